Source: an optimization exercise on an open RTL-to-GDS flow (aim: small area, a short achievable clock period and few clock cycles). Production flows keep margins and buffers that such runs may drop.
The RTL was checked by simulation tests, not by an equivalence proof against the original design.
Runs are listed by start time; runs that overlapped did not see each other's results, and the first one shown may already differ from the original design.
Not every run is shown, and edits may drop behaviour that the tests do not exercise.

## flow/config.mk

```make
export PLATFORM = sky130hd
export DESIGN_NAME = svetva_chain
export DESIGN_NICKNAME = svetva_chain
export VERILOG_FILES = /design/flow/design.v
export SDC_FILE = /design/flow/constraint.sdc
export NUM_CORES = 4
export LEC_CHECK = 0
export CAP_MARGIN = 20
export CORE_MARGIN = 2
export CORE_UTILIZATION = 40
export SLEW_MARGIN = 20
```

## flow/constraint.sdc

```tcl
create_clock -name core_clock -period 12.5 [get_ports {clk}]
set_input_delay 2.5000 -clock core_clock [delete_from_list [all_inputs] [get_ports {clk}]]
set_output_delay 2.5000 -clock core_clock [all_outputs]
set_load 0.01 [all_outputs]
```

## flow/design.v

```verilog
module svetva_chain (
    input  wire         clk,
    input  wire         rst,
    input  wire         cmd_valid,
    output wire         cmd_ready,
    input  wire         cmd_open,
    input  wire [63:0]  cmd_uid,
    input  wire [7:0]   cmd_ring,
    input  wire [31:0]  cmd_rcount,
    input  wire [31:0]  cmd_seq,
    input  wire         in_valid,
    output wire         in_ready,
    input  wire [31:0]  in_data,
    output wire [255:0] chain,
    output reg          done
);
    localparam [1:0] S_IDLE = 2'd0, S_RUN = 2'd1, S_FIN = 2'd2;
    function [31:0] rotr(input [31:0] x, input integer n);
        rotr = (x >> n) | (x << (32 - n));
    endfunction
    function [31:0] bsig0(input [31:0] x);
        bsig0 = rotr(x, 2) ^ rotr(x, 13) ^ rotr(x, 22);
    endfunction
    function [31:0] bsig1(input [31:0] x);
        bsig1 = rotr(x, 6) ^ rotr(x, 11) ^ rotr(x, 25);
    endfunction
    function [31:0] ssig0(input [31:0] x);
        ssig0 = rotr(x, 7) ^ rotr(x, 18) ^ (x >> 3);
    endfunction
    function [31:0] ssig1(input [31:0] x);
        ssig1 = rotr(x, 17) ^ rotr(x, 19) ^ (x >> 10);
    endfunction
    function [31:0] bswap(input [31:0] x);
        bswap = {x[7:0], x[15:8], x[23:16], x[31:24]};
    endfunction
    localparam [255:0] IV = {32'h6a09e667, 32'hbb67ae85, 32'h3c6ef372, 32'ha54ff53a,
                             32'h510e527f, 32'h9b05688c, 32'h1f83d9ab, 32'h5be0cd19};
    reg  [1:0]   state;
    reg          op_open;       
    reg  [63:0]  uid_r;
    reg  [7:0]   ring_r;
    reg  [31:0]  rcount_r;
    reg  [31:0]  seq_r;
    reg  [15:0]  len_r;         
    reg  [10:0]  blk;           
    reg  [5:0]   t;             
    reg  [31:0]  c_w [0:7];     
    reg  [31:0]  h_w [0:7];     
    reg  [31:0]  a, b, c, d, e, f, g, h;
    reg  [31:0]  w   [0:15];    
    genvar gi;
    generate
        for (gi = 0; gi < 8; gi = gi + 1) begin : g_chain
            assign chain[32*gi +  7:32*gi +  0] = c_w[gi][31:24];
            assign chain[32*gi + 15:32*gi +  8] = c_w[gi][23:16];
            assign chain[32*gi + 23:32*gi + 16] = c_w[gi][15:8];
            assign chain[32*gi + 31:32*gi + 24] = c_w[gi][7:0];
        end
    endgenerate
    wire [14:0] m       = {blk, t[3:0]};                 
    wire [16:0] msg_len = 17'd96 + {1'b0, len_r};        
    wire [16:0] pos     = {m, 2'b00};                    
    wire [16:0] left    = msg_len - pos;                 
    wire        last_blk = op_open ? 1'b1
                         : (blk != 11'd0) && (blk == msg_len[16:6] + {10'd0, (msg_len[5:0] > 6'd55)});
    wire        need_in = !op_open && (m >= 15'd8) && (pos < msg_len);
    wire [31:0] in_be   = bswap(in_data);
    reg  [31:0] msg_word;
    always @(*) begin
        msg_word = 32'd0;
        if (op_open) begin
            case (t[3:0])
                4'd0:  msg_word = 32'h53564554;              
                4'd1:  msg_word = 32'h56412d43;              
                4'd2:  msg_word = bswap(uid_r[31:0]);
                4'd3:  msg_word = bswap(uid_r[63:32]);
                4'd4:  msg_word = {ring_r, 24'd0};
                4'd5:  msg_word = bswap(rcount_r);
                4'd6:  msg_word = bswap(seq_r);
                4'd7:  msg_word = 32'h80000000;
                4'd15: msg_word = 32'd224;                   
                default: msg_word = 32'd0;
            endcase
        end else if (m < 15'd8) begin
            msg_word = c_w[m[2:0]];
        end else if (pos < msg_len) begin
            case (left > 17'd3 ? 2'd0 : left[1:0])
                2'd1:    msg_word = {in_be[31:24], 8'h80, 16'd0};
                2'd2:    msg_word = {in_be[31:16], 8'h80, 8'd0};
                2'd3:    msg_word = {in_be[31:8], 8'h80};
                default: msg_word = in_be;
            endcase
        end else if (pos == msg_len) begin
            msg_word = 32'h80000000;
        end else if (last_blk && t[3:0] == 4'd15) begin
            msg_word = {12'd0, msg_len, 3'b000};
        end
    end
    reg  [31:0] k_t;
    always @(*) begin
        case (t)
            6'd0: k_t = 32'h428a2f98;
            6'd1: k_t = 32'h71374491;
            6'd2: k_t = 32'hb5c0fbcf;
            6'd3: k_t = 32'he9b5dba5;
            6'd4: k_t = 32'h3956c25b;
            6'd5: k_t = 32'h59f111f1;
            6'd6: k_t = 32'h923f82a4;
            6'd7: k_t = 32'hab1c5ed5;
            6'd8: k_t = 32'hd807aa98;
            6'd9: k_t = 32'h12835b01;
            6'd10: k_t = 32'h243185be;
            6'd11: k_t = 32'h550c7dc3;
            6'd12: k_t = 32'h72be5d74;
            6'd13: k_t = 32'h80deb1fe;
            6'd14: k_t = 32'h9bdc06a7;
            6'd15: k_t = 32'hc19bf174;
            6'd16: k_t = 32'he49b69c1;
            6'd17: k_t = 32'hefbe4786;
            6'd18: k_t = 32'h0fc19dc6;
            6'd19: k_t = 32'h240ca1cc;
            6'd20: k_t = 32'h2de92c6f;
            6'd21: k_t = 32'h4a7484aa;
            6'd22: k_t = 32'h5cb0a9dc;
            6'd23: k_t = 32'h76f988da;
            6'd24: k_t = 32'h983e5152;
            6'd25: k_t = 32'ha831c66d;
            6'd26: k_t = 32'hb00327c8;
            6'd27: k_t = 32'hbf597fc7;
            6'd28: k_t = 32'hc6e00bf3;
            6'd29: k_t = 32'hd5a79147;
            6'd30: k_t = 32'h06ca6351;
            6'd31: k_t = 32'h14292967;
            6'd32: k_t = 32'h27b70a85;
            6'd33: k_t = 32'h2e1b2138;
            6'd34: k_t = 32'h4d2c6dfc;
            6'd35: k_t = 32'h53380d13;
            6'd36: k_t = 32'h650a7354;
            6'd37: k_t = 32'h766a0abb;
            6'd38: k_t = 32'h81c2c92e;
            6'd39: k_t = 32'h92722c85;
            6'd40: k_t = 32'ha2bfe8a1;
            6'd41: k_t = 32'ha81a664b;
            6'd42: k_t = 32'hc24b8b70;
            6'd43: k_t = 32'hc76c51a3;
            6'd44: k_t = 32'hd192e819;
            6'd45: k_t = 32'hd6990624;
            6'd46: k_t = 32'hf40e3585;
            6'd47: k_t = 32'h106aa070;
            6'd48: k_t = 32'h19a4c116;
            6'd49: k_t = 32'h1e376c08;
            6'd50: k_t = 32'h2748774c;
            6'd51: k_t = 32'h34b0bcb5;
            6'd52: k_t = 32'h391c0cb3;
            6'd53: k_t = 32'h4ed8aa4a;
            6'd54: k_t = 32'h5b9cca4f;
            6'd55: k_t = 32'h682e6ff3;
            6'd56: k_t = 32'h748f82ee;
            6'd57: k_t = 32'h78a5636f;
            6'd58: k_t = 32'h84c87814;
            6'd59: k_t = 32'h8cc70208;
            6'd60: k_t = 32'h90befffa;
            6'd61: k_t = 32'ha4506ceb;
            6'd62: k_t = 32'hbef9a3f7;
            default: k_t = 32'hc67178f2;
        endcase
    end
    wire [31:0] w_sched = ssig1(w[14]) + w[9] + ssig0(w[1]) + w[0];
    wire [31:0] w_t     = (t < 6'd16) ? msg_word : w_sched;
    wire [31:0] ch      = (e & f) ^ (~e & g);
    wire [31:0] maj     = (a & b) ^ (a & c) ^ (b & c);
    wire [31:0] t1      = h + bsig1(e) + ch + k_t + w_t;
    wire [31:0] t2      = bsig0(a) + maj;
    wire        stall   = (state == S_RUN) && (t < 6'd16) && need_in && !in_valid;
    assign cmd_ready = (state == S_IDLE);
    assign in_ready  = (state == S_RUN) && (t < 6'd16) && need_in;
    wire [31:0] sum0 = h_w[0] + a;
    wire [31:0] sum1 = h_w[1] + b;
    wire [31:0] sum2 = h_w[2] + c;
    wire [31:0] sum3 = h_w[3] + d;
    wire [31:0] sum4 = h_w[4] + e;
    wire [31:0] sum5 = h_w[5] + f;
    wire [31:0] sum6 = h_w[6] + g;
    wire [31:0] sum7 = h_w[7] + h;
    integer i;
    always @(posedge clk) begin
        if (rst) begin
            state <= S_IDLE;
            done  <= 1'b0;
            blk   <= 11'd0;
            t     <= 6'd0;
            for (i = 0; i < 8; i = i + 1)
                c_w[i] <= 32'd0;
        end else begin
            done <= 1'b0;
            case (state)
                S_IDLE: begin
                    if (cmd_valid) begin
                        state <= S_RUN;
                        blk   <= 11'd0;
                        t     <= 6'd0;
                    end
                end
                S_RUN: begin
                    if (!stall) begin
                        t <= t + 6'd1;
                        if (t == 6'd63)
                            state <= S_FIN;
                    end
                end
                default: begin  
                    if (last_blk) begin
                        state <= S_IDLE;
                        done  <= 1'b1;
                        c_w[0] <= sum0; c_w[1] <= sum1; c_w[2] <= sum2; c_w[3] <= sum3;
                        c_w[4] <= sum4; c_w[5] <= sum5; c_w[6] <= sum6; c_w[7] <= sum7;
                    end else begin
                        state <= S_RUN;
                        blk   <= blk + 11'd1;
                    end
                end
            endcase
        end
    end
    always @(posedge clk) begin
        case (state)
            S_IDLE: begin
                if (cmd_valid) begin
                    op_open  <= cmd_open;
                    uid_r    <= cmd_uid;
                    ring_r   <= cmd_ring;
                    rcount_r <= cmd_rcount;
                    seq_r    <= cmd_seq;
                    {a, b, c, d, e, f, g, h} <= IV;
                    {h_w[0], h_w[1], h_w[2], h_w[3], h_w[4], h_w[5], h_w[6], h_w[7]} <= IV;
                end
            end
            S_RUN: begin
                if (!stall) begin
                    h <= g;
                    g <= f;
                    f <= e;
                    e <= d + t1;
                    d <= c;
                    c <= b;
                    b <= a;
                    a <= t1 + t2;
                    for (i = 0; i < 15; i = i + 1)
                        w[i] <= w[i + 1];
                    w[15] <= w_t;
                    if (!op_open && t == 6'd1 && blk == 11'd1)
                        len_r <= in_data[15:0];
                end
            end
            default: begin  
                h_w[0] <= sum0; h_w[1] <= sum1; h_w[2] <= sum2; h_w[3] <= sum3;
                h_w[4] <= sum4; h_w[5] <= sum5; h_w[6] <= sum6; h_w[7] <= sum7;
                {a, b, c, d, e, f, g, h} <= {sum0, sum1, sum2, sum3, sum4, sum5, sum6, sum7};
            end
        endcase
    end
endmodule
```

## flow/run.sh

```bash
#!/bin/bash
# synth_recipe.tcl (not shown) runs the flow's synth.tcl, then flattens the netlist and writes it again
# the make line also repeats each setting of config.mk as NAME=value (left out here)
make -C /OpenROAD-flow-scripts/flow DESIGN_CONFIG=/design/flow/config.mk WORK_HOME=/design/flow/orfs CLKGATE_MAP_FILE= SYNTH_SCRIPT=/design/flow/synth_recipe.tcl finish
```

==> impl_metrics.toml, run 1 <==
[status]
status = "finished clean"

[logic_synthesis]
syn-cell-area_um2 = 83300
syn_nets = 8504
synth_area_leaders = "edfxtp_1 42%, dfxtp_1 7.4%, ha_1 6.2%"
synth-seq-cells = 1485
async_flop_share_pct = 0
synth_seq_area_share_pct = 49.8
synthFlopType = "edfxtp_1"
syn-mean-instance-area_um2 = 10.8
synth_top_area_cell = "edfxtp_1"
synth_edf_count = 1177
netlist.area_leader.share_pct = 42.4
synth_cell_type_count = 112
yosys_warnings = 4
syn_inst = 7720

[final_layout]
layout-drive-gt1-share_pct = 7.15
synthToLayoutAreaGrowth_pct = 16.2
fin_cells = 11100
final_util_pct = 46.7
layout_commonest_cell = "edfxtp_1"
final_nets = 8883
final_cell_mix = "1177 x edfxtp_1, 740 x nand2_1, 639 x a21oi_1"
fill_cells = 19100

[floorplanning]
io_pins = 432
die_area_um2 = 212000
core_area_um2 = 207000
start_util_pct = 40.2
die_w_um = 460
die_h_um = 460
rows = 167

[place]
dp_slack_ns = 0.119
place.gp.congestion = 1.02
io_buffer_count = 431
post-dp-hpwl_um = 282000
dp.cells = 10700

[global_routing]
globalRouteMet1Util_pct = 43.8
use_met2_pct = 51.7
use_met3_pct = 6.94
grt_pass1_wl_um = 501000
grt_pass1_vias = 63000
grt-ovfl-total = 0
antenna_found_initial = 36
grt_usage_pct = 33.8
top_usage_layer = "met2"
grt_max_degree = 169

[worst_hold_path]
min_from = "w[10][2]$_DFFE_PP_"
hold_depth = 0
hold_path_class = "reg -> reg"

[route]
vias = 66900
drt_iter0_markers = 9065
postRouteAntennaNets = 0
drc = 0
wl_um = 367000
dr.pass1.iters = 10
wire_per_inst_um = 33.2
viasPerCell = 6.05

[worst_setup_path]
worstPathMaxFanout = 6
cp_data_required_time_ns = 13.04
cp-end-kind = "flip-flop"
start_kind = "flip-flop"
cp.arrival_ns = 12.45
rr_worst_depth = 47
crit_slowest_cell = "fa_1"
critPathLaunch = "len_r[5]$_DFFE_PP_"
criticalPathCategory = "reg -> reg"
worst_path_largest_cell_delay_ns = 0.50
rr_startpoint = "len_r[5]$_DFFE_PP_"

[clock_network]
numCtsBuffers = 167
cts_sinks = 1485
path_clk_slew_ns = 0.06
htreeDepth = 4
insertion_delay_ns = 0.87
cts-root-buf = "clkbuf_16"
cts.path.max_buffers = 3
cts_tree = "done"

[sta]
max_freq_ghz = 0.0839
tightest_slew_ns = 1.39
drv_slew = 0
period_share_pct = 95.3
finalHoldViolCount = 0
slew_headroom_pct = 6.75
min_period_ns = 11.92
finalSetupTns_ns = 0
fin_skew_ns = 0.0619
finalSetupViolations = 0
worst_slack_ns = 0.585

[job]
drv_cap = 0
-- metal layers --
metal  share of wire, %  vias to the layer above
met5              0.044                        -
met4                7.4                       22
met3                9.0                      780
met2                 44                     3707
met1                 39                    33400
li1                   -                    29000
-- cells by family (layout without fill, tap and decap cells) --
logic type	count (synthesis)	after routing	synth area share, %
AO/OA/AOI/OAI	2094	2094	16.7
XOR/XNOR	614	614	6.51
adder cells (fa/ha/maj)	615	615	11.0
buffers and inverters	784	1305	3.68
flip-flops	1485	1485	49.8
multiplexers	74	74	1.01
other	0	23	0
AND/OR/NAND/NOR	2054	2054	11.3
-- final cells by class --
cell class	instances	area [um2]	area share, %
clock inverters	88	1070	1.10
repair buffers	601	5670	5.85
well taps	2788	3490	3.60
flip-flops and latches	1485	41500	42.9
multi-input cells	5451	39000	40.2
clock buffers	223	4560	4.71
inverters	393	1480	1.53
diodes	23	57.6	0.0595
-- worst max-delay path: cells and delay by family, from the launching register on --
| kind | cells | cell delay, ns |
|---|---|---|
| muxes | 1 | 0.21 |
| xor gates and xnor gates | 3 | 0.82 |
| and+or+nand+nor | 3 | 0.61 |
| buffers and inverters | 8 | 1.05 |
| adders and majority gates | 8 | 3.25 |
| DFF | 1 | 0.44 |
| AOI/OAI and AO/OA | 24 | 5.20 |
-- cells in the mapped netlist (40+ instances only) --
cell type and number:
a211oi_1 88, a31oi_1 96, dfxtp_1 308, nor2b_1 58
xnor2_1 432, edfxtp_1 1177, ha_1 415, fa_1 196
o21a_1 120, nand3_1 118, a22o_1 92, buf_2 41
nor2_1 583, and3_1 61, o211ai_1 40, nand2_1 741
clkbuf_1 322, o21ai_0 309, a222oi_1 55, nor3_1 122
mux2_2 59, nand2b_1 54, a21o_1 186, a22oi_1 64
xor2_1 178, and2_1 131, a21oi_1 640, o21bai_1 41
inv_1 386, a221oi_1 40
-- final timing paths --
| check | end | slack, ns |
|---|---|---|
| worst max-delay path | a[29]$_DFFE_PP_ | 0.58 |
| worst min-delay path | w[9][2]$_DFFE_PP_ | 0.38 |
| worst max register to register | a[29]$_DFFE_PP_ | 0.58 |
| worst min register to register | w[9][2]$_DFFE_PP_ | 0.38 |
-- stage by stage --
step / area [um2] / hold WS, ns
after global routing: 96700 / 0.393
after detailed placement: 91000 / 0.405
after floorplan: 83300 / 0.400
after global placement: 91000 / 0.400
final: 96800 / 0.384
after CTS: 96600 / 0.375
-- repair_timing --
| action | CTS | global route |
|---|---|---|
| hold buffers | 0 | 0 |
| setup endpoints to repair | 1 | 13 |
| setup buffers | 0 | 3 |
| cloned | 0 | 0 |
| gates resized for setup | 1 | 14 |
| pin swaps | 0 | 4 |
-- flip-flops by register name, summed over array words and instances, names as in the netlist, 64 cells and up --
signal / cells
c_w: 256
h_w: 256
uid_r: 64
w: 512
Testbench counts, summed over its fixed seeds: cycles 138,146.
Power of run 1 is not shown: the default activity estimate is doubtful for this run.
==> inputs of run 2 (changes only) <==
==> flow/design.v (replaced) <==
module svetva_chain (
    input  wire         clk,
    input  wire         rst,
    input  wire         cmd_valid,
    output wire         cmd_ready,
    input  wire         cmd_open,
    input  wire [63:0]  cmd_uid,
    input  wire [7:0]   cmd_ring,
    input  wire [31:0]  cmd_rcount,
    input  wire [31:0]  cmd_seq,
    input  wire         in_valid,
    output wire         in_ready,
    input  wire [31:0]  in_data,
    output wire [255:0] chain,
    output reg          done
);
    function [31:0] rotr(input [31:0] x, input integer n);
        rotr = (x >> n) | (x << (32 - n));
    endfunction
    function [31:0] bsig0(input [31:0] x);
        bsig0 = rotr(x, 2) ^ rotr(x, 13) ^ rotr(x, 22);
    endfunction
    function [31:0] bsig1(input [31:0] x);
        bsig1 = rotr(x, 6) ^ rotr(x, 11) ^ rotr(x, 25);
    endfunction
    function [31:0] ssig0(input [31:0] x);
        ssig0 = rotr(x, 7) ^ rotr(x, 18) ^ (x >> 3);
    endfunction
    function [31:0] ssig1(input [31:0] x);
        ssig1 = rotr(x, 17) ^ rotr(x, 19) ^ (x >> 10);
    endfunction
    function [31:0] bswap(input [31:0] x);
        bswap = {x[7:0], x[15:8], x[23:16], x[31:24]};
    endfunction
    function [63:0] csa(input [31:0] x, input [31:0] y, input [31:0] z);
        csa = {((x & y) | (x & z) | (y & z)) << 1, x ^ y ^ z};
    endfunction
    localparam [31:0] IV0 = 32'h6a09e667, IV1 = 32'hbb67ae85,
                      IV2 = 32'h3c6ef372, IV3 = 32'ha54ff53a,
                      IV4 = 32'h510e527f, IV5 = 32'h9b05688c,
                      IV6 = 32'h1f83d9ab, IV7 = 32'h5be0cd19;
    reg          busy;          
    reg          pre;           
    reg          op_open;       
    reg  [5:0]   t;             
    reg  [1:0]   rcur;          
    reg  [17:0]  rem;           
    reg          d_cur;         
    reg          d_nxt;         
    reg  [16:0]  lenw;          
    reg          gl;            
    reg          run_last;      
    reg  [31:0]  ibuf;          
    reg          ibuf_v;
    reg  [31:0]  a, b, c, d, e, f, g, h;
    reg  [31:0]  H0, H1, H2, H3, H4, H5, H6, H7;    
    reg  [31:0]  wq [0:15];     
    reg  [31:0]  kw;            
    reg  [31:0]  pa;            
    reg  [31:0]  pe;            
    assign chain = {bswap(H7), bswap(H6), bswap(H5), bswap(H4),
                    bswap(H3), bswap(H2), bswap(H1), bswap(H0)};
    wire        accept  = !busy && cmd_valid;
    wire        opn     = busy ? op_open : cmd_open;
    wire        hi      = (t >= 6'd61);                        
    wire        gw      = hi || (t <= 6'd12);                  
    wire [3:0]  j       = t[3:0] + 4'd3;                       
    wire [1:0]  nblk    = pre ? 2'd0 : (rcur == 2'd2 ? 2'd2 : rcur + 2'd1);
    wire [1:0]  gbk     = hi ? nblk : rcur;                    
    wire        rreg    = (gbk == 2'd2) || (gbk == 2'd1 && j[3]);    
    wire        rem_lt4 = rem[17] || (rem[16:2] == 15'd0);
    wire        w_len   = (gbk == 2'd1) && (j == 4'd1);        
    wire        w_dec   = (gbk == 2'd2) || (gbk == 2'd1 && j >= 4'd2);   
    function data_of(input [1:0] gb, input [3:0] jj, input df);
        case (gb)
            2'd0:    data_of = jj[3];
            2'd1:    data_of = !jj[3] || df;
            default: data_of = df;
        endcase
    endfunction
    wire        need_cur = busy && !op_open && gw && data_of(gbk, j, d_cur);
    wire [5:0]  t1       = t + 6'd1;
    wire        hi1      = (t1 >= 6'd61) || (t == 6'd63);
    wire        gw1      = (t1 >= 6'd61) || (t1 <= 6'd12);
    wire [1:0]  gbk1     = hi1 ? nblk : rcur;
    wire        need_nxt = busy && !op_open && gw1 && !(t == 6'd63 && !pre && run_last)
                         && data_of(gbk1, t1[3:0] + 4'd3, gw ? d_nxt : d_cur);
    wire        stall    = need_cur && !ibuf_v;
    assign cmd_ready = !busy;
    assign in_ready  = busy && ((need_cur && !ibuf_v) || need_nxt);
    wire [31:0] in_be = bswap(ibuf);
    reg  [31:0] hword;
    always @(*) begin
        case (j[2:0])
            3'd0: hword = H0;
            3'd1: hword = H1;
            3'd2: hword = H2;
            3'd3: hword = H3;
            3'd4: hword = H4;
            3'd5: hword = H5;
            3'd6: hword = H6;
            default: hword = H7;
        endcase
    end
    reg  [31:0] msg;
    always @(*) begin
        msg = 32'd0;
        if (opn) begin
            case (j)
                4'd0:  msg = 32'h53564554;                    
                4'd1:  msg = 32'h56412d43;                    
                4'd2, 4'd3, 4'd4, 4'd5, 4'd6: msg = hword;    
                4'd7:  msg = 32'h80000000;
                4'd15: msg = 32'd224;                         
                default: msg = 32'd0;
            endcase
        end else if (gbk == 2'd0 && !j[3]) begin
            msg = hword;                                      
        end else if (!rreg || !rem_lt4) begin
            msg = in_be;
        end else if (d_cur) begin
            case (rem[1:0])
                2'd1:    msg = {in_be[31:24], 8'h80, 16'd0};
                2'd2:    msg = {in_be[31:16], 8'h80, 8'd0};
                default: msg = {in_be[31:8], 8'h80};
            endcase
        end else if (!rem[17]) begin
            msg = 32'h80000000;
        end else if (gl && j == 4'd15) begin
            msg = {12'd0, lenw, 3'b000};
        end
    end
    wire [31:0] sched = ssig1(wq[14]) + wq[9] + ssig0(wq[1]) + wq[0];
    wire [31:0] w_new = gw ? msg : sched;
    reg  [31:0] k_nx;
    always @(*) begin
        case (t)
            6'd0: k_nx = 32'hb5c0fbcf;
            6'd1: k_nx = 32'he9b5dba5;
            6'd2: k_nx = 32'h3956c25b;
            6'd3: k_nx = 32'h59f111f1;
            6'd4: k_nx = 32'h923f82a4;
            6'd5: k_nx = 32'hab1c5ed5;
            6'd6: k_nx = 32'hd807aa98;
            6'd7: k_nx = 32'h12835b01;
            6'd8: k_nx = 32'h243185be;
            6'd9: k_nx = 32'h550c7dc3;
            6'd10: k_nx = 32'h72be5d74;
            6'd11: k_nx = 32'h80deb1fe;
            6'd12: k_nx = 32'h9bdc06a7;
            6'd13: k_nx = 32'hc19bf174;
            6'd14: k_nx = 32'he49b69c1;
            6'd15: k_nx = 32'hefbe4786;
            6'd16: k_nx = 32'h0fc19dc6;
            6'd17: k_nx = 32'h240ca1cc;
            6'd18: k_nx = 32'h2de92c6f;
            6'd19: k_nx = 32'h4a7484aa;
            6'd20: k_nx = 32'h5cb0a9dc;
            6'd21: k_nx = 32'h76f988da;
            6'd22: k_nx = 32'h983e5152;
            6'd23: k_nx = 32'ha831c66d;
            6'd24: k_nx = 32'hb00327c8;
            6'd25: k_nx = 32'hbf597fc7;
            6'd26: k_nx = 32'hc6e00bf3;
            6'd27: k_nx = 32'hd5a79147;
            6'd28: k_nx = 32'h06ca6351;
            6'd29: k_nx = 32'h14292967;
            6'd30: k_nx = 32'h27b70a85;
            6'd31: k_nx = 32'h2e1b2138;
            6'd32: k_nx = 32'h4d2c6dfc;
            6'd33: k_nx = 32'h53380d13;
            6'd34: k_nx = 32'h650a7354;
            6'd35: k_nx = 32'h766a0abb;
            6'd36: k_nx = 32'h81c2c92e;
            6'd37: k_nx = 32'h92722c85;
            6'd38: k_nx = 32'ha2bfe8a1;
            6'd39: k_nx = 32'ha81a664b;
            6'd40: k_nx = 32'hc24b8b70;
            6'd41: k_nx = 32'hc76c51a3;
            6'd42: k_nx = 32'hd192e819;
            6'd43: k_nx = 32'hd6990624;
            6'd44: k_nx = 32'hf40e3585;
            6'd45: k_nx = 32'h106aa070;
            6'd46: k_nx = 32'h19a4c116;
            6'd47: k_nx = 32'h1e376c08;
            6'd48: k_nx = 32'h2748774c;
            6'd49: k_nx = 32'h34b0bcb5;
            6'd50: k_nx = 32'h391c0cb3;
            6'd51: k_nx = 32'h4ed8aa4a;
            6'd52: k_nx = 32'h5b9cca4f;
            6'd53: k_nx = 32'h682e6ff3;
            6'd54: k_nx = 32'h748f82ee;
            6'd55: k_nx = 32'h78a5636f;
            6'd56: k_nx = 32'h84c87814;
            6'd57: k_nx = 32'h8cc70208;
            6'd58: k_nx = 32'h90befffa;
            6'd59: k_nx = 32'ha4506ceb;
            6'd60: k_nx = 32'hbef9a3f7;
            6'd61: k_nx = 32'hc67178f2;
            6'd62: k_nx = 32'h428a2f98;
            6'd63: k_nx = 32'h71374491;
            default: k_nx = 32'h0;
        endcase
    end
    wire [31:0] s1v = bsig1(e);
    wire [31:0] chv = (e & f) ^ (~e & g);
    wire [31:0] s0v = bsig0(a);
    wire [31:0] mjv = (a & b) ^ (a & c) ^ (b & c);
    wire [63:0] ca1 = csa(pa, s1v, chv);
    wire [63:0] ca2 = csa(s0v, mjv, ca1[31:0]);
    wire [63:0] ca3 = csa(ca1[63:32], ca2[63:32], ca2[31:0]);
    wire [31:0] a_nx = ca3[31:0] + ca3[63:32];
    wire [63:0] ce1 = csa(pe, s1v, chv);
    wire [31:0] e_nx = ce1[31:0] + ce1[63:32];
    wire [31:0] hsa  = (t == 6'd61) ? H3 : (t == 6'd62) ? H2 : H1;
    wire [31:0] hse  = (t == 6'd61) ? H7 : (t == 6'd62) ? H6 : H5;
    wire [31:0] ad_a = a + hsa;
    wire [31:0] ad_e = e + hse;
    wire        t63  = (t == 6'd63);
    wire [31:0] hsrc = t63 ? (pre ? IV7 : H7) : g;
    wire [31:0] dsrc = t63 ? (pre ? IV3 : H3) : c;
    wire [31:0] fa0  = (t == 6'd62) ? H0 : 32'd0;
    wire [31:0] fe4  = (t == 6'd62) ? H4 : 32'd0;
    wire [63:0] cp1  = csa(hsrc, kw, fa0);
    wire [63:0] cq1  = csa(dsrc, hsrc, kw);
    wire [63:0] cq2  = csa(cq1[31:0], cq1[63:32], fe4);
    wire        run  = busy && !stall && !pre;    
    integer i;
    always @(posedge clk) begin
        if (!stall) begin
            for (i = 0; i < 15; i = i + 1)
                wq[i] <= wq[i + 1];
            wq[15] <= w_new;
            kw <= k_nx + wq[15];
            pa <= cp1[31:0] + cp1[63:32];
            pe <= cq2[31:0] + cq2[63:32];
            if (pre) begin
                {a, b, c, d, e, f, g, h} <= {IV0, IV1, IV2, IV3, IV4, IV5, IV6, IV7};
            end else if (t63) begin
                a <= a_nx; b <= ad_a; c <= H2; d <= H3;
                e <= e_nx; f <= ad_e; g <= H6; h <= H7;
            end else begin
                a <= a_nx; b <= a; c <= b; d <= c;
                e <= e_nx; f <= e; g <= f; h <= g;
            end
        end
        ibuf <= in_data;
    end
    always @(posedge clk) begin
        if (rst) begin
            {H0, H1, H2, H3, H4, H5, H6, H7} <= 256'd0;
        end else if (accept) begin
            if (cmd_open) begin
                H2 <= bswap(cmd_uid[31:0]);
                H3 <= bswap(cmd_uid[63:32]);
                H4 <= {cmd_ring, 24'd0};
                H5 <= bswap(cmd_rcount);
                H6 <= bswap(cmd_seq);
            end
        end else if (run) begin
            if (t == 6'd13 && rcur == 2'd0)
                {H0, H1, H2, H3, H4, H5, H6, H7} <= {IV0, IV1, IV2, IV3, IV4, IV5, IV6, IV7};
            if (t == 6'd61) begin H3 <= ad_a; H7 <= ad_e; end
            if (t == 6'd62) begin H2 <= ad_a; H6 <= ad_e; end
            if (t63) begin H0 <= a_nx; H1 <= ad_a; H4 <= e_nx; H5 <= ad_e; end
        end
    end
    always @(posedge clk) begin
        if (rst) begin
            busy    <= 1'b0;
            pre     <= 1'b1;
            t       <= 6'd61;
            rcur    <= 2'd0;
            done    <= 1'b0;
            ibuf_v  <= 1'b0;
        end else begin
            done   <= 1'b0;
            ibuf_v <= in_valid && in_ready;
            if (accept) begin
                busy    <= 1'b1;
                op_open <= cmd_open;
                t       <= 6'd62;
            end else if (busy && !stall) begin
                t <= t + 6'd1;
                if (t63) begin
                    if (pre) begin
                        pre <= 1'b0;
                    end else if (run_last) begin
                        busy <= 1'b0;
                        done <= 1'b1;
                        pre  <= 1'b1;
                        t    <= 6'd61;
                        rcur <= 2'd0;
                    end else if (rcur != 2'd2) begin
                        rcur <= rcur + 2'd1;
                    end
                end
            end
        end
    end
    always @(posedge clk) begin
        if (accept || (busy && !stall)) begin
            if (gw) begin
                if (w_len) begin
                    rem   <= 18'd24 + {2'b00, ibuf[15:0]};
                    lenw  <= 17'd96 + {1'b0, ibuf[15:0]};
                    d_cur <= 1'b1;
                    d_nxt <= 1'b1;
                end else if (w_dec) begin
                    rem   <= rem - 18'd4;
                    d_cur <= d_nxt;
                    d_nxt <= !rem[17] && ((rem[16:4] != 13'd0) || (rem[3] && rem[2:0] != 3'd0));
                end
                if (j == 4'd0)
                    gl <= rreg && rem_lt4;
                else if (rreg && rem_lt4 && j <= 4'd13)
                    gl <= 1'b1;
            end
            if (t == 6'd13 && !pre)
                run_last <= op_open || gl;
        end
    end
endmodule
==> run 2 against run 1 <==
Against the previous run:
- critical path depth shrank 37
- flip-flop and latch count shrank 345
- first-iteration DRC count grew 13%
- wire length shrank 3.6%
- cell count shrank 10%
- die area shrank 15%
- clock skew shrank 0.0067 ns
- hold slack lost 0.0085 ns
==> impl_metrics.toml, run 2 <==
[status]
status = "finished clean"

[route]
wl_um = 354000
dr.max_layer_used = "met5"
dr.pass1.iters = 7
wl_met1_um = 146000
drc = 0
vias = 61300
viasPerCell = 6.18
wire_per_inst_um = 35.7
route.met3.wl_um = 43200
met2_length_um = 141000
postRouteAntennaNets = 0
drt_iter0_markers = 10300

[final_layout]
multi_input_comb_area_um2 = 36000
largest_reg_flops = 512
fin_cells = 9921
synthToLayoutAreaGrowth_pct = 16.5
seqCellArea_um2 = 31200
top_register = "wq"
final_cell_mix = "840 x edfxtp_1, 811 x nand2_1, 578 x nor2_1"
final_nets = 8187
fill_cells = 16700
layout_commonest_cell = "edfxtp_1"
layout-drive-gt1-share_pct = 6.53

[sta]
tightest_slew_ns = 1.30
finalHoldViolCount = 0
rsz0062_at_grt = "no"
finalSetupViolations = 0
drv_slew = 0
fin_skew_ns = 0.0552
max_freq_ghz = 0.125
worst_slack_ns = 4.51
slew_headroom_pct = 12.8
min_period_ns = 7.99
period_share_pct = 64.0

[clock_network]
path_clk_slew_ns = 0.07
cts.repair.resized = 0
htreeDepth = 4
numCtsBuffers = 133
cts_sinks = 1140
postCtsSetupBuffers = 0
insertion_delay_ns = 0.84
cts_tree = "done"
ctsHoldBuffers = 0
cts.path.max_buffers = 3
cts-root-buf = "clkbuf_16"

[worst_hold_path]
hold_path_class = "reg -> reg"
min_from = "wq[10][13]$_DFFE_PN_"

[floorplanning]
io_pins = 432
rows = 154
die_h_um = 425
core_area_um2 = 176000
die_area_um2 = 180000
die_w_um = 425
start_util_pct = 40.2

[worst_setup_path]
worstPathMaxFanout = 47
cp_cell_sequence = "buf_4 -> clkinv_1 -> buf_4 -> xnor2_1 -> o41ai_1 -> o21ai_0 -> o211ai_1 -> o21ai_0 -> o41ai_1 -> clkdlybuf4s50_1"
rr_worst_depth = 21
cp-end-kind = "output pin"
cp.arrival_ns = 5.49
critPathTopFamily = "compound AO/OA/AOI/OAI gates"
criticalPathCategory = "reg -> out"
crit_slowest_cell = "o41ai_1"
cp_data_required_time_ns = 10.00
worst_path_largest_cell_delay_ns = 0.92
rr_endpoint = "pe[30]$_DFFE_PN_"
rr_startpoint = "t[5]$_SDFFE_PP1P_"
cp.buffers_inverters = 4
critPathLaunch = "t[5]$_SDFFE_PP1P_"
start_kind = "flip-flop"
rrSetupSlack_ns = 5.23
crit_end = "in_ready"
crit_cells = 10

[logic_synthesis]
synthFlopType = "edfxtp_1"
synth_most_common_cell = "edfxtp_1"
syn_inst = 7168
synth_edf_count = 840
async_flop_share_pct = 0
syn_nets = 7903
syn-mean-instance-area_um2 = 9.88
netlist.area_leader.share_pct = 35.6
yosys_warnings = 2
synth-seq-cells = 1140
synth_common_cells = "840 x edfxtp_1, 818 x nand2_1, 583 x nor2_1, 559 x inv_1, 495 x a21oi_1"
synth_top_area_cell = "edfxtp_1"
synth_cell_type_count = 99
synth_seq_area_share_pct = 44.1
syn-cell-area_um2 = 70800
synth_area_leaders = "edfxtp_1 36%, dfxtp_1 8.5%, fa_1 8.0%"

[place]
post-dp-hpwl_um = 277000
place.gp.congestion = 1.08
dp.cells = 9654
io_buffer_count = 431
dp_slack_ns = 5.29

[global_routing]
grt_pass1_vias = 56300
grt_max_degree = 210
grt-ovfl-total = 0
antenna_found_initial = 40
grt_usage_pct = 38.3
grt_pass1_wl_um = 475000

[job]
drv_cap = 0
==> run 2: cell count changes in the layout (fill, tap and decap cells not counted), moves of 42 or more <==
cell	change
fa_1	+88
edfxtp_1	-337
xnor2_1	-57
inv_1	+172
a22o_1	-86
mux2i_1	+80
and2_1	-112
nand3b_1	+53
o21a_1	-69
o221ai_1	+42
ha_1	-139
a21oi_1	-146
nand2_1	+71
a222oi_1	-49
==> run 2: through the flow <==
step | TNS, ns | cell area, um2 | hold slack [ns] | utilization (%)
2_1_floorplan | -2905.98 | 71000 | 0.400 | -
3_3_place_gp | 0 | 77800 | 0.400 | 44.2
5_1_grt | 0 | 82500 | 0.389 | 46.8
3_5_place_dp | 0 | 77800 | 0.405 | 44.2
4_1_cts | 0 | 82400 | 0.378 | 46.8
6_report | 0 | 82500 | 0.376 | 46.9
==> run 2: final cells by class <==
type,instances,area share (%)
clock buffer,172,4.45
timing repair buffer,591,6.76
antenna,20,0.0606
clock inverter,72,1.13
inverter,562,2.57
multi-input combinational,5024,43.6
sequential,1140,37.9
tap,2340,3.55
==> run 2: worst min path at each step <==
stage,cells after the start,slack (ns),end
after floorplan,0,0.40,wq[10][0]$_DFFE_PN_
after CTS,0,0.38,wq[12][10]$_DFFE_PN_
after detailed placement,0,0.40,wq[10][10]$_DFFE_PN_
after global placement,0,0.40,wq[11][26]$_DFFE_PN_
final,0,0.38,wq[9][13]$_DFFE_PN_
after global routing,0,0.39,wq[9][13]$_DFFE_PN_
==> run 2: layer usage <==
layer  track usage (%)  vias up
li1                  -    25900
met1              54.2    30400
met2              52.4     4205
met3              10.9      708
met4              20.9       28
met5                 0        -
==> run 2: cells by family (layout without fill, tap and decap cells) <==
group	Yosys count	after routing	share of synthesized area (%)
AO/OA/AOI/OAI	1795	1795	16.5
XOR/XNOR	529	529	6.54
adder cells (fa/ha/maj)	564	564	13.0
buffers and inverters	1004	1397	5.40
flip-flops	1140	1140	44.1
multiplexers	121	121	1.85
other	0	20	0
AND/OR/NAND/NOR	2015	2015	12.7
Testbench counts for the RTL of run 2, summed over its fixed seeds: cycles 136,456.
Power of run 2 is left out: the tool's default activity adds up to more than one toggle a clock period on the data nets, which glitch-free logic cannot reach.
==> inputs of run 3 (changes only) <==
==> flow/design.v (replaced) <==
module svetva_chain (
    input  wire         clk,
    input  wire         rst,
    input  wire         cmd_valid,
    output wire         cmd_ready,
    input  wire         cmd_open,
    input  wire [63:0]  cmd_uid,
    input  wire [7:0]   cmd_ring,
    input  wire [31:0]  cmd_rcount,
    input  wire [31:0]  cmd_seq,
    input  wire         in_valid,
    output wire         in_ready,
    input  wire [31:0]  in_data,
    output wire [255:0] chain,
    output reg          done
);
    function [31:0] rotr(input [31:0] x, input integer n);
        rotr = (x >> n) | (x << (32 - n));
    endfunction
    function [31:0] bsig0(input [31:0] x);
        bsig0 = rotr(x, 2) ^ rotr(x, 13) ^ rotr(x, 22);
    endfunction
    function [31:0] bsig1(input [31:0] x);
        bsig1 = rotr(x, 6) ^ rotr(x, 11) ^ rotr(x, 25);
    endfunction
    function [31:0] ssig0(input [31:0] x);
        ssig0 = rotr(x, 7) ^ rotr(x, 18) ^ (x >> 3);
    endfunction
    function [31:0] ssig1(input [31:0] x);
        ssig1 = rotr(x, 17) ^ rotr(x, 19) ^ (x >> 10);
    endfunction
    function [31:0] bswap(input [31:0] x);
        bswap = {x[7:0], x[15:8], x[23:16], x[31:24]};
    endfunction
    function [63:0] csa(input [31:0] x, input [31:0] y, input [31:0] z);
        csa = {((x & y) | (x & z) | (y & z)) << 1, x ^ y ^ z};
    endfunction
    localparam [31:0] IV0 = 32'h6a09e667, IV1 = 32'hbb67ae85,
                      IV2 = 32'h3c6ef372, IV3 = 32'ha54ff53a,
                      IV4 = 32'h510e527f, IV5 = 32'h9b05688c,
                      IV6 = 32'h1f83d9ab, IV7 = 32'h5be0cd19;
    reg          busy;          
    reg          pre;           
    reg          op_open;       
    reg  [5:0]   t;             
    reg  [1:0]   rcur;          
    reg          run_last;      
    reg  [17:0]  rem;           
    reg          d_cur;         
    reg          d_nxt;         
    reg  [16:0]  lenw;          
    reg          gl;            
    reg  [31:0]  ibuf;          
    reg          ibuf_v;
    reg          need;          
    reg  [3:0]   rcnt;          
    reg          f61, f62, f63;         
    reg          gw;            
    reg  [3:0]   j;             
    reg  [1:0]   gbk;           
    reg          f13;           
    reg  [31:0]  a, b, c, d, e, f, g, h;
    reg  [31:0]  H0, H1, H2, H3, H4, H5, H6, H7;    
    reg  [31:0]  wq [0:15];     
    reg  [31:0]  pa;            
    assign chain = {bswap(H7), bswap(H6), bswap(H5), bswap(H4),
                    bswap(H3), bswap(H2), bswap(H1), bswap(H0)};
    wire        accept  = !busy && cmd_valid;
    wire        rot     = (rcnt != 4'd0);
    wire        stall   = rot || (need && !ibuf_v);    
    wire        step    = busy && !stall;
    wire        finish  = step && f63 && !pre && run_last;
    assign cmd_ready = !busy;
    assign in_ready  = busy && !op_open && (!ibuf_v || (need && !rot));
    reg  [5:0]  t_n;
    reg         pre_n;
    reg  [1:0]  rcur_n;
    always @(*) begin
        t_n    = t;
        pre_n  = pre;
        rcur_n = rcur;
        if (accept) begin
            t_n = 6'd62;
        end else if (step) begin
            t_n = t + 6'd1;
            if (f63) begin
                pre_n = 1'b0;
                if (!pre) begin
                    if (run_last) begin
                        t_n   = 6'd61;
                        pre_n = 1'b1;
                        rcur_n = 2'd0;
                    end else if (rcur != 2'd2) begin
                        rcur_n = rcur + 2'd1;
                    end
                end
            end
        end
    end
    wire        hi_n   = (t_n >= 6'd61);
    wire        gw_n   = hi_n || (t_n <= 6'd12);
    wire [3:0]  j_n    = t_n[3:0] + 4'd3;
    wire [1:0]  gbk_n  = !hi_n ? rcur_n : pre_n ? 2'd0 : (rcur_n == 2'd2 ? 2'd2 : rcur_n + 2'd1);
    wire        rreg    = (gbk == 2'd2) || (gbk == 2'd1 && j[3]);    
    wire        rem_lt4 = rem[17] || (rem[16:2] == 15'd0);
    wire        w_len   = (gbk == 2'd1) && (j == 4'd1);              
    wire        w_dec   = (gbk == 2'd2) || (gbk == 2'd1 && j >= 4'd2);
    wire        mk      = gw && (accept || step);                    
    wire        d_cur_n = !mk ? d_cur : w_len ? 1'b1 : w_dec ? d_nxt : d_cur;
    function data_of(input [1:0] gb, input [3:0] jj, input df);
        case (gb)
            2'd0:    data_of = jj[3];
            2'd1:    data_of = !jj[3] || df;
            default: data_of = df;
        endcase
    endfunction
    wire        busy_n  = accept || (busy && !finish);
    wire        need_n  = busy_n && !(accept ? 1'b1 : op_open) && gw_n && data_of(gbk_n, j_n, d_cur_n);
    always @(posedge clk) begin
        if (rst) begin
            busy    <= 1'b0;
            pre     <= 1'b1;
            t       <= 6'd61;
            rcur    <= 2'd0;
            done    <= 1'b0;
            ibuf_v  <= 1'b0;
            need    <= 1'b0;
            rcnt    <= 4'd0;
            f61 <= 1'b1; f62 <= 1'b0; f63 <= 1'b0;
            gw  <= 1'b1; j <= 4'd0; gbk <= 2'd0; f13 <= 1'b0;
        end else begin
            busy   <= busy_n;
            done   <= finish;
            t      <= t_n;
            pre    <= pre_n;
            rcur   <= rcur_n;
            need   <= need_n;
            ibuf_v <= (in_valid && in_ready) || (ibuf_v && !(need && !rot));
            if (rot)
                rcnt <= rcnt - 4'd1;
            else if (busy && need && !ibuf_v)
                rcnt <= 4'd15;
            f61 <= (t_n == 6'd61);
            f62 <= (t_n == 6'd62);
            f63 <= (t_n == 6'd63);
            gw  <= gw_n;
            j   <= j_n;
            gbk <= gbk_n;
            f13 <= (t_n == 6'd13) && !pre_n;
            if (accept)
                op_open <= cmd_open;
        end
    end
    always @(posedge clk) begin
        if (in_valid && in_ready)
            ibuf <= in_data;
    end
    always @(posedge clk) begin
        if (mk) begin
            if (w_len) begin
                rem   <= 18'd24 + {2'b00, ibuf[15:0]};
                lenw  <= 17'd96 + {1'b0, ibuf[15:0]};
                d_cur <= 1'b1;
                d_nxt <= 1'b1;
            end else if (w_dec) begin
                rem   <= rem - 18'd4;
                d_cur <= d_nxt;
                d_nxt <= !rem[17] && ((rem[16:4] != 13'd0) || (rem[3] && rem[2:0] != 3'd0));
            end
            if (j == 4'd0)
                gl <= rreg && rem_lt4;
            else if (rreg && rem_lt4 && j <= 4'd13)
                gl <= 1'b1;
        end
        if (step && f13)
            run_last <= op_open || gl;
    end
    wire        opn   = busy ? op_open : cmd_open;
    wire [31:0] in_be = bswap(ibuf);
    reg  [31:0] hword;
    always @(*) begin
        case (j[2:0])
            3'd0: hword = H0;
            3'd1: hword = H1;
            3'd2: hword = H2;
            3'd3: hword = H3;
            3'd4: hword = H4;
            3'd5: hword = H5;
            3'd6: hword = H6;
            default: hword = H7;
        endcase
    end
    reg  [31:0] msg;
    always @(*) begin
        msg = 32'd0;
        if (opn) begin
            case (j)
                4'd0:  msg = 32'h53564554;                    
                4'd1:  msg = 32'h56412d43;                    
                4'd2, 4'd3, 4'd4, 4'd5, 4'd6: msg = hword;    
                4'd7:  msg = 32'h80000000;
                4'd15: msg = 32'd224;                         
                default: msg = 32'd0;
            endcase
        end else if (gbk == 2'd0 && !j[3]) begin
            msg = hword;                                      
        end else if (!rreg || !rem_lt4) begin
            msg = in_be;
        end else if (d_cur) begin
            case (rem[1:0])
                2'd1:    msg = {in_be[31:24], 8'h80, 16'd0};
                2'd2:    msg = {in_be[31:16], 8'h80, 8'd0};
                default: msg = {in_be[31:8], 8'h80};
            endcase
        end else if (!rem[17]) begin
            msg = 32'h80000000;
        end else if (gl && j == 4'd15) begin
            msg = {12'd0, lenw, 3'b000};
        end
    end
    wire [63:0] cs1   = csa(ssig1(wq[14]), wq[9], ssig0(wq[1]));
    wire [63:0] cs2   = csa(cs1[31:0], cs1[63:32], wq[0]);
    wire [31:0] sched = cs2[31:0] + cs2[63:32];
    wire [31:0] w_new = gw ? msg : sched;
    wire [5:0]  tk = t + 6'd1;
    reg  [31:0] k_lu;
    reg  [31:0] k_nx;
    always @(posedge clk)
        if (!stall)
            k_nx <= k_lu;
    always @(*) begin
        case (tk)
            6'd0: k_lu = 32'h71374491;
            6'd1: k_lu = 32'hb5c0fbcf;
            6'd2: k_lu = 32'he9b5dba5;
            6'd3: k_lu = 32'h3956c25b;
            6'd4: k_lu = 32'h59f111f1;
            6'd5: k_lu = 32'h923f82a4;
            6'd6: k_lu = 32'hab1c5ed5;
            6'd7: k_lu = 32'hd807aa98;
            6'd8: k_lu = 32'h12835b01;
            6'd9: k_lu = 32'h243185be;
            6'd10: k_lu = 32'h550c7dc3;
            6'd11: k_lu = 32'h72be5d74;
            6'd12: k_lu = 32'h80deb1fe;
            6'd13: k_lu = 32'h9bdc06a7;
            6'd14: k_lu = 32'hc19bf174;
            6'd15: k_lu = 32'he49b69c1;
            6'd16: k_lu = 32'hefbe4786;
            6'd17: k_lu = 32'h0fc19dc6;
            6'd18: k_lu = 32'h240ca1cc;
            6'd19: k_lu = 32'h2de92c6f;
            6'd20: k_lu = 32'h4a7484aa;
            6'd21: k_lu = 32'h5cb0a9dc;
            6'd22: k_lu = 32'h76f988da;
            6'd23: k_lu = 32'h983e5152;
            6'd24: k_lu = 32'ha831c66d;
            6'd25: k_lu = 32'hb00327c8;
            6'd26: k_lu = 32'hbf597fc7;
            6'd27: k_lu = 32'hc6e00bf3;
            6'd28: k_lu = 32'hd5a79147;
            6'd29: k_lu = 32'h06ca6351;
            6'd30: k_lu = 32'h14292967;
            6'd31: k_lu = 32'h27b70a85;
            6'd32: k_lu = 32'h2e1b2138;
            6'd33: k_lu = 32'h4d2c6dfc;
            6'd34: k_lu = 32'h53380d13;
            6'd35: k_lu = 32'h650a7354;
            6'd36: k_lu = 32'h766a0abb;
            6'd37: k_lu = 32'h81c2c92e;
            6'd38: k_lu = 32'h92722c85;
            6'd39: k_lu = 32'ha2bfe8a1;
            6'd40: k_lu = 32'ha81a664b;
            6'd41: k_lu = 32'hc24b8b70;
            6'd42: k_lu = 32'hc76c51a3;
            6'd43: k_lu = 32'hd192e819;
            6'd44: k_lu = 32'hd6990624;
            6'd45: k_lu = 32'hf40e3585;
            6'd46: k_lu = 32'h106aa070;
            6'd47: k_lu = 32'h19a4c116;
            6'd48: k_lu = 32'h1e376c08;
            6'd49: k_lu = 32'h2748774c;
            6'd50: k_lu = 32'h34b0bcb5;
            6'd51: k_lu = 32'h391c0cb3;
            6'd52: k_lu = 32'h4ed8aa4a;
            6'd53: k_lu = 32'h5b9cca4f;
            6'd54: k_lu = 32'h682e6ff3;
            6'd55: k_lu = 32'h748f82ee;
            6'd56: k_lu = 32'h78a5636f;
            6'd57: k_lu = 32'h84c87814;
            6'd58: k_lu = 32'h8cc70208;
            6'd59: k_lu = 32'h90befffa;
            6'd60: k_lu = 32'ha4506ceb;
            6'd61: k_lu = 32'hbef9a3f7;
            6'd62: k_lu = 32'hc67178f2;
            6'd63: k_lu = 32'h428a2f98;
            default: k_lu = 32'h0;
        endcase
    end
    wire [31:0] s1v = bsig1(e);
    wire [31:0] chv = (e & f) ^ (~e & g);
    wire [31:0] s0v = bsig0(a);
    wire [31:0] mjv = (a & b) ^ (a & c) ^ (b & c);
    wire [31:0] fa0 = f63 ? H0 : 32'd0;
    wire [31:0] fe4 = f63 ? H4 : 32'd0;
    wire [63:0] ct1 = csa(pa, s1v, chv);                   
    wire [63:0] ca2 = csa(fa0, mjv, s0v);
    wire [63:0] ca3 = csa(ct1[31:0], ct1[63:32], ca2[31:0]);
    wire [63:0] ca4 = csa(ca3[31:0], ca3[63:32], ca2[63:32]);
    wire [31:0] a_nx = ca4[31:0] + ca4[63:32];
    wire [63:0] ce2 = csa(ct1[31:0], ct1[63:32], d);
    wire [63:0] ce3 = csa(ce2[31:0], ce2[63:32], fe4);
    wire [31:0] e_nx = ce3[31:0] + ce3[63:32];
    wire [31:0] hsa  = f61 ? H3 : f62 ? H2 : H1;
    wire [31:0] hse  = f61 ? H7 : f62 ? H6 : H5;
    wire [31:0] ad_a = a + hsa;
    wire [31:0] ad_e = e + hse;
    wire [31:0] hsrc = f63 ? (pre ? IV7 : H7) : g;
    wire [63:0] cp1  = csa(hsrc, k_nx, wq[14]);
    wire        run  = step && !pre;            
    integer i;
    always @(posedge clk) begin
        for (i = 0; i < 15; i = i + 1)
            wq[i] <= wq[i + 1];
        wq[15] <= stall ? wq[0] : w_new;
    end
    always @(posedge clk) begin
        if (!stall) begin
            pa <= cp1[31:0] + cp1[63:32];
            if (pre) begin
                {a, b, c, d, e, f, g, h} <= {IV0, IV1, IV2, IV3, IV4, IV5, IV6, IV7};
            end else if (f63) begin
                a <= a_nx; b <= ad_a; c <= H2; d <= H3;
                e <= e_nx; f <= ad_e; g <= H6; h <= H7;
            end else begin
                a <= a_nx; b <= a; c <= b; d <= c;
                e <= e_nx; f <= e; g <= f; h <= g;
            end
        end
    end
    always @(posedge clk) begin
        if (rst) begin
            {H0, H1, H2, H3, H4, H5, H6, H7} <= 256'd0;
        end else if (accept) begin
            if (cmd_open) begin
                H2 <= bswap(cmd_uid[31:0]);
                H3 <= bswap(cmd_uid[63:32]);
                H4 <= {cmd_ring, 24'd0};
                H5 <= bswap(cmd_rcount);
                H6 <= bswap(cmd_seq);
            end
        end else if (run) begin
            if (f13 && rcur == 2'd0)
                {H0, H1, H2, H3, H4, H5, H6, H7} <= {IV0, IV1, IV2, IV3, IV4, IV5, IV6, IV7};
            if (f61) begin H3 <= ad_a; H7 <= ad_e; end
            if (f62) begin H2 <= ad_a; H6 <= ad_e; end
            if (f63) begin H0 <= a_nx; H1 <= ad_a; H4 <= e_nx; H5 <= ad_e; end
        end
    end
endmodule
==> flow/flow/run.sh (new file) <==
#!/bin/bash
# Layout flow: the standard ORFS flow (standard.sh: standard synthesis,
# floorplan, placement, CTS, routing, finish) with the clock, I/O constraints
# and every step unchanged; only ORFS's setup repair (repair_timing in
# floorplan, CTS and global routing) aims at a larger setup slack margin, so
# that it sizes up the critical paths further.
# make's full output goes to flow_make.log here; each ORFS step also keeps its
# own log under orfs/logs/.
set -euo pipefail
cd "$(dirname "$0")/.."
bash standard.sh SETUP_SLACK_MARGIN=7 finish > flow_make.log 2>&1
==> flow/standard.sh (new file) <==
#!/bin/bash
# synth_recipe.tcl (not shown) runs the flow's synth.tcl, then flattens the netlist and writes it again
# the make line also repeats each setting of config.mk as NAME=value (left out here)
make -C /OpenROAD-flow-scripts/flow DESIGN_CONFIG=/design/flow/config.mk WORK_HOME=/design/flow/orfs CLKGATE_MAP_FILE= SYNTH_SCRIPT=/design/flow/synth_recipe.tcl "${@:-finish}"
--- a/flow/config.mk
+++ b/flow/config.mk
@@ -7,5 +7,5 @@
 export LEC_CHECK = 0
 export CAP_MARGIN = 20
 export CORE_MARGIN = 2
-export CORE_UTILIZATION = 40
+export CORE_UTILIZATION = 50
 export SLEW_MARGIN = 20
removed: flow/run.sh
==> run 3 against run 2 <==
Against the previous run:
- cell count decreased by 13%
- highest routed layer unchanged
- critical path depth increased by 12
- non-clock buffer count grew 17
- first-iteration DRC count decreased by 28%
- critical path type is now reg -> reg
- synthesized cell count down 9.6%
==> impl_metrics.toml, run 3 <==
[logic_synthesis]
netlist.area_leader.share_pct = 25.3
synth_top_area_cell = "dfxtp_1"
synth-seq-cells = 1156
synth_most_common_cell = "dfxtp_1"
synth_area_leaders = "dfxtp_1 25%, edfxtp_1 17%, fa_1 8.9%"
syn-mean-instance-area_um2 = 9.73
syn_inst = 6483
syn-cell-area_um2 = 63100
async_flop_share_pct = 0
synthFlopType = "dfxtp_1"
synth_edf_count = 359
yosys_warnings = 2
synth_seq_area_share_pct = 42.4
synth_common_cells = "797 x dfxtp_1, 605 x nand2_1, 548 x nor2_1, 424 x a21oi_1, 422 x inv_1"
synth_cell_type_count = 103
syn_nets = 7156

[sta]
timing.hold.ws_ns = 0.289
tightest_slew_ns = 1.25
finalSetupViolations = 0
min_period_ns = 5.53
finalHoldViolCount = 0
finalSetupTns_ns = 0
slew_headroom_pct = 16.6
worst_slack_ns = 6.97
rsz0062_at_grt = "yes"
max_freq_ghz = 0.181
drv_slew = 0
fin_skew_ns = 0.0817
period_share_pct = 44.3

[worst_setup_path]
cp.arrival_ns = 6.23
rr_worst_depth = 22
cp_data_required_time_ns = 13.19
cp-end-kind = "flip-flop"
rrSetupSlack_ns = 6.97
criticalPathCategory = "reg -> reg"
start_kind = "flip-flop"
worstPathMaxFanout = 4

[route]
wire_per_inst_um = 30.8
drc = 0
wl_um = 265000
postRouteAntennaNets = 0
drt_iter0_markers = 7450
viasPerCell = 6.30
vias = 54000
dr.pass1.iters = 7

[global_routing]
grt_usage_pct = 40.0
grt_pass1_wl_um = 373000
grt-ovfl-total = 0
grt_pass1_vias = 51100
antenna_found_initial = 28
grt_max_degree = 162

[floorplanning]
start_util_pct = 50.3
core_area_um2 = 125000
rows = 130
die_w_um = 359
die_h_um = 359
die_area_um2 = 129000
io_pins = 432

[clock_network]
cts-root-buf = "clkbuf_16"
cts_tree = "done"
htreeDepth = 4
numCtsBuffers = 130
cts.path.max_buffers = 3
cts_sinks = 1156
insertion_delay_ns = 0.82
ctsHoldBuffers = 0
path_clk_slew_ns = 0.06

[status]
status = "finished clean"

[final_layout]
final_nets = 7486
top_register = "wq"
final_cell_mix = "786 x dfxtp_1, 598 x nand2_1, 545 x nor2_1"
largest_reg_flops = 512
layout_commonest_cell = "dfxtp_1"
synthToLayoutAreaGrowth_pct = 18.4
layout-drive-gt1-share_pct = 8.82

[place]
dp_slack_ns = 5.93
io_buffer_count = 431
place.gp.congestion = 1.02
post-dp-hpwl_um = 194000

[worst_hold_path]
hold_path_class = "reg -> reg"
hold_depth = 0

[job]
drv_cap = 0
==> run 3: cell count changes in the layout (fill, tap and decap cells not counted), moves of 39 or more <==
cell,before,now
nand3b_1,67,12
dfxtp_1,293,786
inv_1,556,416
a21oi_1,493,418
mux2i_1,93,257
nand2_1,811,598
edfxtp_1,840,359
a21o_1,150,111
a31oi_1,117,55
xnor2_1,372,289
o21ai_0,329,411
ha_1,274,215
==> run 3: through the flow <==
| stage | utilization (%) | instance area, um2 | std cells |
|---|---|---|---|
| after detailed placement | 55.0 | 69000 | 8258 |
| final | 59.6 | 74700 | 8583 |
| after floorplan | - | 63100 | 6483 |
| after CTS | 59.1 | 74100 | 8530 |
| after global placement | 55.0 | 68900 | 8257 |
| after global routing | 59.6 | 74700 | 8572 |
==> run 3: critical path: stages (launching register included) <==
cell	delay, ns
edfxtp_1	0.60
xnor2_2	0.29
fa_2	0.63
inv_2	0.05
fa_1	0.49
inv_2	0.04
fa_1	0.45
inv_2	0.08
ha_4	0.13
inv_2	0.04
fa_2	0.36
nor2b_4	0.15
o2111ai_4	0.15
a211oi_4	0.36
o211ai_1	0.14
buf_4	0.17
a21oi_4	0.20
a221oi_2	0.10
buf_4	0.17
o21ai_4	0.20
mux2i_2	0.27
a32oi_1	0.12
a211oi_1	0.24
==> run 3: cell families (layout without fill, tap and decap cells) <==
kind of cell / after synthesis / in the layout / share of synthesized area, %
other cells: 0 / 15 / 0
fa+ha+maj: 510 / 510 / 13.4
mux: 295 / 295 / 5.09
compound gates: 1609 / 1609 / 16.5
buf+inv: 838 / 1273 / 5.00
simple gates: 1609 / 1609 / 11.2
xor+xnor: 466 / 466 / 6.47
flops: 1156 / 1156 / 42.4
==> run 3: timing repair <==
action / in CTS / in global routing
pin swaps: 23 / 33
setup buffers: 34 / 38
endpoints found under the hold margin: 0 / 0
resized for setup: 43 / 62
gates cloned: 1 / 0
setup endpoints to repair: 68 / 45
==> run 3: path summary, 6_finish.rpt <==
check / startpoint / endpoint
worst max-delay path: e[26]$_SDFFCE_PP0N_ / H4[29]$_SDFFE_PP0P_
worst min-delay path: wq[13][31]$_DFF_P_ / wq[12][31]$_DFF_P_
worst max register to register: e[26]$_SDFFCE_PP0N_ / H4[29]$_SDFFE_PP0P_
worst min register to register: wq[13][31]$_DFF_P_ / wq[12][31]$_DFF_P_
==> run 3: cell type report <==
| class | instances | area [um2] |
|---|---|---|
| Antenna cell | 15 | 37.5 |
| Clock buffer | 176 | 3720 |
| Fill cell | 10900 | 50700 |
| Sequential cell | 1156 | 26800 |
| Tap cell | 1650 | 2060 |
| Clock inverter | 61 | 835 |
| Timing Repair Buffer | 608 | 5780 |
| Multi-Input combinational cell | 4489 | 33900 |
| Inverter | 428 | 1620 |
==> run 3: metal layers <==
metal | up-vias | track usage, % | wire length (um)
li1 | 23300 | - | -
met1 | 26700 | 54.9 | 106000
met2 | 3415 | 57.6 | 112000
met3 | 612 | 12.2 | 32800
met4 | 16 | 18.9 | 13900
met5 | - | 0.629 | 208
Testbench counts for the RTL of run 3, summed over its fixed seeds: cycles 136,456.
Power of run 3 is left out for the same reason.
==> inputs of run 4 (changes only) <==
==> flow/run.sh (new file) <==
#!/bin/bash
# synth_recipe.tcl (not shown) runs the flow's synth.tcl, then flattens the netlist and writes it again
# the make line also repeats each setting of config.mk as NAME=value (left out here)
make -C /OpenROAD-flow-scripts/flow DESIGN_CONFIG=/design/flow/config.mk WORK_HOME=/design/flow/orfs CLKGATE_MAP_FILE= SYNTH_SCRIPT=/design/flow/synth_recipe.tcl finish
removed: flow/flow/run.sh
removed: flow/standard.sh
==> run 4 against run 3 <==
Against the previous run:
- wire length shrank 2.1%
- register-to-register slack lost 1.6 ns
- synthesized area is the same
- critical path depth shrank 3
- cell area shrank 2.1%
- count of clock-buffer cells in the layout shrank 14
- flip-flop and latch count is the same
- utilization shrank 1.3 points
- clock skew grew 0.044 ns
- via count shrank 1.4%
- critical path type unchanged
- critical endpoint unchanged
- worst setup slack lost 1.6 ns
- highest routed layer unchanged
==> impl_metrics.toml, run 4 <==
[floorplanning]
core_area_um2 = 125000
die_area_um2 = 129000
io_pins = 432
die_w_um = 359
die_h_um = 359
rows = 130
start_util_pct = 50.3

[clock_network]
cts.path.max_buffers = 3
ctsHoldBuffers = 0
postCtsSetupBuffers = 0
cts_tree = "done"
path_clk_slew_ns = 0.06
cts-root-buf = "clkbuf_16"
cts_sinks = 1156
cts.repair.resized = 0
numCtsBuffers = 120
htreeDepth = 3
insertion_delay_ns = 0.82

[final_layout]
final_cell_mix = "788 x dfxtp_1, 598 x nand2_1, 546 x nor2_1"
final_util_pct = 58.3
layout_commonest_cell = "dfxtp_1"
layout-drive-gt1-share_pct = 6.52
fin_cells = 8491
final_nets = 7401
fill_cells = 10900
finish.instance_area_um2 = 73100
top_register = "wq"
largest_reg_flops = 512
synthToLayoutAreaGrowth_pct = 15.9

[logic_synthesis]
syn_inst = 6483
yosys_warnings = 2
synth_seq_area_share_pct = 42.4
syn-cell-area_um2 = 63100
syn-mean-instance-area_um2 = 9.73
synth_xor_area_share_pct = 6.47
synth_comb_area_leader = "compound AO/OA/AOI/OAI gates"
synth_edf_count = 359
synthMuxAreaShare_pct = 5.09
synth_cell_type_count = 103
synth_compound_area_share_pct = 16.5
synth_most_common_cell = "dfxtp_1"
synthFlopType = "dfxtp_1"
synth_fa_ha_area_share_pct = 13.4
async_flop_share_pct = 0
synth_top_area_cell = "dfxtp_1"
syn_nets = 7156
synth_common_cells = "797 x dfxtp_1, 605 x nand2_1, 548 x nor2_1, 424 x a21oi_1, 422 x inv_1"
synthSimpleGateAreaFrac_pct = 11.2
synth_area_leaders = "dfxtp_1 25%, edfxtp_1 17%, fa_1 8.9%"
synth-seq-cells = 1156
netlist.area_leader.share_pct = 25.3

[worst_setup_path]
cp.arrival_ns = 7.81
cp-end-kind = "flip-flop"
criticalPathCategory = "reg -> reg"
rr_endpoint = "H4[29]$_SDFFE_PP0P_"
cp_data_required_time_ns = 13.21
worstPathMaxFanout = 64
critPathTopFamily = "compound AO/OA/AOI/OAI gates"
rr_startpoint = "f63$_SDFF_PP0_"
rrSetupSlack_ns = 5.40
critPathLaunch = "f63$_SDFF_PP0_"
worst_path_largest_cell_delay_ns = 0.85
rr_worst_depth = 19
cp_cell_sequence = "buf_4 -> buf_4 -> nand2_1 -> fa_1 -> inv_1 -> ha_1 -> inv_1 -> fa_1 -> nor2b_1 -> o2111ai_1 -> a211oi_1 -> o211ai_1 -> a21oi_1 -> a221oi_1 -> buf_4 -> o21ai_0 -> mux2i_1 -> a32oi_1 -> a211oi_1"
start_kind = "flip-flop"
cp.buffers_inverters = 5
crit_slowest_cell = "buf_4"
path_common_cell = "buf_4"

[worst_hold_path]
hold_path_class = "reg -> reg"
hold_depth = 0
hold_path_end = "wq[12][27]$_DFF_P_"
min_from = "wq[13][27]$_DFF_P_"

[place]
placed_area_um2 = 68900
post-dp-hpwl_um = 193000
io_buffer_count = 431
place.gp.congestion = 1.04
dp.cells = 8256

[route]
dr.pass1.iters = 9
wire_per_inst_um = 30.5
wl_um = 259000
drc = 0
vias = 53300
drt_iter0_markers = 7202
postRouteAntennaNets = 0
viasPerCell = 6.28

[sta]
finalSetupViolations = 0
tightest_slew_ns = 1.27
drv_slew = 0
finalHoldViolCount = 0
slew_headroom_pct = 15.2
fin_skew_ns = 0.125
max_freq_ghz = 0.141
period_share_pct = 56.8
rsz0062_at_grt = "no"
finalSetupTns_ns = 0
min_period_ns = 7.10

[job]
drv_cap = 0

[global_routing]
grt_pass1_wl_um = 367000
grt_usage_pct = 39.2
grt_pass1_vias = 50300
grt-ovfl-total = 0
grt_max_degree = 111
antenna_found_initial = 21

[status]
status = "finished clean"
==> run 4: cell counts after synthesis <==
No cell type changed its count.
==> run 4: worst max-delay path by stage <==
stage,to,cells past startpoint
2_1_floorplan,wq[15][26]$_DFF_P_,8
3_3_place_gp,wq[15][29]$_DFF_P_,8
3_5_place_dp,H4[29]$_SDFFE_PP0P_,19
4_1_cts,H4[29]$_SDFFE_PP0P_,19
5_1_grt,H4[29]$_SDFFE_PP0P_,19
6_report,H4[29]$_SDFFE_PP0P_,19
==> run 4: routing by layer <==
layer | vias to the layer above | wire, um | GRT usage, %
met5 | - | 199 | 0.629
met4 | 14 | 12800 | 16.6
met2 | 3344 | 110000 | 57.6
met1 | 26200 | 104000 | 54.0
met3 | 558 | 31700 | 11.3
li1 | 23200 | - | -
==> run 4: cell families after synthesis <==
kind of cell               Yosys count
buffers and inverters              838
muxes                              295
and+or+nand+nor                   1609
DFF                               1156
AOI/OAI and AO/OA                 1609
adders and majority gates          510
xor gates and xnor gates           466
==> run 4: layout make-up <==
cell class,count,area [um2],share of cell area [%]
sequential,1156,26800,36.6
antenna,5,12.5,0.0171
clock buffer,162,3460,4.73
clock inverter,68,732,1.00
inverter,428,1620,2.21
multi-input combinational,4489,33400,45.7
timing repair buffer,533,5080,6.95
tap,1650,2060,2.82
==> run 4: per-stage QoR <==
stage | setup WS [ns] | hold WS (ns)
after floorplan | 2.31 | 0.310
after global placement | 5.72 | 0.310
after detailed placement | 5.74 | 0.312
after CTS | 5.69 | 0.278
after global routing | 5.26 | 0.282
final | 5.40 | 0.273
Power of run 4 is left out for the same reason.
==> inputs of run 5 (changes only) <==
==> flow/flow/run.sh (new file) <==
#!/bin/bash
# Layout flow: the standard ORFS flow (standard.sh: standard synthesis,
# floorplan, placement, CTS, routing, finish) with the clock, I/O constraints
# and every step unchanged; only ORFS's setup repair (repair_timing in
# floorplan, CTS and global routing) aims at a larger setup slack margin, so
# that it sizes up the critical paths further.
# make's full output goes to flow_make.log here; each ORFS step also keeps its
# own log under orfs/logs/.
set -euo pipefail
cd "$(dirname "$0")/.."
bash standard.sh SETUP_SLACK_MARGIN=8 finish > flow_make.log 2>&1
==> flow/standard.sh (new file) <==
#!/bin/bash
# synth_recipe.tcl (not shown) runs the flow's synth.tcl, then flattens the netlist and writes it again
# the make line also repeats each setting of config.mk as NAME=value (left out here)
make -C /OpenROAD-flow-scripts/flow DESIGN_CONFIG=/design/flow/config.mk WORK_HOME=/design/flow/orfs CLKGATE_MAP_FILE= SYNTH_SCRIPT=/design/flow/synth_recipe.tcl "${@:-finish}"
removed: flow/run.sh
==> run 5 against run 4 <==
Against the previous run:
- still clean on timing, DRC and antenna
- hold slack got worse by 0.015 ns
- synthesized area stayed put
- die area is the same
- utilization is 3.5 points higher
- critical path type unchanged
==> impl_metrics.toml, run 5 <==
[status]
status = "finished clean"

[sta]
finalHoldViolCount = 0
worst_slack_ns = 6.97
tightest_slew_ns = 1.18
max_freq_ghz = 0.181
rsz0062_at_grt = "yes"
slew_headroom_pct = 20.7
min_period_ns = 5.53
finalSetupTns_ns = 0
finalSetupViolations = 0
drv_slew = 0
period_share_pct = 44.2
fin_skew_ns = 0.110

[floorplanning]
die_h_um = 359
rows = 130
die_area_um2 = 129000
start_util_pct = 50.3
io_pins = 432
core_area_um2 = 125000
die_w_um = 359

[worst_setup_path]
rr_endpoint = "H0[28]$_SDFFE_PP0P_"
rrSetupSlack_ns = 6.97
cp.arrival_ns = 6.24
cp.buffers_inverters = 2
critPathTopFamily = "adder cells"
crit_cells = 19
critPathLaunch = "a[4]$_SDFFCE_PP0N_"
path_common_cell = "fa_1"
cp_cell_sequence = "xor2_2 -> xnor2_2 -> fa_1 -> inv_1 -> fa_1 -> fa_1 -> ha_2 -> inv_2 -> fa_2 -> nor2b_4 -> o31a_1 -> o221ai_4 -> a211oi_4 -> o2111ai_2 -> nand3_2 -> a31oi_4 -> o21a_1 -> or4_1 -> nand3_1"
crit_slowest_cell = "fa_1"
rr_worst_depth = 19
crit_end = "H0[28]$_SDFFE_PP0P_"
start_kind = "flip-flop"
cp-end-kind = "flip-flop"
cp_data_required_time_ns = 13.22
worst_path_largest_cell_delay_ns = 0.57
rr_startpoint = "a[4]$_SDFFCE_PP0N_"
criticalPathCategory = "reg -> reg"
worstPathMaxFanout = 3

[final_layout]
final_cell_mix = "719 x dfxtp_1, 593 x nand2_1, 539 x nor2_1"
largest_reg_flops = 512
fin_cells = 8694
synthToLayoutAreaGrowth_pct = 22.8
layout_commonest_cell = "dfxtp_1"
seqCellArea_um2 = 26900
layout-drive-gt1-share_pct = 14.2
final_nets = 7604
top_register = "wq"
fill_cells = 10500
multi_input_comb_area_um2 = 35500

[logic_synthesis]
async_flop_share_pct = 0
synth_most_common_cell = "dfxtp_1"
netlist.area_leader.share_pct = 25.3
syn-cell-area_um2 = 63100
synth_common_cells = "797 x dfxtp_1, 605 x nand2_1, 548 x nor2_1, 424 x a21oi_1, 422 x inv_1"
synth_area_leaders = "dfxtp_1 25%, edfxtp_1 17%, fa_1 8.9%"
syn-mean-instance-area_um2 = 9.73
syn_inst = 6483
synth-seq-cells = 1156
syn_nets = 7156
yosys_warnings = 2
synth_seq_area_share_pct = 42.4
synthFlopType = "dfxtp_1"
synth_cell_type_count = 103
synth_edf_count = 359
synth_top_area_cell = "dfxtp_1"

[place]
io_buffer_count = 431
dp.cells = 8246
post-dp-hpwl_um = 196000
dp_slack_ns = 5.92
place.gp.congestion = 1.04

[clock_network]
cts_tree = "done"
insertion_delay_ns = 0.82
numCtsBuffers = 120
cts.path.max_buffers = 3
path_clk_slew_ns = 0.06
ctsHoldBuffers = 0
cts-root-buf = "clkbuf_16"
cts_sinks = 1156
htreeDepth = 3

[route]
wl_um = 276000
drc = 0
drt_iter0_markers = 7575
dr.pass1.iters = 7
wire_per_inst_um = 31.7
viasPerCell = 6.32
postRouteAntennaNets = 0
vias = 54900

[job]
drv_cap = 0

[worst_hold_path]
min_from = "wq[13][26]$_DFF_P_"
hold_path_class = "reg -> reg"

[global_routing]
grt_max_degree = 135
antenna_found_initial = 21
grt_pass1_vias = 51500
grt_usage_pct = 40.9
grt-ovfl-total = 0
grt_pass1_wl_um = 380000
run 5: timing repair:
item	in CTS	in global routing
gates cloned	6	6
pin swaps	92	136
endpoints found under the setup margin	308	177
gates resized for setup	286	247
setup buffers	116	84
run 5: logic make-up after synthesis:
kind of cell,synth area share (%)
xor gates and xnor gates,6.47
buffers and inverters,5.00
adders and majority gates,13.4
DFF,42.4
and+or+nand+nor,11.2
AOI/OAI and AO/OA,16.5
muxes,5.09
run 5: worst min path at each step:
stage	slack, ns	cells after the start	endpoint
2_1_floorplan	0.31	0	wq[10][0]$_DFF_P_
3_3_place_gp	0.31	0	wq[14][14]$_DFF_P_
3_5_place_dp	0.31	0	wq[11][20]$_DFF_P_
4_1_cts	0.26	0	wq[12][26]$_DFF_P_
5_1_grt	0.26	0	wq[12][26]$_DFF_P_
6_report	0.26	0	wq[12][26]$_DFF_P_
run 5: stage by stage:
| step | instance area, um2 | hold WS (ns) | utilization, % |
|---|---|---|---|
| 6_report | 77500 | 0.258 | 61.8 |
| 3_5_place_dp | 69100 | 0.312 | 55.1 |
| 5_1_grt | 77500 | 0.264 | 61.8 |
| 3_3_place_gp | 69100 | 0.310 | 55.1 |
| 2_1_floorplan | 63400 | 0.310 | - |
| 4_1_cts | 75500 | 0.258 | 60.2 |
run 5: final cells by class:
class | instances | area share [%]
inverter | 428 | 2.11
multi-input combinational | 4491 | 45.8
tap | 1650 | 2.66
clock buffer | 173 | 4.49
clock inverter | 57 | 0.794
timing repair inverter | 1 | 0.0113
antenna | 5 | 0.0161
timing repair buffer | 733 | 9.35
sequential | 1156 | 34.7
run 5: metal layers:
metal | vias to the layer above | wire length [um] | GRT usage (%)
met5 | - | 542 | 0
met4 | 26 | 15100 | 18.8
met3 | 666 | 37300 | 14.0
met2 | 3708 | 116000 | 59.0
met1 | 27000 | 107000 | 55.3
li1 | 23500 | - | -
Power of run 5 is left out for the same reason.
==> inputs of run 6 (changes only) <==
--- a/flow/flow/run.sh
+++ b/flow/flow/run.sh
@@ -8,4 +8,4 @@
 # own log under orfs/logs/.
 set -euo pipefail
 cd "$(dirname "$0")/.."
-bash standard.sh SETUP_SLACK_MARGIN=8 finish > flow_make.log 2>&1
+bash standard.sh SETUP_SLACK_MARGIN=7.5 finish > flow_make.log 2>&1
==> run 6 against run 5 <==
Against the previous run:
- cell area shrank 1.7%
- first-iteration DRC count grew 1.5%
- global-route usage is 0.93 points lower
- register-to-register slack improved by 0.05 ns
- synthesized cell count unchanged
- via count decreased by 1.2%
- largest cell class unchanged
- highest routed layer unchanged
==> impl_metrics.toml, run 6 <==
[worst_setup_path]
start_kind = "flip-flop"
rr_endpoint = "H0[28]$_SDFFE_PP0P_"
cp-end-kind = "flip-flop"
rr_startpoint = "a[4]$_SDFFCE_PP0N_"
cp.arrival_ns = 6.22
worstPathMaxFanout = 3
rr_worst_depth = 19
rrSetupSlack_ns = 7.03
criticalPathCategory = "reg -> reg"
cp_data_required_time_ns = 13.25

[sta]
tightest_slew_ns = 1.18
period_share_pct = 43.8
drv_slew = 0
max_freq_ghz = 0.183
rsz0062_at_grt = "yes"
slew_headroom_pct = 20.8
finalSetupTns_ns = 0
min_period_ns = 5.47
finalHoldViolCount = 0
timing.hold.ws_ns = 0.295
fin_skew_ns = 0.0731
finalSetupViolations = 0

[global_routing]
grt_pass1_wl_um = 373000
grt_pass1_vias = 51000
grt_usage_pct = 40.0
grt_max_degree = 136
antenna_found_initial = 18
grt-ovfl-total = 0

[logic_synthesis]
synth_common_cells = "797 x dfxtp_1, 605 x nand2_1, 548 x nor2_1, 424 x a21oi_1, 422 x inv_1"
synth-seq-cells = 1156
syn_inst = 6483
synth_xor_area_share_pct = 6.47
async_flop_share_pct = 0
syn-cell-area_um2 = 63100
synth_comb_area_leader = "compound AO/OA/AOI/OAI gates"
netlist.area_leader.share_pct = 25.3
synth_cell_type_count = 103
synthSimpleGateAreaFrac_pct = 11.2
syn_nets = 7156
synthMuxAreaShare_pct = 5.09
synthFlopType = "dfxtp_1"
synth_fa_ha_area_share_pct = 13.4
synth_seq_area_share_pct = 42.4
synth_area_leaders = "dfxtp_1 25%, edfxtp_1 17%, fa_1 8.9%"
yosys_warnings = 2
syn-mean-instance-area_um2 = 9.73
synth_compound_area_share_pct = 16.5
synth_top_area_cell = "dfxtp_1"
synth_edf_count = 359
synth_most_common_cell = "dfxtp_1"

[final_layout]
finish.instance_area_um2 = 76200
final_nets = 7549
top_register = "wq"
synthToLayoutAreaGrowth_pct = 20.8
layout_commonest_cell = "dfxtp_1"
fin_cells = 8638
largest_reg_flops = 512
layout-drive-gt1-share_pct = 11.1
final_cell_mix = "766 x dfxtp_1, 596 x nand2_1, 543 x nor2_1"

[place]
post-dp-hpwl_um = 193000
dp.cells = 8247
place.gp.congestion = 1.04
placed_area_um2 = 69000
io_buffer_count = 431

[route]
postRouteAntennaNets = 0
drc = 0
wire_per_inst_um = 30.8
wl_um = 266000
vias = 54300
dr.pass1.iters = 8
viasPerCell = 6.28
drt_iter0_markers = 7690

[clock_network]
numCtsBuffers = 131
insertion_delay_ns = 0.82
cts.path.max_buffers = 3
cts_sinks = 1156
cts_tree = "done"
cts-root-buf = "clkbuf_16"
htreeDepth = 4
ctsHoldBuffers = 0
path_clk_slew_ns = 0.06

[floorplanning]
start_util_pct = 50.3
die_h_um = 359
io_pins = 432
rows = 130
core_area_um2 = 125000
die_w_um = 359
die_area_um2 = 129000

[status]
status = "finished clean"

[job]
drv_cap = 0

[worst_hold_path]
hold_path_end = "wq[9][31]$_DFF_P_"
min_from = "wq[10][31]$_DFF_P_"
hold_depth = 0
hold_path_class = "reg -> reg"
## run 6: worst max-delay path: stages (launching register included)
cell,delay (ns)
edfxtp_1,0.52
xor2_2,0.24
xnor2_2,0.29
fa_1,0.49
inv_2,0.07
fa_1,0.42
fa_1,0.52
ha_2,0.20
inv_2,0.04
fa_2,0.41
nor2b_4,0.13
o31a_1,0.21
o221ai_4,0.15
a211oi_4,0.39
o2111ai_2,0.24
nand3_2,0.19
a31oi_4,0.13
o21a_1,0.21
or4_1,0.46
nand3_1,0.08
## run 6: area by class of cell
type,instances,area (um2)
flip-flops and latches,1156,26800
multi-input cells,4489,34800
repair buffers,670,6490
diodes,6,15.0
clock inverters,56,778
well taps,1650,2060
inverters,428,1620
clock buffers,183,3680
fillers,10800,49200
## run 6: cell families (layout without fill, tap and decap cells)
kind of cell / after synthesis / count (layout)
AOI/OAI and AO/OA: 1609 / 1609
xor gates and xnor gates: 466 / 466
adders and majority gates: 510 / 510
buffers and inverters: 838 / 1337
DFF: 1156 / 1156
muxes: 295 / 295
other: 0 / 6
and+or+nand+nor: 1609 / 1609
## run 6: how the worst max path moves through the flow
stage / start / to
floorplan: e[7]$_SDFFCE_PP0N_ / e[31]$_SDFFCE_PP0N_
global placement: cmd_open / wq[15][29]$_DFF_P_
detailed placement: cmd_open / wq[15][29]$_DFF_P_
CTS: e[12]$_SDFFCE_PP1N_ / e[25]$_SDFFCE_PP0N_
global route: e[7]$_SDFFCE_PP0N_ / e[31]$_SDFFCE_PP0N_
finish: a[4]$_SDFFCE_PP0N_ / H0[28]$_SDFFE_PP0P_
## run 6: stage by stage
| stage | util [%] | setup WS (ns) |
|---|---|---|
| 6_report | 60.8 | 7.03 |
| 4_1_cts | 59.7 | 7.22 |
| 5_1_grt | 60.8 | 6.99 |
| 2_1_floorplan | - | 7.52 |
| 3_3_place_gp | 55.0 | 5.81 |
| 3_5_place_dp | 55.0 | 5.86 |
## run 6: per-layer routing
metal	routed length (um)	vias to the layer above	track usage (%)
met1	106000	26700	54.3
met2	112000	3488	57.8
li1	-	23400	-
met5	117	-	0
met4	13400	18	17.2
met3	35300	622	13.8
## run 6: what timing repair did
item	in CTS	in global routing
gates resized for setup	129	175
endpoints found under the hold margin	0	0
endpoints found under the setup margin	147	107
setup buffers	88	52
pin swaps	75	78
gates cloned	4	1
Power of run 6 is left out for the same reason.
==> inputs of run 7 (changes only) <==
--- a/flow/flow/run.sh
+++ b/flow/flow/run.sh
@@ -8,4 +8,4 @@
 # own log under orfs/logs/.
 set -euo pipefail
 cd "$(dirname "$0")/.."
-bash standard.sh SETUP_SLACK_MARGIN=7.5 finish > flow_make.log 2>&1
+bash standard.sh SETUP_SLACK_MARGIN=7 finish > flow_make.log 2>&1
--- a/flow/config.mk
+++ b/flow/config.mk
@@ -7,5 +7,5 @@
 export LEC_CHECK = 0
 export CAP_MARGIN = 20
 export CORE_MARGIN = 2
-export CORE_UTILIZATION = 50
+export CORE_UTILIZATION = 60
 export SLEW_MARGIN = 20
==> run 7 against run 6 <==
Against the previous run:
- non-clock buffer count down 57
- clock skew up 0.015 ns
- critical path depth down 1
- first-iteration DRC count up 3.0%
- worst setup slack worse by 0.20 ns
- cell count down 4.0%
- synthesized area unchanged
- via count up 2.3%
- maximum frequency down 3.6%
- cell area down 3.0%
- largest cell class unchanged
==> impl_metrics.toml, run 7 <==
[status]
status = "finished clean"

[sta]
finalSetupViolations = 0
slew_headroom_pct = 16.7
fin_skew_ns = 0.0879
rsz0062_at_grt = "yes"
drv_slew = 0
period_share_pct = 45.4
tightest_slew_ns = 1.25
finalSetupTns_ns = 0
timing.hold.ws_ns = 0.264
finalHoldViolCount = 0
max_freq_ghz = 0.176
min_period_ns = 5.68

[clock_network]
cts-root-buf = "clkbuf_16"
path_clk_slew_ns = 0.07
cts.path.max_buffers = 3
ctsHoldBuffers = 0
insertion_delay_ns = 0.79
cts_tree = "done"
cts_sinks = 1156
htreeDepth = 3
numCtsBuffers = 115

[final_layout]
largest_reg_flops = 512
layout_commonest_cell = "dfxtp_1"
synthToLayoutAreaGrowth_pct = 17.2
final_nets = 7476
layout-drive-gt1-share_pct = 8.59
top_register = "wq"
final_cell_mix = "786 x dfxtp_1, 598 x nand2_1, 545 x nor2_1"

[route]
wire_per_inst_um = 31.1
drt_iter0_markers = 7923
viasPerCell = 6.70
dr.pass1.iters = 7
route.met3.wl_um = 38800
met2_length_um = 107000
wl_met1_um = 92300
vias = 55600
dr.max_layer_used = "met5"
drc = 0
postRouteAntennaNets = 0
wl_um = 258000

[logic_synthesis]
netlist.area_leader.share_pct = 25.3
syn-mean-instance-area_um2 = 9.73
synthFlopType = "dfxtp_1"
syn_nets = 7156
syn_inst = 6483
syn-cell-area_um2 = 63100
yosys_warnings = 2
synth_top_area_cell = "dfxtp_1"
synth_cell_type_count = 103
synth-seq-cells = 1156
synth_edf_count = 359
async_flop_share_pct = 0
synth_common_cells = "797 x dfxtp_1, 605 x nand2_1, 548 x nor2_1, 424 x a21oi_1, 422 x inv_1"
synth_area_leaders = "dfxtp_1 25%, edfxtp_1 17%, fa_1 8.9%"
synth_most_common_cell = "dfxtp_1"
synth_seq_area_share_pct = 42.4

[worst_setup_path]
criticalPathCategory = "reg -> reg"
cp-end-kind = "flip-flop"
cp_data_required_time_ns = 12.98
worstPathMaxFanout = 4
cp.arrival_ns = 6.16
start_kind = "flip-flop"

[floorplanning]
io_pins = 432
rows = 118
start_util_pct = 60.7
core_area_um2 = 104000
die_area_um2 = 108000
die_h_um = 328
die_w_um = 328

[place]
place.gp.congestion = 1.08
post-dp-hpwl_um = 183000
io_buffer_count = 431

[global_routing]
grt-ovfl-total = 0
grt_pass1_wl_um = 365000
grt_max_degree = 114
antenna_found_initial = 17
grt_usage_pct = 46.7
grt_pass1_vias = 53100

[job]
drv_cap = 0

[worst_hold_path]
hold_path_class = "reg -> reg"
## run 7: cell count changes in the layout (fill, tap and decap cells not counted), moves of 11 or more
| cell | before | now |
|---|---|---|
| buf_4 | 197 | 171 |
| buf_6 | 22 | 3 |
| clkbuf_1 | 36 | 25 |
| clkbuf_16 | 136 | 115 |
| clkbuf_8 | 12 | 29 |
| dfxtp_1 | 766 | 786 |
| dfxtp_2 | 23 | 4 |
| ha_1 | 196 | 214 |
| ha_4 | 16 | 3 |
| xnor2_1 | 269 | 288 |
| xnor2_2 | 39 | 22 |
| xor2_1 | 128 | 145 |
| xor2_2 | 23 | 9 |
## run 7: final timing paths
check | slack [ns] | from | end | depth (start not counted)
setup / recovery | 6.82 | e[29]$_SDFFCE_PP0N_ | e[24]$_SDFFCE_PP1N_ | 18
hold reg to reg | 0.26 | wq[15][17]$_DFF_P_ | wq[14][17]$_DFF_P_ | 0
hold / removal | 0.26 | wq[15][17]$_DFF_P_ | wq[14][17]$_DFF_P_ | 0
setup reg to reg | 6.82 | e[29]$_SDFFCE_PP0N_ | e[24]$_SDFFCE_PP1N_ | 18
## run 7: routing by layer
metal | vias up | global-route usage, %
li1 | 23300 | -
met1 | 26600 | 60.7
met5 | - | 0
met4 | 18 | 28.2
met3 | 1017 | 16.3
met2 | 4596 | 67.1
## run 7: cells by family after synthesis
kind of cell / share of synthesized area, %
xor+xnor: 6.47
compound gates: 16.5
flops: 42.4
mux: 5.09
simple gates: 11.2
buf+inv: 5.00
fa+ha+maj: 13.4
## run 7: final cells by class
| type | instances | area (um2) |
|---|---|---|
| multi-input combinational | 4489 | 33900 |
| fill | 7757 | 30000 |
| sequential | 1156 | 26800 |
| timing repair buffer | 613 | 5840 |
| clock buffer | 168 | 3360 |
| tap | 1380 | 1730 |
| inverter | 428 | 1620 |
| clock inverter | 51 | 666 |
| antenna | 9 | 22.5 |
## run 7: through the flow
stage / worst slack, ns / utilization (%) / instances / area (um2)
final: 6.82 / 71.1 / 8294 / 73900
after global routing: 6.79 / 71.1 / 8287 / 73900
after CTS: 6.94 / 70.3 / 8221 / 73000
after detailed placement: 5.76 / 65.8 / 7964 / 68400
after global placement: 5.75 / 65.8 / 7964 / 68400
after floorplan: 7.05 / - / 6483 / 63100
## run 7: repair_timing
item | CTS | global route
pin swaps | 11 | 40
setup endpoints to repair | 83 | 75
gates resized for setup | 45 | 69
gates cloned | 3 | 0
setup buffers | 35 | 64
## run 7: worst max-delay path, cell delays in order, from the launching register on
cell and delay, ns:
edfxtp_1 0.57, xor2_2 0.26, xnor2_2 0.38, fa_2 0.54
buf_4 0.15, fa_1 0.47, inv_1 0.05, fa_1 0.43
ha_1 0.39, o21ai_0 0.12, o21bai_1 0.29, o211ai_1 0.14
buf_4 0.18, a21oi_4 0.22, o221ai_2 0.18, o21ai_0 0.33
a31oi_1 0.20, xnor2_2 0.22, or2_2 0.30
Power of run 7 is left out for the same reason.
==> inputs of run 8 (changes only) <==
--- a/flow/config.mk
+++ b/flow/config.mk
@@ -7,5 +7,5 @@
 export LEC_CHECK = 0
 export CAP_MARGIN = 20
 export CORE_MARGIN = 2
-export CORE_UTILIZATION = 60
+export CORE_UTILIZATION = 55
 export SLEW_MARGIN = 20
==> run 8 against run 7 <==
Against the previous run:
- sequential share of layout area is 0.20 points lower
- critical path depth is 1 higher
- synthesized area stayed put
- hold slack better by 0.035 ns
- global-route usage is 3.6 points lower
- register-to-register slack better by 0.12 ns
- first-iteration DRC count is 5.2% lower
- synthesized cell count stayed put
- via count is 1.7% lower
==> impl_metrics.toml, run 8 <==
[status]
status = "finished clean"

[clock_network]
insertion_delay_ns = 0.78
cts_sinks = 1156
cts.path.max_buffers = 3
htreeDepth = 3
numCtsBuffers = 118
path_clk_slew_ns = 0.06
cts_tree = "done"
cts-root-buf = "clkbuf_16"

[worst_setup_path]
worstPathMaxFanout = 3
cp.arrival_ns = 6.03
cp-end-kind = "flip-flop"
rrSetupSlack_ns = 6.94
start_kind = "flip-flop"
cp_data_required_time_ns = 12.97
criticalPathCategory = "reg -> reg"

[place]
post-dp-hpwl_um = 190000
dp.cells = 8104
place.gp.congestion = 1.07
io_buffer_count = 431
placed_area_um2 = 68600

[global_routing]
grt_pass1_vias = 51400
grt_usage_pct = 43.1
grt-ovfl-total = 0
grt_max_degree = 96
grt_pass1_wl_um = 365000
antenna_found_initial = 24

[sta]
rsz0062_at_grt = "yes"
finalSetupViolations = 0
fin_skew_ns = 0.0737
finalSetupTns_ns = 0
period_share_pct = 44.5
tightest_slew_ns = 1.22
finalHoldViolCount = 0
drv_slew = 0
max_freq_ghz = 0.180
min_period_ns = 5.56
slew_headroom_pct = 18.6

[route]
drt_iter0_markers = 7509
viasPerCell = 6.48
dr.max_layer_used = "met5"
wl_um = 259000
postRouteAntennaNets = 0
dr.pass1.iters = 7
wire_per_inst_um = 30.8
drc = 0
vias = 54600
met2_length_um = 107000
wl_met1_um = 98500
route.met3.wl_um = 36700

[final_layout]
finish.instance_area_um2 = 74300
synthToLayoutAreaGrowth_pct = 17.8
top_register = "wq"
layout_commonest_cell = "dfxtp_1"
final_nets = 7476
final_util_pct = 65.2
fin_cells = 8430
largest_reg_flops = 512
layout-drive-gt1-share_pct = 8.34
final_cell_mix = "787 x dfxtp_1, 598 x nand2_1, 546 x nor2_1"

[logic_synthesis]
synth-seq-cells = 1156
async_flop_share_pct = 0
syn_inst = 6483
syn-cell-area_um2 = 63100
synth_cell_type_count = 103
synth_top_area_cell = "dfxtp_1"
synth_most_common_cell = "dfxtp_1"
netlist.area_leader.share_pct = 25.3
syn_nets = 7156
synth_edf_count = 359
synth_seq_area_share_pct = 42.4
syn-mean-instance-area_um2 = 9.73
synth_area_leaders = "dfxtp_1 25%, edfxtp_1 17%, fa_1 8.9%"
synthFlopType = "dfxtp_1"
synth_common_cells = "797 x dfxtp_1, 605 x nand2_1, 548 x nor2_1, 424 x a21oi_1, 422 x inv_1"
yosys_warnings = 2

[floorplanning]
core_area_um2 = 114000
die_w_um = 343
die_h_um = 343
die_area_um2 = 117000
io_pins = 432
rows = 124
start_util_pct = 55.3

[job]
drv_cap = 0

[worst_hold_path]
hold_path_class = "reg -> reg"
-- run 8: layer usage --
layer / vias up / GRT usage, %
met4: 16 / 22.8
met3: 806 / 15.2
met1: 26700 / 57.7
met2: 3847 / 61.0
li1: 23300 / -
met5: - / 1.08
-- run 8: critical path, cell delays in order (launching register included) --
cell,delay (ns)
edfxtp_1,0.54
xor2_2,0.22
xnor2_2,0.35
fa_1,0.49
buf_4,0.16
fa_1,0.47
inv_1,0.05
fa_1,0.46
ha_1,0.32
a211oi_1,0.28
o21bai_2,0.15
o211ai_1,0.17
buf_4,0.17
a21oi_4,0.09
o221ai_2,0.26
o21ai_1,0.18
a21oi_1,0.32
a21oi_1,0.13
xor2_1,0.20
or2_2,0.29
-- run 8: timing repair --
item                                    4_1_cts  5_1_grt
setup buffers                                44       42
endpoints found under the setup margin       86       44
pin swaps                                    13       32
hold buffers                                  0        0
gates cloned                                  3        0
gates resized for setup                      46       55
-- run 8: final timing paths --
check                       from  depth (start not counted)                   to
max          e[27]$_SDFFCE_PP0N_                         19  e[28]$_SDFFCE_PP1N_
min            wq[15][8]$_DFF_P_                          0    wq[14][8]$_DFF_P_
max reg2reg  e[27]$_SDFFCE_PP0N_                         19  e[28]$_SDFFCE_PP1N_
min reg2reg    wq[15][8]$_DFF_P_                          0    wq[14][8]$_DFF_P_
-- run 8: kinds of logic after synthesis --
group | synth area share (%)
AO/OA/AOI/OAI | 16.5
XOR/XNOR | 6.47
adder cells (fa/ha/maj) | 13.4
buffers and inverters | 5.00
flip-flops | 42.4
multiplexers | 5.09
AND/OR/NAND/NOR | 11.2
-- run 8: layout make-up --
cell class                      count  area [um2]
Antenna cell                       13        32.5
Clock buffer                      179        3670
Clock inverter                     43         652
Fill cell                        9235       39700
Inverter                          428        1620
Multi-Input combinational cell   4489       33800
Sequential cell                  1156       26800
Tap cell                         1512        1890
Timing Repair Buffer              610        5880
-- run 8: through the flow --
| step | worst slack, ns | hold slack, ns |
|---|---|---|
| detailed placement | 5.43 | 0.312 |
| CTS | 6.94 | 0.281 |
| floorplan | 7.05 | 0.310 |
| finish | 6.94 | 0.299 |
| global placement | 5.45 | 0.310 |
| global route | 6.85 | 0.288 |
Power of run 8 is left out for the same reason.

## what the ideal ports hide
The flow's constraints put no driver on any port. The routed layouts listed below were extracted and timed again, unchanged, in two steps.
Step 1, drivers: a clkbuf_16 drives clk and a buf_2 each remaining input, both assumed.
Step 2, shift: input delay + t, output delay - t, t = (earliest + latest rising clock arrival at the registers) / 2. This alone moves slack from input paths to output paths.
a / b / c = no drivers / after step 1 / after step 2; a / b = the first two.
run | t (ns) | setup WS [ns] | worst setup path at the end
run 1 | 0.936 | 0.585 / 0.585 / 0.585 | register to register
run 2 | 0.899 | 4.506 / 4.426 / 5.233 | register to register
run 3 | 0.851 | 6.967 / 6.967 / 6.375 | input to register
run 4 | 0.847 | 5.400 / 5.400 / 5.400 | register to register
run 5 | 0.854 | 6.971 / 6.971 / 6.971 | register to register
run 6 | 0.863 | 7.026 / 7.026 / 6.738 | input to register
run 7 | 0.821 | 6.822 / 6.822 / 6.304 | input to register
run 8 | 0.827 | 6.939 / 6.939 / 6.295 | input to register
After both steps every run listed still meets setup and hold. For run 8, which loses most, drivers alone change the setup slack by 0.000 ns; drivers and shift together by -0.644 ns.
